Background: an optimization exercise with open tools, aiming at small area, a short achievable clock period and few clock cycles. Do not read the settings as production practice. In this exercise RTL edits were held to simulation tests only and were not proved equivalent to the original. The runs stand in the order in which they began. Some may have run side by side, so a run need not build on the results above it, and the first need not be the original design. Some runs may be left out. An edit can pass the tests and still lose a function that they never use.

### run.sh
#!/bin/bash
# synth_recipe.tcl (not shown) runs the flow's synth.tcl, then flattens the netlist and writes it again
# the make line also repeats each setting of config.mk as NAME=value (left out here)
make -C /OpenROAD-flow-scripts/flow DESIGN_CONFIG=/design/flow/config.mk WORK_HOME=/design/flow/orfs CLKGATE_MAP_FILE= SYNTH_SCRIPT=/design/flow/synth_recipe.tcl finish
### config.mk
export PLATFORM = sky130hd
export DESIGN_NAME = q9_quant
export DESIGN_NICKNAME = q9_quant
export VERILOG_FILES = /design/flow/design.v
export SDC_FILE = /design/flow/constraint.sdc
export NUM_CORES = 4
export LEC_CHECK = 0
export CAP_MARGIN = 20
export CORE_MARGIN = 2
export CORE_UTILIZATION = 40
export SLEW_MARGIN = 20
### constraint.sdc
create_clock -name core_clock -period 80.0 [get_ports {clk}]
set_input_delay 16.0000 -clock core_clock [delete_from_list [all_inputs] [get_ports {clk}]]
set_output_delay 16.0000 -clock core_clock [all_outputs]
set_load 0.01 [all_outputs]
### design.v
module q9_quant (
    input  wire         clk,
    input  wire         rst,
    input  wire         in_valid,
    output wire         in_ready,
    input  wire [511:0] in_x,
    output reg          out_valid,
    output reg  [7:0]   out_scale,
    output reg  [63:0]  out_codes,
    output reg          out_sat,
    output reg          out_qnf
);
    assign in_ready = 1'b1;
    wire [7:0]  scale;
    wire [63:0] codes;
    wire        sat, qnf;
    q9_quant_block u_blk (
        .x(in_x), .scale(scale), .codes(codes), .sat(sat), .qnf(qnf)
    );
    always @(posedge clk) begin
        if (rst)
            out_valid <= 1'b0;
        else
            out_valid <= in_valid & in_ready;
        if (in_valid & in_ready) begin
            out_scale <= scale;
            out_codes <= codes;
            out_sat   <= sat;
            out_qnf   <= qnf;
        end
    end
endmodule
module q9_quant_block (
    input  wire [511:0] x,
    output reg  [7:0]   scale,
    output reg  [63:0]  codes,
    output reg          sat,
    output reg          qnf
);
    integer i, j;
    reg [30:0] amax;
    reg [30:0] mag;
    always @(*) begin
        amax = 31'd0;
        qnf  = 1'b0;
        for (i = 0; i < 16; i = i + 1) begin
            mag = x[32*i +: 31];
            if (mag[30:23] == 8'hFF)
                qnf = 1'b1;
            else if (mag > amax)
                amax = mag;
        end
    end
    wire [7:0] scale_code;
    q9_scale_sel u_sel (.amax(amax), .code(scale_code));
    wire [247:0] thr;
    q9_thresholds u_thr (.scale(scale_code), .thr(thr));
    reg [2:0] idx;
    reg [30:0] t;
    reg [30:0] xm;
    always @(*) begin
        sat   = 1'b0;
        codes = 64'd0;
        scale = scale_code;
        t     = 31'd0;
        xm    = 31'd0;
        idx   = 3'd0;
        for (i = 0; i < 16; i = i + 1) begin
            xm = x[32*i +: 31];
            idx = 3'd0;
            if (scale_code != 8'h00) begin
                for (j = 0; j < 7; j = j + 1) begin
                    t = thr[31*j +: 31];
                    if (xm > t || (xm == t && j[0]))
                        idx = j[2:0] + 3'd1;
                end
                if (xm >= thr[31*7 +: 31])
                    sat = 1'b1;
            end
            codes[4*i +: 4] = {x[32*i+31], idx};
        end
        if (qnf) begin
            scale = 8'hFF;
            codes = 64'd0;
            sat   = 1'b0;
        end
    end
endmodule
module q9_scale_sel (
    input  wire [30:0] amax,
    output reg  [7:0]  code
);
    localparam [30:0] SUB1 = 31'h3840_0000;
    localparam [30:0] SUB2 = 31'h38C0_0000;
    localparam [30:0] SUB3 = 31'h3910_0000;
    localparam [30:0] SUB4 = 31'h3940_0000;
    localparam [30:0] SUB5 = 31'h3970_0000;
    localparam [30:0] SUB6 = 31'h3990_0000;
    localparam [30:0] SUB7 = 31'h39A8_0000;
    localparam [30:0] SUB8 = 31'h39C0_0000;
    wire [7:0]  ea    = amax[30:23];
    wire [23:0] sig   = {1'b1, amax[22:0]};
    wire        upper = (sig > 24'hC0_0000);     
    integer n;
    reg [4:0] n_sel;
    reg signed [11:0] code_raw;
    always @(*) begin
        n_sel = 5'd16;
        for (n = 16; n >= 8; n = n - 1) begin
            if (upper) begin
                if ((3 * n) * (1 << 19) >= sig) n_sel = n[4:0];
            end else begin
                if ((3 * n) * (1 << 18) >= sig) n_sel = n[4:0];
            end
        end
        code_raw = 12'sd8 * ($signed({4'd0, ea}) - 12'sd115 + (upper ? 12'sd1 : 12'sd0))
                 + $signed({7'd0, n_sel}) - 12'sd8;
        if (amax == 31'd0)
            code = 8'h00;
        else if (amax <= SUB8)
            code = 8'd1 + (amax > SUB1) + (amax > SUB2) + (amax > SUB3)
                        + (amax > SUB4) + (amax > SUB5) + (amax > SUB6)
                        + (amax > SUB7);
        else if (code_raw >= 12'sd255)
            code = 8'hFE;
        else
            code = code_raw[7:0];
    end
endmodule
module q9_thresholds (
    input  wire [7:0]   scale,
    output reg  [247:0] thr
);
    localparam [39:0] MID4 = {5'd28, 5'd20, 5'd14, 5'd10, 5'd7, 5'd5, 5'd3, 5'd1};
    wire [4:0] se  = scale[7:3];
    wire [3:0] sc  = {(se != 5'd0), scale[2:0]};         
    wire [4:0] sec = (se == 5'd0) ? 5'd1 : se;           
    integer j, b;
    reg [8:0] p;
    reg [3:0] msb;
    reg [7:0] e_f;
    reg [22:0] m_f;
    always @(*) begin
        thr = 248'd0;
        for (j = 0; j < 8; j = j + 1) begin
            p = MID4[5*j +: 5] * sc;
            msb = 4'd0;
            for (b = 0; b < 9; b = b + 1)
                if (p[b]) msb = b[3:0];
            e_f = {3'd0, sec} + {4'd0, msb} + 8'd107;
            m_f = ({14'd0, p} << (23 - msb));
            thr[31*j +: 31] = {e_f, m_f};
        end
    end
endmodule
==> metrics.cfg, run 1 <==
[synth]
synth_area_um2 = 71900
syn_area_per_cell_um2 = 7.87
yosysSeqAreaShare = 0.0312
ys_types = 130
synthTopCellsByCount = ha_1 (2431), a21oi_1 (910), o21ai_0 (798)
synthFlopType = edfxtp_1
yosysWarnings = 4
ys_ff_latch = 75
syn_inst = 9129
yosysMostFrequentCell = ha_1
ys_top_cells_by_area = ha_1 (42%), a21oi_1 (6.3%), o21ai_0 (5.6%)
synth-async-reset-ratio = 0
synth_edf_count = 74
yosysTopAreaCell = ha_1
synth_top_cell_area_share = 0.423

[placement]
gp_congestion = 1.02
dp_hpwl_um = 286000
numPortBuffers = 589
dp.cells = 12500

[outcome]
status = no timing/DRC/antenna violations

[min_path]
hold_class = in2reg
whs_path_depth = 1

[global_route]
grt.overflow.total = 0
antenna_found_initial = 19
grt_pass1_vias = 76100
grt_max_degree = 65
grt_usage = 0.387
grt_pass1_wl_um = 526000

[floorplanning]
initial_core_util = 0.403
core-area_um2 = 178000
die_area_um2 = 183000
die_height_um = 428
die_w_um = 428
io_pins = 591
rows = 155

[route]
drc = 0
route.met2.wl_um = 154000
first_iter_violations = 8380
firstDrtPassIters = 8
wl_per_cell_um = 29.6
met3_wirelength_um = 39000
wl_um = 371000
top_layer = met5
vias = 80800
routed_via_density = 6.44
drt-met1-wl_um = 149000
drtAntennaViolNets = 0

[cells_and_area]
syn_to_final_growth_pct = 17.2
drive_above_1_share = 0.0611
finalNonFillerCells = 12500
nets = 13100
fin_util = 0.472

[sta]
setup_tns_ns = 0
min_period_over_period = 0.948
slew_headroom = 0.208
tightest_slew_ns = 1.18
drv_slew = 0
setup_viol = 0
fmax_ghz = 0.0132
period_needed_ns = 75.88
grt_setup_unrepaired = false
finalHoldViolCount = 0

[worst_setup_path]
path_max_fanout = 64
path_class = in2reg
cp.required_ns = 80.19
arrival_ns = 76.06
slowest_stage = clkdlybuf4s50_1
crit_path_frequent_cell = ha_1
critPathMaxStageDelay_ns = 0.78
startpoint = in_x[28]
endpoint_kind = flop
setup.worst_path.start_class = primary input
crit_end = out_sat$_SDFFCE_PP0P_

[clock_network]
cts_hold_buffers = 0
clk_pin_slew_ns = 0.10
htreeDepth = 3
cts_buffers = 9
cts_setup_buffers = 0
clock-sinks = 75
cts_tree = done
clock_path_buffers = 2
cts_root_buf = clkbuf_16

[job]
timing.max_cap.violations = 0

==> cell families (layout without fill, tap and decap cells) <==
kind of cell             Yosys count  in the layout  share of synthesized area
adder cells (fa/ha/maj)         2484           2484                      0.433
buffers and inverters            585           1304                     0.0343
AND/OR/NAND/NOR                 2829           2830                      0.214
AO/OA/AOI/OAI                   2811           2812                      0.240
other                              1            330                  0.0000522
multiplexers                     211            211                     0.0316
flip-flops                        75             75                     0.0312
XOR/XNOR                         133            133                     0.0163
==> metrics by stage <==
step / setup WS, ns / hold WS, ns / instance area (µm²)
after floorplan: 8.15 / 16.07 / 73100
after global placement: 3.62 / 16.49 / 83800
after detailed placement: 2.33 / 16.49 / 83800
after CTS: 2.69 / 15.99 / 84100
after global routing: 0.120 / 16.02 / 84200
final: 4.12 / 16.01 / 84200
==> worst min-delay path by stage <==
| stage | slack [ns] | to | startpoint |
|---|---|---|---|
| floorplan | 16.07 | out_valid$_SDFF_PP0_ | rst |
| global placement | 16.49 | out_codes[5]$_SDFFCE_PP0P_ | in_valid |
| detailed placement | 16.49 | out_codes[6]$_SDFFCE_PP0P_ | in_valid |
| CTS | 15.99 | out_codes[5]$_SDFFCE_PP0P_ | in_valid |
| global route | 16.02 | out_codes[4]$_SDFFCE_PP0P_ | in_valid |
| finish | 16.01 | out_codes[5]$_SDFFCE_PP0P_ | in_valid |
==> placed cells by master, fill, tap and decap left out, types with 31 or more instances in the layout <==
cell type | Yosys | routed
a211oi_1 | 71 | 71
a21o_1 | 396 | 393
a21oi_1 | 910 | 890
a221oi_1 | 31 | 31
a31oi_1 | 47 | 44
and2_1 | 46 | 45
and3_1 | 55 | 55
and4_1 | 41 | 41
buf_4 | 27 | 298
clkdlybuf4s50_1 | 0 | 588
conb_1 | 1 | 322
edfxtp_1 | 74 | 74
ha_1 | 2431 | 2429
inv_1 | 397 | 388
maj3_1 | 35 | 35
mux2_2 | 88 | 88
mux2i_1 | 106 | 105
nand2_1 | 477 | 470
nand2b_1 | 474 | 473
nand3_1 | 167 | 164
nand4_1 | 380 | 380
nor2_1 | 445 | 444
nor2b_1 | 367 | 367
nor3_1 | 116 | 116
nor4_1 | 105 | 98
o211ai_1 | 46 | 46
o21a_1 | 153 | 153
o21ai_0 | 798 | 783
o21ai_1 | 35 | 38
or2_2 | 32 | 32
or4_1 | 34 | 34
xnor2_1 | 87 | 75
xor2_1 | 45 | 39
==> flip-flops by register name, indices dropped and copies added (netlist names) <==
signal,cells
out_codes,64
out_scale,8
out_qnf,1
out_sat,1
out_valid,1
==> critical path: cells and delay by family <==
| family | cells | cell delay (ns) |
|---|---|---|
| compound gates | 90 | 23.45 |
| xor+xnor | 3 | 1.09 |
| fa+ha+maj | 23 | 6.89 |
| buf+inv | 26 | 6.74 |
| mux | 7 | 2.31 |
| simple gates | 91 | 19.34 |
==> routing by layer <==
layer,GRT usage,up-vias
li1,-,36700
met3,0.0792,1161
met5,0,-
met1,0.496,38300
met4,0.248,6
met2,0.588,4666
==> what timing repair did <==
action                                 4_1_cts  5_1_grt
resized for setup                            0       21
setup endpoints to repair                    0       49
endpoints found under the hold margin        0        0
==> final cells by class <==
| cell class | instances | area (µm²) |
|---|---|---|
| diodes | 8 | 20.0 |
| clock buffers | 9 | 225 |
| clock inverters | 7 | 105 |
| fillers | 17700 | 94200 |
| inverters | 402 | 1510 |
| multi-input cells | 8792 | 69000 |
| flip-flops and latches | 75 | 2240 |
| well taps | 2355 | 2950 |
| repair buffers | 886 | 8120 |
Testbench counts, summed over its fixed seeds: cycles 16,008.
Power of run 1 is not shown: default switching activity piles up to over one toggle a cycle in this logic, so the estimate is an artifact.
==> inputs of run 2 (changes only) <==
==> design.v (replaced) <==
module q9_quant (
    input  wire         clk,
    input  wire         rst,
    input  wire         in_valid,
    output wire         in_ready,
    input  wire [511:0] in_x,
    output reg          out_valid,
    output reg  [7:0]   out_scale,
    output reg  [63:0]  out_codes,
    output reg          out_sat,
    output reg          out_qnf
);
    assign in_ready = 1'b1;
    wire [7:0]  scale;
    wire [63:0] codes;
    wire        sat, qnf;
    q9_quant_block u_blk (
        .x(in_x), .scale(scale), .codes(codes), .sat(sat), .qnf(qnf)
    );
    always @(posedge clk) begin
        if (rst)
            out_valid <= 1'b0;
        else
            out_valid <= in_valid;
        if (in_valid) begin
            out_scale <= scale;
            out_codes <= codes;
            out_sat   <= sat;
            out_qnf   <= qnf;
        end
    end
endmodule
module q9_quant_block (
    input  wire [511:0] x,
    output reg  [7:0]   scale,
    output reg  [63:0]  codes,
    output reg          sat,
    output reg          qnf
);
    integer i;
    wire [191:0] keys;
    wire [15:0]  nf, big;
    genvar g;
    generate
        for (g = 0; g < 16; g = g + 1) begin : g_key
            q9_elem_key u_key (
                .xm(x[32*g +: 31]), .key(keys[12*g +: 12]),
                .nf(nf[g]), .big(big[g])
            );
        end
    endgenerate
    reg [11:0] lv1 [0:7];
    reg [11:0] lv2 [0:3];
    reg [11:0] lv3 [0:1];
    reg [11:0] kmax;
    always @(*) begin
        for (i = 0; i < 8; i = i + 1)
            lv1[i] = (keys[24*i +: 12] > keys[24*i+12 +: 12]) ? keys[24*i +: 12] : keys[24*i+12 +: 12];
        for (i = 0; i < 4; i = i + 1)
            lv2[i] = (lv1[2*i] > lv1[2*i+1]) ? lv1[2*i] : lv1[2*i+1];
        for (i = 0; i < 2; i = i + 1)
            lv3[i] = (lv2[2*i] > lv2[2*i+1]) ? lv2[2*i] : lv2[2*i+1];
        kmax = (lv3[0] > lv3[1]) ? lv3[0] : lv3[1];
    end
    wire [7:0] code;
    wire [3:0] sn;       
    wire [7:0] sb;
    q9_scale_sel u_sel (.kmax(kmax), .code(code), .sn(sn), .sb(sb));
    wire [7:0] t10 = {sn, 3'd0} + {sn, 1'b0};
    wire [7:0] t12 = {sn, 3'd0} + {sn, 2'd0};
    wire [7:0] t14 = {sn, 4'd0} - {sn, 1'b0};
    wire [47:0] idx;
    generate
        for (g = 0; g < 16; g = g + 1) begin : g_el
            q9_elem_round u_rnd (
                .xm(x[32*g +: 31]), .sn(sn), .sb(sb),
                .t10(t10), .t12(t12), .t14(t14), .idx(idx[3*g +: 3])
            );
        end
    endgenerate
    always @(*) begin
        qnf = |nf;
        sat = ~qnf & (|big);
        scale = qnf ? 8'hFF : code;
        for (i = 0; i < 16; i = i + 1)
            codes[4*i +: 4] = qnf ? 4'd0 : {x[32*i+31], idx[3*i +: 3]};
    end
endmodule
module q9_elem_key (
    input  wire [30:0] xm,
    output wire [11:0] key,
    output wire        nf,
    output wire        big
);
    wire [7:0] e = xm[30:23];
    wire [4:0] v = xm[22:18];
    wire       s = |xm[17:0];
    function gt;
        input [4:0] v;
        input       s;
        input [4:0] t;
        gt = (v > t) || ((v == t) && s);
    endfunction
    wire [3:0] cls = gt(v, s, 5'd1) + gt(v, s, 5'd4) + gt(v, s, 5'd7)
                   + gt(v, s, 5'd10) + gt(v, s, 5'd13) + gt(v, s, 5'd16)
                   + gt(v, s, 5'd22) + gt(v, s, 5'd28);
    assign key = {e, (e == 8'd0) ? {3'd0, (v != 5'd0) | s} : cls};
    assign nf  = (e == 8'hFF);
    assign big = (xm >= 31'h4944_0000);
endmodule
module q9_scale_sel (
    input  wire [11:0] kmax,
    output reg  [7:0]  code,
    output reg  [3:0]  sn,
    output reg  [7:0]  sb
);
    wire [10:0] lin = {kmax[11:4], 3'd0} + {7'd0, kmax[3:0]};
    always @(*) begin
        if (lin == 11'd0)
            code = 8'h00;
        else if (lin <= 11'd925)
            code = 8'd1 + (lin > 11'd901) + (lin > 11'd909) + (lin > 11'd913)
                        + (lin > 11'd917) + (lin > 11'd919) + (lin > 11'd921)
                        + (lin > 11'd923);
        else if (lin >= 11'd1172)
            code = 8'hFE;
        else
            code = lin - 11'd917;
        if (code[7:3] != 5'd0) begin
            sn = {1'b1, code[2:0]};
            sb = {3'd0, code[7:3]} + 8'd112;
        end else if (code[2]) begin
            sn = {code[2:0], 1'b0};
            sb = 8'd112;
        end else if (code[1]) begin
            sn = {code[1:0], 2'd0};
            sb = 8'd111;
        end else begin
            sn = 4'd8;
            sb = 8'd110;
        end
    end
endmodule
module q9_elem_round (
    input  wire [30:0] xm,
    input  wire [3:0]  sn,
    input  wire [7:0]  sb,
    input  wire [7:0]  t10,
    input  wire [7:0]  t12,
    input  wire [7:0]  t14,
    output reg  [2:0]  idx
);
    wire [7:0]  e = xm[30:23];
    wire [22:0] f = xm[22:0];
    wire [3:0] x4 = {1'b1, f[22:20]};
    wire       ge = (x4 >= sn);
    wire       eq1 = (x4 == sn) && (f[19:0] == 20'd0);
    wire [7:0] zi = ge ? {2'b01, f[22:17]} : {1'b1, f[22:16]};
    wire       zs = (|f[15:0]) | (ge & f[16]);
    wire gt125 = (zi > t10) || ((zi == t10) && zs);
    wire ge15  = (zi >= t12);
    wire ge175 = (zi >= t14);
    wire signed [9:0] k = $signed({2'b00, e}) - $signed({2'b00, sb})
                        - $signed({9'd0, ~ge});
    always @(*) begin
        if (k >= 10'sd3)
            idx = 3'd7;
        else if (k == 10'sd2)
            idx = 3'd6 + gt125;
        else if (k == 10'sd1)
            idx = 3'd4 + gt125 + ge175;
        else if (k == 10'sd0)
            idx = 3'd2 + gt125 + ge175;
        else if (k == -10'sd1)
            idx = 3'd1 + ge15;
        else if (k == -10'sd2)
            idx = {2'b00, ~eq1};
        else
            idx = 3'd0;
    end
endmodule
--- a/config.mk
+++ b/config.mk
@@ -6,6 +6,7 @@
 export NUM_CORES = 4
 export LEC_CHECK = 0
+export ABC_AREA = 1
 export CAP_MARGIN = 20
 export CORE_MARGIN = 2
-export CORE_UTILIZATION = 40
+export CORE_UTILIZATION = 60
 export SLEW_MARGIN = 20
==> run 2 against run 1 <==
Net effect: final area is 49% lower; synthesized cell count decreased by 41%; sequential share of layout area grew 2.6 points; utilization increased by 26 points; worst hold slack improved by 0.10 ns; critical path depth is 140 lower; setup slack improved by 39 ns; final cell count fell by 46%; fmax up 110%; wire length down 67%; via count is 50% lower; global-route usage is 0.16 points higher.
==> metrics.cfg, run 2 <==
[placement]
gp_congestion = 1.06
pre_cts_ws_ns = 43.48
dp_hpwl_um = 98500
numPortBuffers = 589
placed_area_um2 = 42200

[clock_network]
cts_tree = done
post_cts_resized = 0
cts_root_buf = clkbuf_16
clock-sinks = 75
clock_path_buffers = 2
cts_buffers = 9
cts_setup_buffers = 0
clk_pin_slew_ns = 0.09
htreeDepth = 3
cts_hold_buffers = 0

[synth]
synthTopCellsByCount = nand2_1 (876), inv_1 (823), ha_1 (768)
ys_top_cells_by_area = ha_1 (27%), nand2_1 (9.3%), inv_1 (8.7%)
yosysWarnings = 8
synth-async-reset-ratio = 0
yosysSeqAreaShare = 0.0635
yosysMostFrequentCell = nand2_1
synth_top_cell_area_share = 0.272
syn_area_per_cell_um2 = 6.60
synth_edf_count = 74
yosysTopAreaCell = ha_1
synthFlopType = edfxtp_1
ys_types = 69
ys_ff_latch = 75
synth_area_um2 = 35300
syn_inst = 5357

[cells_and_area]
largest_register_ffs = 64
nets = 7307
post-route-cell-area_um2 = 42600
seq_area_um2 = 2240
layout_common_cells = nand2_1 (876), inv_1 (820), ha_1 (766), clkdlybuf4s50_1 (588), nor2_1 (503)
multi_input_area_um2 = 29800
fin_util = 0.735
syn_to_final_growth_pct = 20.5
fillerInstances = 4970
final_common_cell = nand2_1
drive_above_1_share = 0.0293
reg_top3 = out_codes: 64 flops, out_scale: 8 flops
regMostFlops = out_codes

[route]
wl_per_cell_um = 18.2
wl_um = 122000
vias = 40400
firstDrtPassIters = 8
routed_via_density = 6.01
first_iter_violations = 3217
drtAntennaViolNets = 0
drc = 0

[global_route]
grt_usage = 0.389
antenna_found_initial = 8
grt_pass1_wl_um = 189000
grt_pass1_vias = 37500
grt.overflow.total = 0
grt_max_degree = 47

[sta]
grt_setup_unrepaired = false
setup_viol = 0
worst_slack_ns = 43.51
min_period_over_period = 0.456
slew_headroom = 0.162
finalHoldViolCount = 0
drv_slew = 0
tightest_slew_ns = 1.25
setup_tns_ns = 0
fmax_ghz = 0.0274
period_needed_ns = 36.49

[floorplanning]
die_area_um2 = 60800
rows = 88
die_height_um = 247
die_w_um = 247
io_pins = 591
initial_core_util = 0.610
core-area_um2 = 57900

[worst_setup_path]
crit_path_frequent_cell = inv_1
setup.worst_path.start_class = primary input
path_max_fanout = 36
arrival_ns = 36.66
critPathMaxStageDelay_ns = 0.68
cp.required_ns = 80.17
slowest_stage = buf_4
crit_buf_inv = 18
crit_family = simple AND/OR/NAND/NOR gates
endpoint_kind = flop
path_class = in2reg

[min_path]
whs_endpoint = out_codes[38]$_SDFFCE_PN0P_
hp-start = in_valid
whs_path_depth = 1
hold_class = in2reg

[job]
timing.max_cap.violations = 0

[outcome]
status = no timing/DRC/antenna violations

[run 2: cell types whose count changed in the layout (fill, tap and decap cells not counted), moves of 321 or more]
cell      previous run  this run
a21oi_1            890       401
conb_1             322         1
o21ai_0            783       459
inv_1              388       820
nand2b_1           473         0
nor2b_1            367         0
nand2_1            470       876
ha_1              2429       766
a21o_1             393        17
[run 2: routing by layer]
metal  vias up  global-route usage  share of wire
met5         -                   0        0.00065
li1      19800                   -              -
met3       428              0.0615           0.10
met1     18300               0.485           0.39
met4        12               0.216          0.059
met2      1917               0.639           0.45
[run 2: how the worst max path moves through the flow]
stage	from	endpoint	slack (ns)	cells past startpoint
after CTS	in_x[140]	out_codes[52]$_SDFFCE_PN0P_	43.82	100
after floorplan	in_x[73]	out_codes[44]$_SDFFCE_PN0P_	45.95	99
after global routing	in_x[137]	out_codes[52]$_SDFFCE_PN0P_	41.61	100
after global placement	in_x[133]	out_codes[52]$_SDFFCE_PN0P_	43.94	100
after detailed placement	in_x[140]	out_codes[52]$_SDFFCE_PN0P_	43.48	100
final	in_x[133]	out_codes[52]$_SDFFCE_PN0P_	43.51	100
[run 2: cells by family after synthesis]
| kind of cell | synth area share |
|---|---|
| XOR/XNOR | 0.0516 |
| multiplexers | 0.00283 |
| AO/OA/AOI/OAI | 0.197 |
| adder cells (fa/ha/maj) | 0.320 |
| other | 0.000106 |
| AND/OR/NAND/NOR | 0.271 |
| buffers and inverters | 0.0946 |
| flip-flops | 0.0635 |
[run 2: cell type report]
| cell class | instances | area share |
|---|---|---|
| Timing Repair Buffer | 621 | 0.144 |
| Antenna cell | 5 | 0.000294 |
| Tap cell | 765 | 0.0225 |
| Multi-Input combinational cell | 4399 | 0.700 |
| Sequential cell | 75 | 0.0527 |
| Inverter | 834 | 0.0736 |
| Clock inverter | 7 | 0.00176 |
| Clock buffer | 9 | 0.00529 |
[run 2: stage by stage]
stage / cells / hold WS [ns]
after global placement: 6694 / 16.51
after global routing: 6712 / 16.12
after CTS: 6710 / 16.10
final: 6715 / 16.11
after detailed placement: 6694 / 16.53
after floorplan: 5357 / 16.07
Testbench counts for the RTL of run 2, summed over its fixed seeds: cycles 16,008.
Power of run 2 is left out for the same reason.
==> inputs of run 3 (changes only) <==
--- a/config.mk
+++ b/config.mk
@@ -6,5 +6,4 @@
 export NUM_CORES = 4
 export LEC_CHECK = 0
-export ABC_AREA = 1
 export CAP_MARGIN = 20
 export CORE_MARGIN = 2
==> run 3 against run 2 <==
Net effect: synthesized area down 1.6%; utilization shrank 0.73 points; still clean; count of clock-buffer cells in the layout unchanged; critical endpoint is now out_codes[48]$_SDFFCE_PN0P_; critical path type unchanged; via count decreased by 7.6%; fmax decreased by 9.6%; sequential share of layout area rose by 0.094 points; setup slack lost 3.9 ns.
==> metrics.cfg, run 3 <==
[outcome]
status = no timing/DRC/antenna violations

[job]
timing.max_cap.violations = 0

[synth]
yosysTopAreaCell = ha_1
yosysWarnings = 8
syn_area_per_cell_um2 = 7.61
synthTopCellsByCount = ha_1 (768), a21oi_1 (398), inv_1 (363)
syn_inst = 4568
synth_edf_count = 74
ys_top_cells_by_area = ha_1 (28%), edfxtp_1 (6.4%), a21oi_1 (5.7%)
synthFlopType = edfxtp_1
yosysMostFrequentCell = ha_1
synth_top_cell_area_share = 0.276
synth_area_um2 = 34800
ys_types = 105
synth-async-reset-ratio = 0
ys_ff_latch = 75
yosysSeqAreaShare = 0.0645

[worst_setup_path]
cp.required_ns = 80.17
arrival_ns = 40.52
setup.worst_path.start_class = primary input
path_class = in2reg
path_max_fanout = 25
crit_buf_inv = 9
critPathMaxStageDelay_ns = 0.78
slowest_stage = a21oi_1
endpoint_kind = flop
crit_path_frequent_cell = ha_1
crit_family = compound AO/OA/AOI/OAI gates

[min_path]
whs_endpoint = out_valid$_SDFF_PP0_
hp-start = rst
whs_path_depth = 2
hold_class = in2reg

[floorplanning]
initial_core_util = 0.605
die_height_um = 245
die_w_um = 245
rows = 88
core-area_um2 = 57500
io_pins = 591
die_area_um2 = 59900

[placement]
gp_congestion = 0.999
dp_hpwl_um = 96000
numPortBuffers = 589

[global_route]
antenna_found_initial = 4
grt_pass1_vias = 35000
grt_max_degree = 41
grt_pass1_wl_um = 188000
grt.overflow.total = 0
grt_usage = 0.394

[sta]
grt_setup_unrepaired = false
finalHoldViolCount = 0
slew_headroom = 0.191
period_needed_ns = 40.36
tightest_slew_ns = 1.21
min_period_over_period = 0.504
setup_viol = 0
fmax_ghz = 0.0248
setup_tns_ns = 0
drv_slew = 0

[clock_network]
clock_path_buffers = 2
post_cts_resized = 0
cts_hold_buffers = 0
htreeDepth = 3
clock-sinks = 75
cts_buffers = 9
cts_tree = done
cts_root_buf = clkbuf_16
cts_setup_buffers = 0
clk_pin_slew_ns = 0.09

[cells_and_area]
regMostFlops = out_codes
largest_register_ffs = 64
drive_above_1_share = 0.0400
nets = 6463
reg_top3 = out_codes: 64 flops, out_scale: 8 flops
final_common_cell = ha_1
layout_common_cells = ha_1 (765), clkdlybuf4s50_1 (588), a21oi_1 (394), inv_1 (356), nand2_1 (340)
syn_to_final_growth_pct = 20.2

[route]
first_iter_violations = 2909
drtAntennaViolNets = 0
firstDrtPassIters = 6
wl_per_cell_um = 20.7
vias = 37300
drc = 0
wl_um = 121000
routed_via_density = 6.36

[run 3: changes by cell type in the layout (fill, tap and decap cells not counted), moves of 43 or more]
cell,previous run,this run
nand2b_1,0,140
xnor2_1,30,106
mux2i_1,10,76
nand2_1,876,340
o21ai_0,459,243
a21o_1,17,165
mux2_2,0,73
inv_1,820,356
nand3_1,237,129
xor2_1,178,62
nor2b_1,0,119
nor2_1,503,319
or3_1,6,57
o21bai_1,96,53
[run 3: metal layers]
metal / global-route usage / wire (µm)
met1: 0.498 / 49300
met2: 0.635 / 54000
met3: 0.0731 / 10900
met4: 0.210 / 7260
met5: 0 / 55
[run 3: how the worst max path moves through the flow]
stage	endpoint	from	depth (start not counted)	slack, ns
2_1_floorplan	out_codes[32]$_SDFFCE_PN0P_	in_x[266]	101	40.25
3_3_place_gp	out_codes[48]$_SDFFCE_PN0P_	in_x[393]	95	40.37
3_5_place_dp	out_codes[48]$_SDFFCE_PN0P_	in_x[393]	97	39.71
4_1_cts	out_codes[48]$_SDFFCE_PN0P_	in_x[393]	95	40.12
5_1_grt	out_codes[20]$_SDFFCE_PN0P_	in_x[394]	100	37.65
6_report	out_codes[48]$_SDFFCE_PN0P_	in_x[393]	97	39.64
[run 3: kinds of logic after synthesis]
family | share of synthesized area
simple gates | 0.243
compound gates | 0.226
fa+ha+maj | 0.326
buf+inv | 0.0509
xor+xnor | 0.0428
mux | 0.0473
flops | 0.0645
other cells | 0.000108
[run 3: per-stage QoR]
step / utilization / hold slack (ns) / cells / cell area (µm²) / worst slack (ns)
CTS: 0.727 / 16.12 / 5866 / 41800 / 40.12
finish: 0.728 / 16.14 / 5867 / 41800 / 39.64
detailed placement: 0.722 / 16.56 / 5850 / 41500 / 39.71
global placement: 0.722 / 16.53 / 5850 / 41500 / 40.37
floorplan: - / 16.07 / 4568 / 34800 / 40.25
global route: 0.728 / 16.13 / 5866 / 41800 / 37.65
[run 3: cell type report]
cell class                      count  area (µm²)
Inverter                          364        1370
Clock buffer                        9         225
Fill cell                        4841       15700
Antenna cell                        1        2.50
Tap cell                          765         957
Sequential cell                    75        2240
Clock inverter                      7        76.3
Multi-Input combinational cell   4027       30800
Timing Repair Buffer              619        6120
Power of run 3 is left out for the same reason.
==> inputs of run 4 (changes only) <==
==> design.v (replaced) <==
module q9_quant (
    input  wire         clk,
    input  wire         rst,
    input  wire         in_valid,
    output wire         in_ready,
    input  wire [511:0] in_x,
    output reg          out_valid,
    output reg  [7:0]   out_scale,
    output reg  [63:0]  out_codes,
    output reg          out_sat,
    output reg          out_qnf
);
    assign in_ready = 1'b1;
    integer i;
    reg [271:0] cx;
    always @(*) begin
        for (i = 0; i < 16; i = i + 1)
            cx[17*i +: 17] = {in_x[32*i+31 -: 16], in_x[32*i +: 16] == 16'd0};
    end
    reg          v1;
    reg  [271:0] r_x;
    reg          r_nf;
    always @(posedge clk) begin
        if (rst)
            v1 <= 1'b0;
        else
            v1 <= in_valid;
        r_x <= cx;
        r_nf <= 1'b0;
        for (i = 0; i < 16; i = i + 1)
            if (in_x[32*i+23 +: 8] == 8'hFF) r_nf <= 1'b1;
    end
    wire [7:0]  scale;
    wire [63:0] codes;
    wire        sat;
    q9_quant_block u_blk (
        .cx(r_x), .qnf(r_nf), .scale(scale), .codes(codes), .sat(sat)
    );
    always @(posedge clk) begin
        if (rst)
            out_valid <= 1'b0;
        else
            out_valid <= v1;
        out_scale <= scale;
        out_codes <= codes;
        out_sat   <= sat;
        out_qnf   <= r_nf;
    end
endmodule
module q9_quant_block (
    input  wire [271:0] cx,      
    input  wire         qnf,     
    output reg  [7:0]   scale,
    output reg  [63:0]  codes,
    output reg          sat
);
    integer i;
    function automatic gt12;
        input [11:0] a, b;
        integer n;
        reg g;
        begin
            g = 1'b0;
            for (n = 0; n < 12; n = n + 1)
                g = b[n] ? (a[n] & g) : (a[n] | g);
            gt12 = g;
        end
    endfunction
    function automatic [11:0] max12;
        input [11:0] a, b;
        max12 = gt12(b, a) ? b : a;
    endfunction
    wire [191:0] keys;
    wire [15:0]  big;
    genvar g;
    generate
        for (g = 0; g < 16; g = g + 1) begin : g_key
            q9_elem_key u_key (
                .cr(cx[17*g +: 16]), .key(keys[12*g +: 12]), .big(big[g])
            );
        end
    endgenerate
    reg [11:0] lv1 [0:7];
    reg [11:0] lv2 [0:3];
    reg [11:0] lv3 [0:1];
    reg [11:0] kmax;
    always @(*) begin
        for (i = 0; i < 8; i = i + 1)
            lv1[i] = max12(keys[24*i +: 12], keys[24*i+12 +: 12]);
        for (i = 0; i < 4; i = i + 1)
            lv2[i] = max12(lv1[2*i], lv1[2*i+1]);
        for (i = 0; i < 2; i = i + 1)
            lv3[i] = max12(lv2[2*i], lv2[2*i+1]);
        kmax = max12(lv3[0], lv3[1]);
    end
    wire [7:0] code;
    q9_scale_code u_code (.kmax(kmax), .code(code));
    wire [3:0] sn;
    wire [2:0] pl;
    wire [5:0] r0, r1;
    wire [7:0] t10, t12, t14;
    q9_scale_dec u_dec (
        .code(code), .qnf(qnf), .sn(sn), .pl(pl), .r0(r0), .r1(r1),
        .t10(t10), .t12(t12), .t14(t14)
    );
    wire [47:0] idx;
    generate
        for (g = 0; g < 16; g = g + 1) begin : g_el
            q9_elem_round u_rnd (
                .cr(cx[17*g +: 16]), .big(big[g] & ~qnf), .sn(sn), .pl(pl),
                .r0(r0), .r1(r1), .t10(t10), .t12(t12), .t14(t14),
                .idx(idx[3*g +: 3])
            );
        end
    endgenerate
    always @(*) begin
        sat = ~qnf & (|big);
        scale = qnf ? 8'hFF : code;
        for (i = 0; i < 16; i = i + 1)
            codes[4*i +: 4] = {cx[17*i+16] & ~qnf, idx[3*i +: 3]};
    end
endmodule
module q9_elem_key (
    input  wire [15:0] cr,       
    output wire [11:0] key,
    output wire        big
);
    wire [7:0] e = cr[15:8];
    wire [5:0] vs = {cr[7:3], cr[2] | cr[1] | ~cr[0]};    
    reg [3:0] cls;
    always @(*) begin
        if (e == 8'd0)          cls = {3'd0, vs != 6'd0};
        else if (vs > 6'd56)    cls = 4'd8;
        else if (vs > 6'd44)    cls = 4'd7;
        else if (vs > 6'd32)    cls = 4'd6;
        else if (vs > 6'd26)    cls = 4'd5;
        else if (vs > 6'd20)    cls = 4'd4;
        else if (vs > 6'd14)    cls = 4'd3;
        else if (vs > 6'd8)     cls = 4'd2;
        else if (vs > 6'd2)     cls = 4'd1;
        else                    cls = 4'd0;
    end
    assign key = {e, cls};
    assign big = (e[7] & (e[6:0] > 7'h12)) |
                 ((e == 8'h92) & cr[7] & (cr[6:3] != 4'd0));
endmodule
module q9_scale_code (
    input  wire [11:0] kmax,
    output reg  [7:0]  code
);
    wire [10:0] lin = {kmax[11:4], 3'd0} + {7'd0, kmax[3:0]};
    always @(*) begin
        if (lin == 11'd0)
            code = 8'h00;
        else if (lin <= 11'd925)
            code = 8'd1 + (lin > 11'd901) + (lin > 11'd909) + (lin > 11'd913)
                        + (lin > 11'd917) + (lin > 11'd919) + (lin > 11'd921)
                        + (lin > 11'd923);
        else if (lin >= 11'd1172)
            code = 8'hFE;
        else
            code = lin - 11'd917;
    end
endmodule
module q9_scale_dec (
    input  wire [7:0] code,
    input  wire       qnf,
    output reg  [3:0] sn,
    output wire [2:0] pl,
    output wire [5:0] r0,
    output wire [5:0] r1,
    output wire [7:0] t10,
    output wire [7:0] t12,
    output wire [7:0] t14
);
    reg [7:0] sb;
    always @(*) begin
        if (code[7:3] != 5'd0) begin
            sn = {1'b1, code[2:0]};
            sb = {3'd0, code[7:3]} + 8'd112;
        end else if (code[2]) begin
            sn = {code[2:0], 1'b0};
            sb = 8'd112;
        end else if (code[1]) begin
            sn = {code[1:0], 2'd0};
            sb = 8'd111;
        end else begin
            sn = 4'd8;
            sb = 8'd110;
        end
    end
    wire [7:0] p = ~(sb - 8'd2);
    assign pl = p[2:0];
    assign r0 = qnf ? 6'd32 : 6'd32 - {1'b0, p[7:3]};
    assign r1 = qnf ? 6'd32 : 6'd31 - {1'b0, p[7:3]};
    assign t10 = {sn, 3'd0} + {sn, 1'b0};
    assign t12 = {sn, 3'd0} + {sn, 2'd0};
    assign t14 = {sn, 4'd0} - {sn, 1'b0};
endmodule
module q9_elem_round (
    input  wire [15:0] cr,       
    input  wire        big,
    input  wire [3:0]  sn,
    input  wire [2:0]  pl,
    input  wire [5:0]  r0,
    input  wire [5:0]  r1,
    input  wire [7:0]  t10,
    input  wire [7:0]  t12,
    input  wire [7:0]  t14,
    output reg  [2:0]  idx
);
    function automatic cmp9;
        input [8:0] a, b;
        input       ge_in;
        integer n;
        reg g;
        begin
            g = ge_in;
            for (n = 0; n < 9; n = n + 1)
                g = b[n] ? (a[n] & g) : (a[n] | g);
            cmp9 = g;
        end
    endfunction
    wire [7:0]  e = cr[15:8];
    wire [6:0]  f = cr[7:1];     
    wire        z = cr[0];       
    wire ge  = cmp9({6'd0, f[6:4]}, {6'd0, sn[2:0]}, 1'b1);
    wire eq1 = (f[6:4] == sn[2:0]) && (f[3:0] == 4'd0) && z;
    wire [7:0] zi = ge ? {2'b01, f[6:1]} : {1'b1, f[6:0]};
    wire       zs = ~z | (ge & f[0]);
    wire gt125 = cmp9({zi, zs}, {t10, 1'b0}, 1'b0);
    wire ge15  = cmp9({1'b0, zi}, {1'b0, t12}, 1'b1);
    wire ge175 = cmp9({1'b0, zi}, {1'b0, t14}, 1'b1);
    wire [3:0] wl = {1'b0, e[2:0]} + {1'b0, pl} + {3'd0, ge};
    wire       win = wl[3] ? ({1'b0, e[7:3]} == r1) : ({1'b0, e[7:3]} == r0);
    always @(*) begin
        if (big)
            idx = 3'd7;
        else if (!win)
            idx = 3'd0;
        else if (wl[2])
            idx = {2'b11, gt125};          
        else
            case (wl[1:0])
                2'd0:    idx = {2'b00, ~eq1};
                2'd1:    idx = 3'd1 + ge15;
                2'd2:    idx = 3'd2 + gt125 + ge175;
                default: idx = 3'd4 + gt125 + ge175;
            endcase
    end
endmodule
--- a/config.mk
+++ b/config.mk
@@ -6,4 +6,5 @@
 export NUM_CORES = 4
 export LEC_CHECK = 0
+export ABC_AREA = 1
 export CAP_MARGIN = 20
 export CORE_MARGIN = 2
==> run 4 against run 3 <==
Net effect: wire length rose by 13%; non-clock buffer count shrank 1; setup slack better by 22 ns; sequential share of layout area up 12 points; fmax grew 130%; final cell count up 15%; synthesized cell count increased by 20%; global-route usage increased by 8.5 points; die area decreased by 8.1%; first-iteration DRC count is 74% higher; final area down 5.5%; critical endpoint is now out_codes[60]$_SDFF_PP1_.
==> metrics.cfg, run 4 <==
[worst_setup_path]
critPathMaxStageDelay_ns = 1.06
r2r-start = r_x[249]$_DFF_P_
reg2reg_depth = 112
slowest_stage = clkinv_1
path_class = reg2reg
endpoint_kind = flop
rrSetupSlack_ns = 62.10
cp.required_ns = 80.52
crit_path_frequent_cell = nand2_1
arrival_ns = 18.42
setup.worst_path.start_class = flop
path_max_fanout = 41
r2r_end = out_codes[60]$_SDFF_PP1_

[cells_and_area]
largest_register_ffs = 272
syn_to_final_growth_pct = 23.9
drive_above_1_share = 0.0656
regMostFlops = r_x
layout_common_cells = nand2_1 (1874), inv_1 (745), clkdlybuf4s50_1 (589), nor2_1 (372), dfxtp_1 (349)
nets = 6663
final_common_cell = nand2_1
reg_top3 = r_x: 272 flops, out_codes: 64 flops, out_scale: 8 flops
fin_util = 0.752

[sta]
finalHoldViolCount = 0
min_period_over_period = 0.224
setup_viol = 0
period_needed_ns = 17.90
fin_skew_ns = 0.0434
tightest_slew_ns = 1.13
setup_tns_ns = 0
grt_setup_unrepaired = false
drv_slew = 0
fmax_ghz = 0.0559
slew_headroom = 0.241

[route]
routed_via_density = 5.96
drtAntennaViolNets = 0
wl_um = 137000
firstDrtPassIters = 7
first_iter_violations = 5076
wl_per_cell_um = 20.3
drc = 0
vias = 40100

[clock_network]
clk_pin_slew_ns = 0.07
cts_hold_buffers = 0
clock-sinks = 349
cts_root_buf = clkbuf_16
cts_tree = done
clock_path_buffers = 3
cts_setup_buffers = 0
cts_buffers = 38
clock_latency_ns = 0.62
post_cts_resized = 0
htreeDepth = 2

[synth]
ys_ff_latch = 349
synth_top_cell_area_share = 0.220
synth_comb_area_leader = simple AND/OR/NAND/NOR gates
synth_compound_area_frac = 0.178
yosysWarnings = 9
ys_top_cells_by_area = nand2_1 (22%), dfxtp_1 (22%), inv_1 (8.8%)
syn_inst = 5484
ys_types = 67
synthFlopType = dfxtp_1
synth_edf_count = 0
yosysTopAreaCell = nand2_1
synthMuxAreaShare = 0
synth_fa_ha_area_frac = 0.0630
yosysMostFrequentCell = nand2_1
synth_area_um2 = 31900
syn_area_per_cell_um2 = 5.82
yosysSeqAreaShare = 0.219
synthXorXnorAreaFrac = 0.0202
synthSimpleGateAreaFrac = 0.388
synthTopCellsByCount = nand2_1 (1874), inv_1 (745), nor2_1 (372)
synth-async-reset-ratio = 0

[floorplanning]
initial_core_util = 0.607
die_area_um2 = 55000
rows = 84
die_height_um = 235
die_w_um = 235
core-area_um2 = 52600
io_pins = 591

[global_route]
grt.overflow.total = 0
grt_pass1_wl_um = 202000
grt_max_degree = 55
antenna_found_initial = 4
grt_usage = 0.479
grt_pass1_vias = 37300

[outcome]
status = no timing/DRC/antenna violations

[placement]
dp_hpwl_um = 103000
numPortBuffers = 589
gp_congestion = 1.10

[min_path]
whs_path_depth = 2
hold_class = reg2reg
hp-start = r_x[16]$_DFF_P_
whs_endpoint = out_codes[3]$_DFF_P_

[job]
timing.max_cap.violations = 0

run 4: final cells by class:
type / instances / area (µm²)
clock inverter: 26 / 385
fill: 4233 / 13000
antenna: 1 / 2.50
sequential: 349 / 6990
inverter: 911 / 3430
timing repair buffer: 618 / 6120
multi-input combinational: 4091 / 20700
tap: 688 / 861
clock buffer: 43 / 1000
run 4: worst max-delay path by stage:
stage / start / cells past startpoint / end / slack (ns)
2_1_floorplan: in_x[414] / 7 / r_nf$_SDFF_PP1_ / 63.20
3_3_place_gp: in_x[414] / 8 / r_nf$_SDFF_PP1_ / 62.17
3_5_place_dp: in_x[408] / 8 / r_nf$_SDFF_PP1_ / 62.07
4_1_cts: out_codes[34]$_SDFF_PP1_ / 1 / out_codes[34] / 62.42
5_1_grt: r_x[244]$_DFF_P_ / 118 / out_codes[60]$_SDFF_PP1_ / 61.10
6_report: r_x[249]$_DFF_P_ / 112 / out_codes[60]$_SDFF_PP1_ / 62.10
run 4: logic make-up (layout without fill, tap and decap cells):
logic type / Yosys count / in the layout
and+or+nand+nor: 2920 / 2920
buffers and inverters: 1044 / 1598
AOI/OAI and AO/OA: 961 / 961
DFF: 349 / 349
adders and majority gates: 139 / 139
xor gates and xnor gates: 70 / 70
other: 1 / 2
run 4: through the flow:
step | area, µm² | hold slack [ns] | std cells | setup slack (ns)
after floorplan | 31900 | 0.388 | 5484 | 63.20
after global placement | 38100 | 0.389 | 6656 | 62.17
after detailed placement | 38100 | 0.395 | 6656 | 62.07
after CTS | 39500 | 0.402 | 6725 | 62.42
after global routing | 39500 | 0.422 | 6726 | 61.10
final | 39500 | 0.397 | 6727 | 62.10
run 4: worst max-delay path: cells and delay by family (launching register included):
family                   cells  cell delay (ns)
XOR/XNOR                     1             0.16
flip-flops                   1             0.35
AO/OA/AOI/OAI                7             2.04
adder cells (fa/ha/maj)     10             3.91
AND/OR/NAND/NOR             80             8.66
buffers and inverters       14             2.62
run 4: layer usage:
layer,GRT usage,part of all wire
met4,0.407,0.10
met2,0.763,0.43
met1,0.534,0.34
met3,0.124,0.13
met5,0,0.00014
Testbench counts for the RTL of run 4, summed over its fixed seeds: cycles 16,016.
Power of run 4 is left out for the same reason.
==> inputs of run 5 (changes only) <==
--- a/design.v
+++ b/design.v
@@ -20,5 +20,4 @@
     reg          v1;
     reg  [271:0] r_x;
-    reg          r_nf;
     always @(posedge clk) begin
         if (rst)
@@ -27,7 +26,10 @@
             v1 <= in_valid;
         r_x <= cx;
-        r_nf <= 1'b0;
+    end
+    reg qnf;
+    always @(*) begin
+        qnf = 1'b0;
         for (i = 0; i < 16; i = i + 1)
-            if (in_x[32*i+23 +: 8] == 8'hFF) r_nf <= 1'b1;
+            if (r_x[17*i+8 +: 8] == 8'hFF) qnf = 1'b1;
     end
     wire [7:0]  scale;
@@ -35,5 +37,5 @@
     wire        sat;
     q9_quant_block u_blk (
-        .cx(r_x), .qnf(r_nf), .scale(scale), .codes(codes), .sat(sat)
+        .cx(r_x), .qnf(qnf), .scale(scale), .codes(codes), .sat(sat)
     );
     always @(posedge clk) begin
@@ -45,5 +47,5 @@
         out_codes <= codes;
         out_sat   <= sat;
-        out_qnf   <= r_nf;
+        out_qnf   <= qnf;
     end
 endmodule
@@ -58,11 +60,17 @@
     function automatic gt12;
         input [11:0] a, b;
-        integer n;
-        reg g;
+        integer n, w;
+        reg [11:0] g, q;
         begin
-            g = 1'b0;
-            for (n = 0; n < 12; n = n + 1)
-                g = b[n] ? (a[n] & g) : (a[n] | g);
-            gt12 = g;
+            for (n = 0; n < 12; n = n + 1) begin
+                g[n] = a[n] & ~b[n];
+                q[n] = a[n] | ~b[n];
+            end
+            for (w = 1; w < 12; w = w * 2)
+                for (n = 0; n + w < 12; n = n + 2 * w) begin
+                    g[n] = g[n + w] | (q[n + w] & g[n]);
+                    q[n] = g[n + w] | (q[n + w] & q[n]);
+                end
+            gt12 = g[0];
         end
     endfunction
==> flow/run.sh (new file) <==
#!/bin/bash
# Layout flow: the standard synthesis, then its combinational logic re-mapped
# by ABC with a stronger script (registers untouched), then the
# standard ORFS steps from the synthesis database on, with the port buffers
# made of buf_1 cells.
set -euo pipefail
R=orfs/results/$FLOW_PLATFORM/q9_quant/base
bash standard.sh synth > synth_std.log 2>&1
cp $R/1_2_yosys.v $R/1_2_yosys_std.v
bash flow/resynth.sh $R/1_2_yosys_std.v $R/1_2_yosys.v flow/resynth.abc > resynth.log 2>&1
rm -f $R/1_synth.odb $R/1_synth.sdc
export BUFFER_PORTS_ARGS="-buffer_cell sky130_fd_sc_hd__buf_1"
bash standard.sh > layout.log 2>&1
==> flow/resynth.abc (new file) <==
strash
&get -n
&fraig -x
&put
scorr
dc2
balance; rewrite; refactor; balance; rewrite; rewrite -z; balance; refactor -z; rewrite -z; balance
dch -f
dc2
strash
&get -n
&dch -f
strash
dch -f
map -D 10000
topo
buffer -p
upsize -D 10000
dnsize -D 10000
==> flow/resynth.sh (new file) <==
#!/bin/bash
# Re-maps the combinational logic of the standard synthesis netlist with a
# stronger ABC script. Registers keep their instances, names and cell types.
# usage: resynth.sh in.v out.v abc_script
set -euo pipefail
IN=$1; OUT=$2; SCRIPT=$3
LIB=$FLOW_HOME/platforms/sky130hd/lib/sky130_fd_sc_hd__tt_025C_1v80.lib
DU=""
for c in probe_p_8 probec_p_8 lpflow_bleeder_1 lpflow_clkbufkapwr_1 lpflow_clkbufkapwr_16 \
         lpflow_clkbufkapwr_2 lpflow_clkbufkapwr_4 lpflow_clkbufkapwr_8 lpflow_clkinvkapwr_1 \
         lpflow_clkinvkapwr_16 lpflow_clkinvkapwr_2 lpflow_clkinvkapwr_4 lpflow_clkinvkapwr_8 \
         lpflow_decapkapwr_12 lpflow_decapkapwr_3 lpflow_decapkapwr_4 lpflow_decapkapwr_6 \
         lpflow_decapkapwr_8 lpflow_inputiso0n_1 lpflow_inputiso0p_1 lpflow_inputiso1n_1 \
         lpflow_inputiso1p_1 lpflow_inputisolatch_1 lpflow_isobufsrc_1 lpflow_isobufsrc_16 \
         lpflow_isobufsrc_2 lpflow_isobufsrc_4 lpflow_isobufsrc_8 lpflow_isobufsrckapwr_16 \
         lpflow_lsbuf_lh_hl_isowell_tap_1 lpflow_lsbuf_lh_hl_isowell_tap_2 \
         lpflow_lsbuf_lh_hl_isowell_tap_4 lpflow_lsbuf_lh_isowell_4 \
         lpflow_lsbuf_lh_isowell_tap_1 lpflow_lsbuf_lh_isowell_tap_2 lpflow_lsbuf_lh_isowell_tap_4; do
    DU="$DU -dont_use sky130_fd_sc_hd__$c"
done
TOP=$FLOW_TOP
yosys -p "
read_liberty -ignore_miss_func $LIB
read_verilog $IN
hierarchy -top $TOP
setattr -mod -set keep_hierarchy 1 sky130_fd_sc_hd__df* sky130_fd_sc_hd__edf* sky130_fd_sc_hd__sdf* sky130_fd_sc_hd__conb*
flatten
opt -purge
abc -liberty $LIB $DU -script $SCRIPT
opt_clean -purge
hilomap -singleton -hicell sky130_fd_sc_hd__conb_1 HI -locell sky130_fd_sc_hd__conb_1 LO
insbuf -buf sky130_fd_sc_hd__buf_4 A X
splitnets
opt_clean -purge
tee -o $OUT.stat stat -liberty $LIB
select -module $TOP
write_verilog -noattr -noexpr -nohex -nodec -selected $OUT
"
==> standard.sh (new file) <==
#!/bin/bash
# synth_recipe.tcl (not shown) runs the flow's synth.tcl, then flattens the netlist and writes it again
# the make line also repeats each setting of config.mk as NAME=value (left out here)
make -C /OpenROAD-flow-scripts/flow DESIGN_CONFIG=/design/flow/config.mk WORK_HOME=/design/flow/orfs CLKGATE_MAP_FILE= SYNTH_SCRIPT=/design/flow/synth_recipe.tcl "${@:-finish}"
--- a/config.mk
+++ b/config.mk
@@ -9,4 +9,4 @@
 export CAP_MARGIN = 20
 export CORE_MARGIN = 2
-export CORE_UTILIZATION = 60
+export CORE_UTILIZATION = 40
 export SLEW_MARGIN = 20
removed: run.sh
==> run 5 against run 4 <==
Net effect: count of clock-buffer cells in the layout grew 11; fmax grew 4.5%; synthesized area shrank 19%; still clean on timing, DRC and antenna; final cell count shrank 15%; register-to-register slack gained 0.90 ns; via count shrank 19%; worst hold slack gained 0.0043 ns; synthesized cell count shrank 23%; critical path depth shrank 111; non-clock buffer count grew 8.
==> metrics.cfg, run 5 <==
[sta]
period_needed_ns = 17.13
setup_tns_ns = 0
slew_headroom = 0.242
tightest_slew_ns = 1.13
grt_setup_unrepaired = false
setup_viol = 0
finalHoldViolCount = 0
fmax_ghz = 0.0584
min_period_over_period = 0.214
fin_skew_ns = 0.0408
drv_slew = 0

[worst_setup_path]
arrival_ns = 1.13
endpoint_kind = primary output
crit_family = flip-flops
setup.worst_path.start_class = flop
path_max_fanout = 1
crit_buf_inv = 1
critPathMaxStageDelay_ns = 0.37
path_class = reg2out
cp.required_ns = 64.00
crit_chain = buf_1
slowest_stage = dfxtp_1

[cells_and_area]
largest_register_ffs = 272
nets = 5317
seq_area_um2 = 6970
post-route-cell-area_um2 = 30300
final_common_cell = nand2_1
drive_above_1_share = 0.0406
fillerInstances = 7009
reg_top3 = r_x: 272 flops, out_codes: 64 flops, out_scale: 8 flops
antenna_cells = 0
syn_to_final_growth_pct = 16.8
multi_input_area_um2 = 16100
layout_common_cells = nand2_1 (678), nor2_1 (650), inv_1 (630), buf_1 (589), o21ai_0 (402)
regMostFlops = r_x

[clock_network]
clock_path_buffers = 3
clk_pin_slew_ns = 0.07
post_cts_resized = 0
cts_setup_buffers = 0
cts_tree = done
cts_buffers = 39
clock_latency_ns = 0.60
cts_root_buf = clkbuf_16
htreeDepth = 2
clock-sinks = 348
cts_hold_buffers = 0

[synth]
yosysWarnings = 9
syn_area_per_cell_um2 = 6.12
synth_area_um2 = 25900
syn_inst = 4240

[route]
routed_via_density = 5.71
wl_per_cell_um = 20.4
vias = 32400
drc = 0
wl_um = 116000
first_iter_violations = 3266
firstDrtPassIters = 9
drtAntennaViolNets = 0

[floorplanning]
die_area_um2 = 66900
die_w_um = 259
initial_core_util = 0.403
rows = 93
die_height_um = 259
io_pins = 591
core-area_um2 = 64300

[placement]
dp_hpwl_um = 90800
placed_area_um2 = 29100
gp_congestion = 1.01
numPortBuffers = 589

[global_route]
grt_usage = 0.330
grt.overflow.total = 0
grt_max_degree = 46
grt_pass1_wl_um = 170000
antenna_found_initial = 2
grt_pass1_vias = 29500

[outcome]
status = no timing/DRC/antenna violations

[job]
timing.max_cap.violations = 0

[min_path]
hold_class = reg2reg

-- run 5: layout make-up --
type,instances,share of cell area
clock inverters,16,0.00400
well taps,855,0.0353
inverters,667,0.0826
multi-input cells,3120,0.530
flip-flops and latches,348,0.230
clock buffers,54,0.0364
repair buffers,626,0.0821
-- run 5: worst paths after layout --
path                                                from                       end  slack, ns  cells after the start
worst min register to register             v1$_SDFF_PP0_      out_valid$_SDFF_PP0_       0.40                      2
worst max-delay path            out_codes[22]$_SDFF_PP1_             out_codes[22]      62.87                      1
worst max register to register          r_x[248]$_DFF_P_  out_codes[45]$_SDFF_PP1_      63.00                     87
worst min-delay path                       v1$_SDFF_PP0_      out_valid$_SDFF_PP0_       0.40                      2
-- run 5: per-layer routing --
| layer | up-vias | global-route usage | share of wire | wire length (µm) |
|---|---|---|---|---|
| met5 | - | 0 | 0.00011 | 13 |
| met4 | 2 | 0.201 | 0.067 | 7790 |
| met3 | 355 | 0.0559 | 0.098 | 11400 |
| met2 | 1839 | 0.552 | 0.45 | 52600 |
| met1 | 14600 | 0.395 | 0.38 | 44200 |
| li1 | 15700 | - | - | - |
-- run 5: stage by stage --
stage / utilization / hold WS, ns / setup slack (ns) / std cells
after global placement: 0.452 / 0.390 / 62.81 / 5616
final: 0.471 / 0.402 / 62.87 / 5686
after global routing: 0.471 / 0.420 / 61.74 / 5686
after detailed placement: 0.452 / 0.398 / 62.83 / 5616
after floorplan: - / 0.388 / 63.46 / 4240
after CTS: 0.471 / 0.406 / 62.85 / 5686
Testbench counts for the RTL of run 5, summed over its fixed seeds: cycles 16,016.
Power of run 5 is left out for the same reason.
==> inputs of run 6 (changes only) <==
==> flow/resynth.abc (replaced) <==
strash
&get -n
&fraig -x
&put
scorr
dc2
balance; rewrite; refactor; balance; rewrite; rewrite -z; balance; refactor -z; rewrite -z; balance
&get -n
&deepsyn -T 60
&put
dch -f
strash
dch -f
map -D 10000
topo
buffer -p
upsize -D 10000
dnsize -D 10000
==> run 6 against run 5 <==
Net effect: wire length is 2.6% lower; synthesized area is 3.2% lower; sequential share of layout area up 0.56 points; still clean on timing, DRC and antenna; via count down 4.4%; utilization grew 0.66 points; final cell count fell by 3.4%; count of clock-buffer cells in the layout increased by 1; highest routed layer unchanged; first-iteration DRC count decreased by 8.0%; register-to-register slack improved by 0.18 ns; fmax down 0.40%; synthesized cell count shrank 4.3%; largest cell class unchanged; final area fell by 2.4%.
==> metrics.cfg, run 6 <==
[min_path]
hold_class = reg2reg

[global_route]
grt_max_degree = 48
antenna_found_initial = 5
grt_pass1_wl_um = 164000
grt_pass1_vias = 28100
grt_usage = 0.334
grt.overflow.total = 0

[route]
wl_um = 113000
drc = 0
routed_via_density = 5.65
first_iter_violations = 3005
drtAntennaViolNets = 0
wl_per_cell_um = 20.6
firstDrtPassIters = 8
vias = 31000

[cells_and_area]
post-route-cell-area_um2 = 29600
fin_util = 0.478
syn_to_final_growth_pct = 17.8
drive_above_1_share = 0.0428
regMostFlops = r_x
final_common_cell = nand2_1
layout_common_cells = nand2_1 (690), inv_1 (597), buf_1 (589), nor2_1 (575), o21ai_0 (394)
nets = 5139
largest_register_ffs = 272
reg_top3 = r_x: 272 flops, out_codes: 64 flops, out_scale: 8 flops

[sta]
fmax_ghz = 0.0581
finalHoldViolCount = 0
slew_headroom = 0.237
worst_slack_ns = 62.80
period_needed_ns = 17.20
setup_viol = 0
grt_setup_unrepaired = false
fin_skew_ns = 0.0385
setup_tns_ns = 0
tightest_slew_ns = 1.13
min_period_over_period = 0.215
drv_slew = 0

[clock_network]
cts_root_buf = clkbuf_16
htreeDepth = 2
clk_pin_slew_ns = 0.06
clock_latency_ns = 0.60
cts_tree = done
cts_buffers = 39
clock_path_buffers = 3
post_cts_resized = 0
clock-sinks = 348
cts_hold_buffers = 0
cts_setup_buffers = 0

[placement]
placed_area_um2 = 28300
gp_congestion = 1.05
pre_cts_ws_ns = 63.12
numPortBuffers = 589
dp_hpwl_um = 88800

[synth]
syn_inst = 4057
synth_area_um2 = 25100
syn_area_per_cell_um2 = 6.19
yosysWarnings = 9

[worst_setup_path]
crit_family = flip-flops
path_class = reg2out
endpoint_kind = primary output
critPathMaxStageDelay_ns = 0.43
cp.required_ns = 64.00
setup.worst_path.start_class = flop
slowest_stage = dfxtp_1
arrival_ns = 1.20
crit_chain = buf_1
path_max_fanout = 1
crit_buf_inv = 1

[job]
timing.max_cap.violations = 0

[floorplanning]
die_w_um = 255
die_area_um2 = 64800
initial_core_util = 0.406
io_pins = 591
die_height_um = 255
rows = 91
core-area_um2 = 61900

[outcome]
status = no timing/DRC/antenna violations

==> run 6: path summary, 6_finish.rpt <==
| path | startpoint | endpoint | slack (ns) | depth (start not counted) |
|---|---|---|---|---|
| worst min register to register | v1$_SDFF_PP0_ | out_valid$_SDFF_PP0_ | 0.40 | 2 |
| worst max-delay path | out_codes[1]$_SDFF_PP1_ | out_codes[1] | 62.80 | 1 |
| worst min-delay path | v1$_SDFF_PP0_ | out_valid$_SDFF_PP0_ | 0.40 | 2 |
| worst max register to register | r_x[76]$_DFF_P_ | out_codes[32]$_SDFF_PP1_ | 63.18 | 74 |
==> run 6: per-stage QoR <==
stage / cells / hold slack (ns)
5_1_grt: 5491 / 0.416
3_5_place_dp: 5420 / 0.395
3_3_place_gp: 5420 / 0.390
6_report: 5492 / 0.400
4_1_cts: 5491 / 0.403
2_1_floorplan: 4057 / 0.388
==> run 6: area by class of cell <==
type | count | area (µm²)
well taps | 837 | 1050
clock inverters | 16 | 195
diodes | 1 | 2.50
multi-input cells | 2977 | 15400
repair buffers | 625 | 2480
flip-flops and latches | 348 | 6970
inverters | 633 | 2380
clock buffers | 55 | 1140
fillers | 6756 | 32300
==> run 6: layer usage <==
metal | up-vias | share of wire | GRT usage
met5 | - | 0.00011 | 0
met4 | 2 | 0.067 | 0.205
met2 | 1636 | 0.44 | 0.532
li1 | 15100 | - | -
met3 | 323 | 0.088 | 0.0416
met1 | 14000 | 0.41 | 0.429
Power of run 6 is not shown: the default activity estimate is doubtful for this run.
==> inputs of run 7 (changes only) <==
--- a/design.v
+++ b/design.v
@@ -221,11 +221,19 @@
         input [8:0] a, b;
         input       ge_in;
-        integer n;
-        reg g;
+        integer n, w;
+        reg [9:0] g, q;
         begin
-            g = ge_in;
-            for (n = 0; n < 9; n = n + 1)
-                g = b[n] ? (a[n] & g) : (a[n] | g);
-            cmp9 = g;
+            g[0] = ge_in;
+            q[0] = ge_in;
+            for (n = 0; n < 9; n = n + 1) begin
+                g[n+1] = a[n] & ~b[n];
+                q[n+1] = a[n] | ~b[n];
+            end
+            for (w = 1; w < 10; w = w * 2)
+                for (n = 0; n + w < 10; n = n + 2 * w) begin
+                    g[n] = g[n + w] | (q[n + w] & g[n]);
+                    q[n] = g[n + w] | (q[n + w] & q[n]);
+                end
+            cmp9 = g[0];
         end
     endfunction
==> run 7 against run 6 <==
Net effect: still clean on timing, DRC and antenna; utilization shrank 0.14 points; critical endpoint is now out_codes[12]; worst hold slack gained 0.0035 ns; first-iteration DRC count grew 17%; clock skew shrank 0.018 ns; register-to-register slack gained 0.64 ns; via count grew 0.61%; final area shrank 0.85%.
==> metrics.cfg, run 7 <==
[worst_setup_path]
critPathMaxStageDelay_ns = 0.32
r2r-start = r_x[204]$_DFF_P_
reg2reg_depth = 75
arrival_ns = 1.06
path_class = reg2out
cp.required_ns = 64.00
crit_buf_inv = 1
crit_family = flip-flops
endpoint_kind = primary output
setup.worst_path.start_class = flop
path_max_fanout = 1
rrSetupSlack_ns = 63.82
slowest_stage = dfxtp_1
r2r_end = out_codes[34]$_SDFF_PP1_
crit_chain = buf_1

[synth]
yosysWarnings = 9
syn_inst = 4053
synth_area_um2 = 24900
syn_area_per_cell_um2 = 6.14

[global_route]
grt_pass1_vias = 27800
grt_pass1_wl_um = 163000
antenna_found_initial = 9
grt.overflow.total = 0
grt_max_degree = 47
grt_usage = 0.331

[cells_and_area]
regMostFlops = r_x
finalNonFillerCells = 5477
drive_above_1_share = 0.0315
largest_register_ffs = 272
reg_top3 = r_x: 272 flops, out_codes: 64 flops, out_scale: 8 flops
layout_common_cells = nand2_1 (672), inv_1 (620), buf_1 (589), nor2_1 (570), o21ai_0 (465)
fin_util = 0.476
nets = 5130
final_common_cell = nand2_1
syn_to_final_growth_pct = 17.9

[sta]
finalHoldViolCount = 0
setup_tns_ns = 0
slew_headroom = 0.248
tightest_slew_ns = 1.12
min_period_over_period = 0.213
setup_viol = 0
period_needed_ns = 17.06
grt_setup_unrepaired = false
fmax_ghz = 0.0586
drv_slew = 0
fin_skew_ns = 0.0208

[floorplanning]
io_pins = 591
die_area_um2 = 64200
initial_core_util = 0.404
die_w_um = 253
die_height_um = 253
core-area_um2 = 61600
rows = 91

[clock_network]
clock_latency_ns = 0.57
clock-sinks = 348
cts_hold_buffers = 0
cts_tree = done
cts_root_buf = clkbuf_16
cts_buffers = 37
clk_pin_slew_ns = 0.06
cts_setup_buffers = 0
clock_path_buffers = 3
htreeDepth = 2
post_cts_resized = 0

[placement]
dp_hpwl_um = 83700
numPortBuffers = 589
gp_congestion = 1.01
dp.cells = 5412

[min_path]
hp-start = r_x[169]$_DFF_P_
hold_class = reg2reg
whs_endpoint = out_codes[39]$_DFF_P_
whs_path_depth = 2

[route]
drtAntennaViolNets = 0
firstDrtPassIters = 6
wl_per_cell_um = 20.2
drc = 0
vias = 31200
first_iter_violations = 3508
wl_um = 110000
routed_via_density = 5.70

[job]
timing.max_cap.violations = 0

[outcome]
status = no timing/DRC/antenna violations

==> run 7: worst max-delay path by stage <==
| stage | from | to | slack, ns | depth (start not counted) |
|---|---|---|---|---|
| finish | out_codes[12]$_SDFF_PP1_ | out_codes[12] | 62.94 | 1 |
| global route | r_x[119]$_DFF_P_ | out_codes[34]$_SDFF_PP1_ | 62.31 | 90 |
| CTS | out_codes[12]$_SDFF_PP1_ | out_codes[12] | 62.89 | 1 |
| detailed placement | in_x[79] | r_x[34]$_DFF_P_ | 63.13 | 4 |
| global placement | in_x[79] | r_x[34]$_DFF_P_ | 63.14 | 4 |
| floorplan | in_x[13] | r_x[0]$_DFF_P_ | 63.54 | 3 |
==> run 7: cell type report <==
| type | count | area (µm²) |
|---|---|---|
| flip-flops and latches | 348 | 6970 |
| repair buffers | 633 | 2560 |
| clock buffers | 48 | 1060 |
| inverters | 628 | 2360 |
| fillers | 6660 | 32300 |
| diodes | 1 | 2.50 |
| multi-input cells | 2967 | 15200 |
| well taps | 837 | 1050 |
| clock inverters | 15 | 178 |
==> run 7: metrics by stage <==
| stage | hold slack (ns) | setup slack, ns | area (µm²) |
|---|---|---|---|
| 2_1_floorplan | 0.388 | 63.54 | 24900 |
| 3_3_place_gp | 0.394 | 63.14 | 28000 |
| 3_5_place_dp | 0.398 | 63.13 | 28100 |
| 4_1_cts | 0.407 | 62.89 | 29300 |
| 5_1_grt | 0.419 | 62.31 | 29300 |
| 6_report | 0.404 | 62.94 | 29300 |
==> run 7: metal layers <==
metal | track usage | vias up | routed length, µm
met2 | 0.496 | 1635 | 46100
li1 | - | 15100 | -
met1 | 0.461 | 14200 | 47100
met4 | 0.146 | 8 | 5070
met5 | 0 | - | 52
met3 | 0.0600 | 273 | 12100
Testbench counts for the RTL of run 7, summed over its fixed seeds: cycles 16,016.
Power of run 7 is not shown: the default activity estimate is doubtful for this run.
==> inputs of run 8 (changes only) <==
--- a/config.mk
+++ b/config.mk
@@ -10,3 +10,4 @@
 export CORE_MARGIN = 2
 export CORE_UTILIZATION = 40
+export CTS_CLUSTER_SIZE = 30
 export SLEW_MARGIN = 20
==> run 8 against run 7 <==
Net effect: setup slack unchanged; still clean; critical path type unchanged; final area unchanged; first-iteration DRC count unchanged; synthesized area unchanged; sequential share of layout area unchanged; global-route usage unchanged; fmax unchanged; via count unchanged; count of clock-buffer cells in the layout unchanged; critical path depth unchanged.
==> metrics.cfg, run 8 <==
[clock_network]
htreeDepth = 2
clock_path_buffers = 3
post_cts_resized = 0
cts_tree = done
cts_root_buf = clkbuf_16
clk_pin_slew_ns = 0.06
clock-sinks = 348
cts_hold_buffers = 0
cts_setup_buffers = 0
clock_latency_ns = 0.57
cts_buffers = 37

[job]
timing.max_cap.violations = 0

[worst_setup_path]
crit_cells = 1
startpoint = out_codes[12]$_SDFF_PP1_
critPathMaxStageDelay_ns = 0.32
arrival_ns = 1.06
reg2reg_depth = 75
slowest_stage = dfxtp_1
crit_buf_inv = 1
path_class = reg2out
cp.required_ns = 64.00
rrSetupSlack_ns = 63.82
path_max_fanout = 1
crit_family = flip-flops
setup.worst_path.start_class = flop
r2r-start = r_x[204]$_DFF_P_
r2r_end = out_codes[34]$_SDFF_PP1_
crit_chain = buf_1
crit_end = out_codes[12]
endpoint_kind = primary output

[placement]
gp_congestion = 1.01
numPortBuffers = 589
dp_hpwl_um = 83700
dp.cells = 5412

[min_path]
hold_class = reg2reg
hp-start = r_x[169]$_DFF_P_

[global_route]
grt_pass1_wl_um = 163000
grt_usage = 0.331
antenna_found_initial = 9
grt.overflow.total = 0
grt_pass1_vias = 27800
grt_max_degree = 47

[synth]
synth_area_um2 = 24900
syn_area_per_cell_um2 = 6.14
yosysWarnings = 9
syn_inst = 4053

[route]
firstDrtPassIters = 6
routed_via_density = 5.70
drtAntennaViolNets = 0
vias = 31200
drt-met1-wl_um = 47100
top_layer = met5
wl_per_cell_um = 20.2
drc = 0
route.met2.wl_um = 46100
first_iter_violations = 3508
wl_um = 110000
met3_wirelength_um = 12100

[cells_and_area]
seq_area_um2 = 6970
finalNonFillerCells = 5477
nets = 5130
final_common_cell = nand2_1
regMostFlops = r_x
largest_register_ffs = 272
syn_to_final_growth_pct = 17.9
drive_above_1_share = 0.0315
fillerInstances = 6660
reg_top3 = r_x: 272 flops, out_codes: 64 flops, out_scale: 8 flops
multi_input_area_um2 = 15200
layout_common_cells = nand2_1 (672), inv_1 (620), buf_1 (589), nor2_1 (570), o21ai_0 (465)

[sta]
setup_tns_ns = 0
tightest_slew_ns = 1.12
finalHoldViolCount = 0
fmax_ghz = 0.0586
fin_skew_ns = 0.0208
setup_viol = 0
slew_headroom = 0.248
drv_slew = 0
period_needed_ns = 17.06
grt_setup_unrepaired = false
min_period_over_period = 0.213

[floorplanning]
rows = 91
core-area_um2 = 61600
die_w_um = 253
initial_core_util = 0.404
die_area_um2 = 64200
io_pins = 591
die_height_um = 253

[outcome]
status = no timing/DRC/antenna violations

## run 8: worst min-delay path by stage
stage	to	cells after the start	slack [ns]
CTS	out_valid$_SDFF_PP0_	2	0.41
detailed placement	out_codes[63]$_DFF_P_	2	0.40
floorplan	out_valid$_SDFF_PP0_	2	0.39
global placement	out_codes[47]$_DFF_P_	2	0.39
finish	out_codes[39]$_DFF_P_	2	0.40
global route	out_codes[63]$_DFF_P_	2	0.42
## run 8: layout make-up
| type | instances | share of cell area |
|---|---|---|
| Sequential cell | 348 | 0.237 |
| Antenna cell | 1 | 0.0000853 |
| Inverter | 628 | 0.0803 |
| Clock inverter | 15 | 0.00606 |
| Tap cell | 837 | 0.0357 |
| Timing Repair Buffer | 633 | 0.0872 |
| Clock buffer | 48 | 0.0361 |
| Multi-Input combinational cell | 2967 | 0.517 |
## run 8: worst min-delay path, stage by stage (launching register included)
cell and delay (ns):
dfxtp_1 0.29, inv_1 0.04, nor2_1 0.03
## run 8: through the flow
stage	worst slack, ns	utilization	hold WS [ns]	cell area, µm²
after CTS	62.89	0.476	0.407	29300
final	62.94	0.476	0.404	29300
after global placement	63.14	0.455	0.394	28000
after global routing	62.31	0.476	0.419	29300
after detailed placement	63.13	0.456	0.398	28100
after floorplan	63.54	-	0.388	24900
## run 8: routing by layer
| metal | GRT usage | vias up |
|---|---|---|
| li1 | - | 15100 |
| met1 | 0.461 | 14200 |
| met2 | 0.496 | 1635 |
| met3 | 0.0600 | 273 |
| met4 | 0.146 | 8 |
| met5 | 0 | - |
Power of run 8 is not shown: the default activity estimate is doubtful for this run.
==> inputs of run 9 (changes only) <==
==> flow/run.sh (replaced) <==
#!/bin/bash
# Layout flow: the standard synthesis, then its combinational logic re-mapped
# by ABC with a stronger script, twice (registers untouched), then the
# standard ORFS steps from the synthesis database on, with the port buffers
# made of buf_1 cells.
set -euo pipefail
R=orfs/results/$FLOW_PLATFORM/q9_quant/base
bash standard.sh synth > synth_std.log 2>&1
cp $R/1_2_yosys.v $R/1_2_yosys_std.v
bash flow/resynth.sh $R/1_2_yosys_std.v $R/1_2_yosys_rs1.v flow/resynth.abc > resynth.log 2>&1
bash flow/resynth.sh $R/1_2_yosys_rs1.v $R/1_2_yosys.v flow/resynth.abc > resynth2.log 2>&1
rm -f $R/1_synth.odb $R/1_synth.sdc
export BUFFER_PORTS_ARGS="-buffer_cell sky130_fd_sc_hd__buf_1"
bash standard.sh > layout.log 2>&1
--- a/config.mk
+++ b/config.mk
@@ -10,4 +10,3 @@
 export CORE_MARGIN = 2
 export CORE_UTILIZATION = 40
-export CTS_CLUSTER_SIZE = 30
 export SLEW_MARGIN = 20
==> run 9 against run 8 <==
Net effect: still clean on timing, DRC and antenna; flip-flop and latch count did not move; via count fell by 0.70%; count of clock-buffer cells in the layout rose by 3.
==> metrics.cfg, run 9 <==
[route]
firstDrtPassIters = 9
first_iter_violations = 2823
routed_via_density = 5.77
vias = 31000
drtAntennaViolNets = 0
wl_um = 113000
wl_per_cell_um = 21.0
drc = 0

[synth]
syn_inst = 3972
yosysWarnings = 9
syn_area_per_cell_um2 = 6.21
synth_area_um2 = 24700

[sta]
tightest_slew_ns = 1.19
grt_setup_unrepaired = false
setup_viol = 0
fin_skew_ns = 0.0396
setup_tns_ns = 0
finalHoldViolCount = 0
min_period_over_period = 0.215
period_needed_ns = 17.22
drv_slew = 0
slew_headroom = 0.204
fmax_ghz = 0.0581

[placement]
gp_congestion = 1.07
dp_hpwl_um = 89300
numPortBuffers = 589
dp.cells = 5299

[clock_network]
clock_path_buffers = 3
clock_latency_ns = 0.61
cts_root_buf = clkbuf_16
cts_setup_buffers = 0
clock-sinks = 348
cts_tree = done
cts_buffers = 39
post_cts_resized = 0
clk_pin_slew_ns = 0.06
cts_hold_buffers = 0
htreeDepth = 2

[cells_and_area]
largest_register_ffs = 272
regMostFlops = r_x
drive_above_1_share = 0.0362
layout_common_cells = nand2_1 (627), inv_1 (593), buf_1 (589), nor2_1 (579), o21ai_0 (418)
fin_util = 0.475
reg_top3 = r_x: 272 flops, out_codes: 64 flops, out_scale: 8 flops
nets = 5065
final_common_cell = nand2_1
finalNonFillerCells = 5372
syn_to_final_growth_pct = 18.2

[floorplanning]
die_height_um = 252
initial_core_util = 0.402
die_w_um = 252
io_pins = 591
core-area_um2 = 61400
rows = 91
die_area_um2 = 63600

[worst_setup_path]
setup.worst_path.start_class = flop
crit_family = flip-flops
path_max_fanout = 1
rrSetupSlack_ns = 63.09
startpoint = out_codes[24]$_SDFF_PP1_
endpoint_kind = primary output
path_class = reg2out
critPathMaxStageDelay_ns = 0.45
r2r-start = r_x[124]$_DFF_P_
cp.required_ns = 64.00
slowest_stage = dfxtp_1
arrival_ns = 1.22
crit_chain = buf_1
crit_buf_inv = 1

[global_route]
grt_pass1_vias = 28800
grt_usage = 0.337
antenna_found_initial = 2
grt_max_degree = 48
grt.overflow.total = 0
grt_pass1_wl_um = 164000

[min_path]
hold_class = reg2reg
hp-start = r_x[271]$_DFF_P_

[outcome]
status = no timing/DRC/antenna violations

[job]
timing.max_cap.violations = 0

==> run 9: layout make-up <==
class / instances / area, µm²
fill: 6642 / 32200
multi-input combinational: 2923 / 15000
sequential: 348 / 6970
timing repair buffer: 629 / 2510
inverter: 609 / 2290
clock buffer: 51 / 1100
tap: 790 / 988
clock inverter: 21 / 248
antenna: 1 / 2.50
==> run 9: per-layer routing <==
layer  vias up  routed length, µm  GRT usage
met5         -                  0          0
met4         0               8240      0.223
met3       364               9190     0.0469
met2      1634              51700      0.567
met1     14100              43500      0.402
li1      14900                  -          -
==> run 9: through the flow <==
stage / worst slack [ns] / hold WS [ns] / instance area, µm²
final: 62.78 / 0.403 / 29200
after global routing: 62.01 / 0.423 / 29100
after CTS: 62.77 / 0.405 / 29100
after detailed placement: 62.90 / 0.395 / 27800
after global placement: 62.86 / 0.395 / 27800
after floorplan: 63.54 / 0.388 / 24700
==> run 9: path summary, 6_finish.rpt <==
| kind | end | depth (start not counted) |
|---|---|---|
| setup / recovery | out_codes[24] | 1 |
| setup reg to reg | out_codes[16]$_SDFF_PP1_ | 79 |
| hold / removal | out_codes[63]$_DFF_P_ | 2 |
| hold reg to reg | out_codes[63]$_DFF_P_ | 2 |
Power of run 9 is not shown: the default activity estimate is doubtful for this run.

afterwards: timing with drivers on the ports:
No port has a modelled driver above. Below, the same layouts with a new extraction and two added sets of constraints.
Step 1 (the two cells are an assumption about what drives the block):
set clk [get_ports {clk}]
set_driving_cell -lib_cell sky130_fd_sc_hd__clkbuf_16 $clk
set_driving_cell -lib_cell sky130_fd_sc_hd__buf_2 [delete_from_list [all_inputs] $clk]
Step 2 adds t to the input delays and takes it off the output delays; t is the mean of the earliest and latest rising clock arrival at the registers after step 1. Input paths then give back, and output paths get back, about the clock's delay inside the block.
Three values: no drivers, after step 1, after step 2; two values: the first two.
run	t, ns	setup WS [ns]	clock arrival spread, ns
run 1	0.507	4.124 / 4.150 / 3.643	0.038 / 0.038
run 2	0.450	43.511 / 43.543 / 43.093	0.023 / 0.023
run 3	0.463	39.641 / 39.680 / 39.217	0.023 / 0.024
run 4	0.660	62.104 / 62.104 / 61.981	0.043 / 0.044
run 5	0.643	62.871 / 62.804 / 62.839	0.041 / 0.041
run 6	0.645	62.803 / 62.736 / 63.087	0.039 / 0.039
run 7	0.623	62.942 / 62.874 / 63.044	0.021 / 0.021
run 8	0.623	62.942 / 62.874 / 63.044	0.021 / 0.021
run 9	0.652	62.780 / 62.715 / 62.765	0.040 / 0.040
After both steps every run listed still meets setup and hold. The setup slack of run 1, which loses most, moves by +0.026 ns with the drivers and by -0.481 ns with both steps.
